What follows belongs to an exercise in optimizing a design on an open flow for small area and a short achievable clock period; a production flow would make more cautious choices. In this exercise RTL edits were held to simulation tests only and were not proved equivalent to the original. The runs stand in the order in which they began. Some may have run side by side, so a run need not build on the results above it, and the first need not be the original design. The series may have gaps, and a smaller design here may also do less where the tests do not look. Power and IR drop assume default switching activity.

===== flow/run.sh =====
#!/bin/bash
# synth_recipe.tcl (not shown) runs the flow's synth.tcl, then flattens the netlist and writes it again
# the make line also repeats each setting of config.mk as NAME=value (left out here)
make -C /OpenROAD-flow-scripts/flow DESIGN_CONFIG=/design/flow/config.mk WORK_HOME=/design/flow/orfs CLKGATE_MAP_FILE= SYNTH_SCRIPT=/design/flow/synth_recipe.tcl finish

===== flow/config.mk =====
export PLATFORM = sky130hd
export DESIGN_NAME = fp_add64
export DESIGN_NICKNAME = fp_add64
export VERILOG_FILES = /design/flow/design.v
export SDC_FILE = /design/flow/constraint.sdc
export NUM_CORES = 4
export LEC_CHECK = 0
export CAP_MARGIN = 20
export CORE_MARGIN = 2
export CORE_UTILIZATION = 40
export SLEW_MARGIN = 20

===== flow/constraint.sdc =====
create_clock -name core_clock -period 8.0 [get_ports {clk}]
set_input_delay 1.6000 -clock core_clock [delete_from_list [all_inputs] [get_ports {clk}]]
set_output_delay 1.6000 -clock core_clock [all_outputs]
set_load 0.01 [all_outputs]

===== flow/design.v =====
module fp_add64 (
    input  wire        clk,
    input  wire        rst,
    input  wire        in_valid,
    input  wire [63:0] a,
    input  wire [63:0] b,
    input  wire        sub,       
    input  wire [2:0]  rm,        
    output reg         out_valid,
    output reg  [63:0] result,
    output reg  [4:0]  flags      
);
    localparam [2:0] RNE = 3'b001;
    localparam [2:0] RTZ = 3'b010;
    localparam [2:0] RUP = 3'b011;
    localparam [2:0] RDN = 3'b100;
    localparam [2:0] RNA = 3'b101;
    localparam [63:0] QNAN = 64'h7FF8_0000_0000_0000;
    wire        sa   = a[63];
    wire        sb   = b[63] ^ sub;
    wire [10:0] ea   = a[62:52];
    wire [10:0] eb   = b[62:52];
    wire [51:0] fa   = a[51:0];
    wire [51:0] fb   = b[51:0];
    wire a_nan  = (ea == 11'h7FF) && (fa != 52'd0);
    wire b_nan  = (eb == 11'h7FF) && (fb != 52'd0);
    wire a_snan = a_nan && !fa[51];
    wire b_snan = b_nan && !fb[51];
    wire a_inf  = (ea == 11'h7FF) && (fa == 52'd0);
    wire b_inf  = (eb == 11'h7FF) && (fb == 52'd0);
    wire a_zero = (ea == 11'd0) && (fa == 52'd0);
    wire b_zero = (eb == 11'd0) && (fb == 52'd0);
    wire [52:0] ma   = {ea != 11'd0, fa};
    wire [52:0] mb   = {eb != 11'd0, fb};
    wire [10:0] ea1  = (ea == 11'd0) ? 11'd1 : ea;
    wire [10:0] eb1  = (eb == 11'd0) ? 11'd1 : eb;
    wire        a_ge = {ea1, ma} >= {eb1, mb};
    reg         sp1;
    reg  [63:0] sp_res1;
    reg  [4:0]  sp_fl1;
    always @* begin
        sp1     = 1'b1;
        sp_res1 = QNAN;
        sp_fl1  = 5'd0;
        if (a_nan || b_nan) begin
            sp_fl1[0] = a_snan | b_snan;
        end else if (a_inf && b_inf) begin
            if (sa != sb) sp_fl1[0] = 1'b1;
            else          sp_res1   = {sa, 11'h7FF, 52'd0};
        end else if (a_inf) begin
            sp_res1 = {sa, 11'h7FF, 52'd0};
        end else if (b_inf) begin
            sp_res1 = {sb, 11'h7FF, 52'd0};
        end else begin
            sp1 = 1'b0;
        end
    end
    reg         v1;
    reg         sp_r1;
    reg  [63:0] spres_r1;
    reg  [4:0]  spfl_r1;
    reg  [2:0]  rm1;
    reg         sl1;         
    reg         esub1;       
    reg         zz1;         
    reg         zsign1;      
    reg  [10:0] el1;
    reg  [52:0] ml1;
    reg  [52:0] ms1;
    reg  [10:0] ediff1;
    always @(posedge clk) begin
        if (rst) v1 <= 1'b0;
        else     v1 <= in_valid;
        sp_r1    <= sp1;
        spres_r1 <= sp_res1;
        spfl_r1  <= sp_fl1;
        rm1      <= rm;
        sl1      <= a_ge ? sa : sb;
        esub1    <= sa ^ sb;
        zz1      <= a_zero && b_zero && (sa == sb);
        zsign1   <= sa;
        el1      <= a_ge ? ea1 : eb1;
        ml1      <= a_ge ? ma : mb;
        ms1      <= a_ge ? mb : ma;
        ediff1   <= a_ge ? (ea1 - eb1) : (eb1 - ea1);
    end
    wire [55:0]  l_ext = {ml1, 3'b000};
    wire [5:0]   dsh2   = (ediff1 > 11'd58) ? 6'd58 : ediff1[5:0];
    wire [111:0] s_wide = {ms1, 59'd0} >> dsh2;
    wire         s_stk  = |s_wide[55:0];
    wire [55:0]  s_ext  = {s_wide[111:57], s_wide[56] | s_stk};
    wire [56:0]  sum2   = esub1 ? ({1'b0, l_ext} - {1'b0, s_ext})
                                : ({1'b0, l_ext} + {1'b0, s_ext});
    reg         v2;
    reg         sp_r2;
    reg  [63:0] spres_r2;
    reg  [4:0]  spfl_r2;
    reg  [2:0]  rm2;
    reg         sl2;
    reg         zz2;
    reg         zsign2;
    reg  [10:0] el2;
    reg  [56:0] sum_r2;
    always @(posedge clk) begin
        if (rst) v2 <= 1'b0;
        else     v2 <= v1;
        sp_r2    <= sp_r1;
        spres_r2 <= spres_r1;
        spfl_r2  <= spfl_r1;
        rm2      <= rm1;
        sl2      <= sl1;
        zz2      <= zz1;
        zsign2   <= zsign1;
        el2      <= el1;
        sum_r2   <= sum2;
    end
    reg  [6:0] lz3;
    integer    i;
    always @* begin
        lz3 = 7'd56;
        for (i = 0; i < 56; i = i + 1)
            if (sum_r2[i]) lz3 = 7'd55 - i[6:0];
    end
    wire [11:0] lmax3  = {1'b0, el2} - 12'd1;
    wire [6:0]  lsh3   = ({5'd0, lz3} > lmax3) ? lmax3[6:0] : lz3;
    wire [55:0] shl3   = sum_r2[55:0] << lsh3;
    wire [55:0] norm3  = sum_r2[56] ? {sum_r2[56:2], sum_r2[1] | sum_r2[0]} : shl3;
    wire [11:0] exp3   = sum_r2[56] ? ({1'b0, el2} + 12'd1) : ({1'b0, el2} - {5'd0, lsh3});
    wire        zero3  = (sum_r2 == 57'd0);
    reg         v3;
    reg         sp_r3;
    reg  [63:0] spres_r3;
    reg  [4:0]  spfl_r3;
    reg  [2:0]  rm3;
    reg         sl3;
    reg         zz3;
    reg         zsign3;
    reg         zero_r3;
    reg  [11:0] exp_r3;
    reg  [55:0] norm_r3;
    always @(posedge clk) begin
        if (rst) v3 <= 1'b0;
        else     v3 <= v2;
        sp_r3    <= sp_r2;
        spres_r3 <= spres_r2;
        spfl_r3  <= spfl_r2;
        rm3      <= rm2;
        sl3      <= sl2;
        zz3      <= zz2;
        zsign3   <= zsign2;
        zero_r3  <= zero3;
        exp_r3   <= exp3;
        norm_r3  <= norm3;
    end
    wire        lsb4  = norm_r3[3];
    wire        g4    = norm_r3[2];
    wire        st4   = norm_r3[1] | norm_r3[0];
    wire        inx4  = g4 | st4;
    reg         up4;
    always @* begin
        case (rm3)
            RNE:     up4 = g4 & (st4 | lsb4);
            RTZ:     up4 = 1'b0;
            RUP:     up4 = ~sl3 & inx4;
            RDN:     up4 = sl3 & inx4;
            default: up4 = g4;               
        endcase
    end
    wire [53:0] rnd4  = {1'b0, norm_r3[55:3]} + {53'd0, up4};
    wire [52:0] man4  = rnd4[53] ? rnd4[53:1] : rnd4[52:0];
    wire [11:0] e4    = rnd4[53] ? exp_r3 + 12'd1 : exp_r3;
    wire        ovf4  = (e4 >= 12'd2047);
    wire [10:0] efld4 = man4[52] ? e4[10:0] : 11'd0;
    reg         ovf_to_inf4;
    always @* begin
        case (rm3)
            RTZ:     ovf_to_inf4 = 1'b0;
            RUP:     ovf_to_inf4 = ~sl3;
            RDN:     ovf_to_inf4 = sl3;
            default: ovf_to_inf4 = 1'b1;
        endcase
    end
    reg  [63:0] res4;
    reg  [4:0]  fl4;
    always @* begin
        fl4 = 5'd0;
        if (sp_r3) begin
            res4 = spres_r3;
            fl4  = spfl_r3;
        end else if (zero_r3) begin
            if (zz3)
                res4 = {zsign3, 63'd0};
            else
                res4 = {rm3 == RDN, 63'd0};
        end else if (ovf4) begin
            res4   = ovf_to_inf4 ? {sl3, 11'h7FF, 52'd0} : {sl3, 11'h7FE, {52{1'b1}}};
            fl4[2] = 1'b1;
            fl4[4] = 1'b1;
        end else begin
            res4   = {sl3, efld4, man4[51:0]};
            fl4[4] = inx4;
        end
    end
    always @(posedge clk) begin
        if (rst) out_valid <= 1'b0;
        else     out_valid <= v3;
        result <= res4;
        flags  <= fl4;
    end
endmodule

==> impl_metrics.csv, run 1 <==
group,metric,value,unit
drt,aggregate_routed_wire_length,116700,um
power,irDropWorstVdd,0.1755,mV
yosys,synth-compound-area-share,23.66,%
yosys,synth_seq_area_share,24.81,%
layout,multi_input_logic_area,20510,um2
timing,max_freq,0.1317,GHz
yosys,synth.lib_cells_used.distinct,96,
yosys,library_cell_with_the_largest_summed_area_after_synthesis,"dfxtp_1",
run_status,run_status,"complete, no violations",
setup_path,crit_end,"sum_r2[53]$_DFF_P_",
global_route,grt_start_max_net_pins,117,
global_route,gr-total-overflow,0,
cts,cts.hold.buffers_added,0,
yosys,synth_xor_area_share,4.171,%
drt,route.antenna.remaining_nets,0,
die,start_util,40.52,%
cts,cts_htree_levels,2,
cts,max-clock-path-buffers,3,
power,clock_power_share,21.7,%
drt,detail_route.first_pass.iterations,27,
drt,vias_per_cell,6.019,
die,fp.dieArea,76220,um2
setup_path,crit-reg2reg-capture,"sum_r2[53]$_DFF_P_",
power,power.combinational.fraction,47.1,%
layout,num-nets-final,4328,
power,net-switching-power,3.987,mW
layout,synthToLayoutAreaGrowth,16.71,%
timing,timing.final.crit_period,7.593,ns
yosys,ys.flop_type,"dfxtp_1",
placement,pre_cts_ws,0.5381,ns
drt,drcViolationCount,0,
setup_path,timing.critical_path.required,8.52,ns
timing,fin_crit_sh,94.91,%
drt,drtIter0Drc,2990,
yosys,synthesized_area_fraction_occupied_by_adder_cells,8.975,%
die,die_width,276.1,um
cts,cts_root_buf,"clkbuf_16",
setup_path,kind_of_start_point_of_the_critical_path,"register",
cts,clkLatencyLatePin,0.62,ns
yosys,yosys_register_bits,367,
yosys,yosys_warnings,1,
power,static-leakage-power,14.28,nW
cts,cts_num_sinks,367,
timing,rsz0062_at_grt,"false",
power,power_per_unit_of_standard_cell_area,273.5,nW/um2
yosys,syn_area_per_cell,7.705,um2
cts,cts.clk_slew.worst_paths,0.06,ns
yosys,synth_top_cells_by_area,"dfxtp_1, ha_1, mux2i_1, a21oi_1, mux2_2",
yosys,synth_enable_flop_cells,0,
layout,n_fill_cell,7354,
yosys,syn_std_cell_area,29610,um2
setup_path,worstSetupPathType,"register to register",
timing,final_count_of_pins_violating_max_slew,0,
cts,cts_tree,"built",
timing,finalSetupTns,0,ns
worst_hold_path,hp-class,"register to register",
drt,detailroute.via_count,29977,
yosys,post_synth_and_or_nand_nor_area_fraction,19.75,%
timing,slew-limit-headroom,35.32,%
timing,fin_ws,0.4073,ns
setup_path,reg2reg_from,"ediff1[2]$_DFF_P_",
power,share_seq_of_total_power,31.2,%
global_route,via_count_of_the_first_global_routing_pass,28520,
global_route,antenna_found_initial,5,
setup_path,worstRegToRegCells,27,
global_route,grtUsageTotal,29.43,%
power,power_report.internal_total,5.463,mW
yosys,post-synth-top-count-cell,"dfxtp_1",
layout,ff_latch_area,7352,um2
yosys,synth-async-reset-ratio,0,%
setup_path,reg2reg_setup_slack,0.41,ns
layout,layout-drive-gt1-share,10.06,%
die,rows,99,
yosys,synth.area.mux_share,12.31,%
power,design_power_total,9.450,mW
die,placeableCoreArea,73080,um2
timing,final-hold-violation-count,0,
yosys,synth_commonest_cells,"dfxtp_1, nand2_1, nor2_1, a21oi_1, o21ai_0",
power,sw_frac_of_total,42.19,%
yosys,main_combinational_cell_family_by_area_after_synthesis,"compound AO/OA/AOI/OAI gates",
placement,hpwl,93580,um
placement,io_buffers,202,
cts,cts_made_buffers,42,
global_route,grt_pass1_wl,174700,um
placement,place.gp.congestion,1.058,
die,io_pins,205,
yosys,synth.top_cell.area_share,24.81,%
timing,total_of_endpoints_with_negative_setup_slack_in_the_final_report,0,
drt,drt-wirelength-per-cell,23.43,um
setup_path,arrival,8.11,ns
setup_path,setup.worst_path.start,"ediff1[2]$_DFF_P_",
job,max-cap-violations,0,
setup_path,critical_path.max_fanout,14,
die,die-height,276.1,um
timing,worstMarginPinSlew,0.9701,ns
timing,finClkSkew,0.04587,ns
setup_path,endpoint_kind,"register",
yosys,synthCells,3843,
power by group through the flow:
stage | sequential, mW | clock (mW) | combinational, mW
floorplan | 2.82 | 0 | 2.72
detailed placement | 2.97 | 0 | 4.31
global route | 3.01 | 2.17 | 4.77
finish | 2.95 | 2.05 | 4.45
CTS | 2.93 | 2.09 | 4.34
global placement | 2.96 | 0 | 4.33
worst min-delay path by stage:
stage / cells past startpoint / slack (ns) / start / to
global route: 0 / 0.29 / el1[3]$_DFF_P_ / el2[3]$_DFF_P_
CTS: 0 / 0.29 / el1[3]$_DFF_P_ / el2[3]$_DFF_P_
finish: 0 / 0.29 / el1[3]$_DFF_P_ / el2[3]$_DFF_P_
floorplan: 0 / 0.31 / el1[0]$_DFF_P_ / el2[0]$_DFF_P_
detailed placement: 0 / 0.31 / el1[7]$_DFF_P_ / el2[7]$_DFF_P_
global placement: 0 / 0.31 / spfl_r1$_DFF_P_ / spfl_r2$_DFF_P_
cell usage in the layout, fill, tap and decap left out, types with 17 or more instances in the layout:
cell type        Yosys  final
or2_2               17     17
xor2_1              26     26
o21a_1              21     21
clkbuf_16            0     42
and3_1              28     28
a21oi_1            294    292
clkdlybuf4s50_1      0    202
a221oi_1            17     17
nand2_1            344    344
o21ai_0            271    271
mux2_2             124    124
o211ai_1            51     51
nand4_1             56     56
buf_4               10    126
o21bai_1            43     43
o22ai_1             39     39
nor3_1              89     88
nor2b_1             46     46
or3_1               32     32
o31ai_1             38     36
a31oi_1             36     36
mux2i_1            209    207
nand3_1            102    102
nand2b_1            51     51
ha_1               206    206
nor4_1              72     71
nor2_1             333    331
a211oi_1            36     35
dfxtp_1            367    363
a21o_1              50     49
inv_1              231    231
xnor2_1            115    115
cell type report:
type                    instances  area share [%]
inverters                     231           2.509
repair buffers                336           9.051
diodes                          4         0.02896
well taps                     959           3.472
clock buffers                  55           3.385
multi-input cells            3005           59.34
flip-flops and latches        367           21.27
clock inverters                23          0.9377
repair_timing:
item | in CTS | in global routing
setup endpoints to repair | 0 | 3
resized for setup | 0 | 6
setup buffers | 0 | 1
sequential cells by signal, indices dropped and copies added (netlist names), 2 cells and up:
name	cells
flags	3
el1	11
norm_r3	56
ms1	53
spres_r2	2
spres_r3	2
rm2	3
ml1	53
el2	11
rm3	3
exp_r3	12
ediff1	11
spres_r1	2
rm1	3
sum_r2	57
result	64
critical path, stage by stage (launching register included):
cell and delay, ns:
dfxtp_1 0.48, a21oi_1 0.37, o211a_2 0.54, mux2_2 0.40, o21ai_0 0.20, nand2_1 0.19, o2111ai_1 0.39, o21ai_0 0.23
ha_1 0.29, fa_1 0.40, a21o_1 0.17, a21o_1 0.18, a21oi_1 0.15, o21bai_1 0.12, a21o_1 0.23, a41oi_1 0.30
a21oi_1 0.22, o31a_1 0.35, o311a_1 0.36, nor3_1 0.30, nor2_1 0.10, a311oi_1 0.35, or3_1 0.19, a31oi_1 0.11
a221oi_1 0.43, o22ai_1 0.14, a21oi_1 0.18, xor2_1 0.15
cell families after synthesis:
group                      count (synthesis)
buffers and inverters                    472
xor gates and xnor gates                 141
AOI/OAI and AO/OA                       1089
muxes                                    340
and+or+nand+nor                         1223
adders and majority gates                210
other                                      1
DFF                                      367
per-layer routing:
layer	GRT usage, %	vias up	share of wire, %
li1	-	14179	-
met1	36.18	13846	41
met2	48.26	1523	45
met3	5.112	429	7.4
met4	17.50	0	7.0
met5	0	-	0
stage by stage:
stage / util [%] / hold WS, ns / cells / instance area, um2
2_1_floorplan: - / 0.3096 / 3844 / 29610
3_3_place_gp: 45.18 / 0.3101 / 4897 / 33020
3_5_place_dp: 45.18 / 0.3121 / 4897 / 33020
4_1_cts: 47.23 / 0.2899 / 4975 / 34510
5_1_grt: 47.29 / 0.2930 / 4980 / 34560
6_report: 47.29 / 0.2911 / 4980 / 34560
==> run 2: changes to the inputs <==
==> flow/design.v (replaced) <==
module fp_add64 (
    input  wire        clk,
    input  wire        rst,
    input  wire        in_valid,
    input  wire [63:0] a,
    input  wire [63:0] b,
    input  wire        sub,       
    input  wire [2:0]  rm,        
    output reg         out_valid,
    output reg  [63:0] result,
    output reg  [4:0]  flags      
);
    localparam [2:0] RNE = 3'b001;
    localparam [2:0] RUP = 3'b011;
    localparam [2:0] RDN = 3'b100;
    localparam [2:0] RNA = 3'b101;
    wire        sa   = a[63];
    wire        sb   = b[63] ^ sub;
    wire [10:0] ea   = a[62:52];
    wire [10:0] eb   = b[62:52];
    wire [51:0] fa   = a[51:0];
    wire [51:0] fb   = b[51:0];
    wire ea_z   = (ea == 11'd0);
    wire eb_z   = (eb == 11'd0);
    wire ea_m   = (ea == 11'h7FF);
    wire eb_m   = (eb == 11'h7FF);
    wire fa_z   = (fa == 52'd0);
    wire fb_z   = (fb == 52'd0);
    wire a_nan  = ea_m & ~fa_z;
    wire b_nan  = eb_m & ~fb_z;
    wire a_inf  = ea_m & fa_z;
    wire b_inf  = eb_m & fb_z;
    wire esub   = sa ^ sb;
    wire sp_nan = a_nan | b_nan | (a_inf & b_inf & esub);
    wire sp_inf = ~sp_nan & (a_inf | b_inf);
    wire sp_iv  = (a_nan & ~fa[51]) | (b_nan & ~fb[51]) |
                  (~a_nan & ~b_nan & a_inf & b_inf & esub);
    wire        x1   = ea_z ^ eb_z;
    wire [11:0] d_ab, d_ba;
    pfx_add_lc #(.N(11)) u_dab (.a(ea), .b(~eb), .ci(~x1), .s(d_ab[10:0]));
    pfx_add_lc #(.N(11)) u_dba (.a(eb), .b(~ea), .ci(~x1), .s(d_ba[10:0]));
    assign d_ab[11] = 1'b0;
    assign d_ba[11] = 1'b0;
    wire        e_lt = (ea < eb);
    wire        e_eq = (ea == eb);
    wire [10:0] ediff = e_lt ? d_ba[10:0] : d_ab[10:0];
    wire [5:0]  dsh   = (ediff[10:6] != 5'd0) ? 6'd63 : ediff[5:0];
    wire        f_lt  = (fa < fb);
    wire        a_eq  = (a[62:0] == b[62:0]);
    wire        b_big = e_lt | (e_eq & f_lt);
    wire zres  = a_eq & (esub | (ea_z & fa_z));
    wire sl    = b_big ? sb : sa;
    wire sgn   = zres ? (esub ? (rm == RDN) : sa) : sl;
    wire [2:0] rmc = {(rm == RNE) | (rm == RNA), (rm == RNA) | (rm == RUP), rm == RDN};
    reg         v1;
    reg         spn1, spi1, spv1;
    reg  [2:0]  rmc1;
    reg         sg1;
    reg         invl1, invs1;    
    reg  [10:0] el1;
    reg  [52:0] ml1;
    reg  [52:0] ms1;
    reg  [5:0]  dsh1;
    always @(posedge clk) begin
        if (rst) v1 <= 1'b0;
        else     v1 <= in_valid;
        spn1  <= sp_nan;
        spi1  <= sp_inf;
        spv1  <= sp_iv;
        rmc1  <= rmc;
        sg1   <= sgn;
        invl1 <= esub & e_eq & f_lt;
        invs1 <= esub & ~(e_eq & f_lt);
        el1   <= zres ? 11'd1 : e_lt ? {eb[10:1], eb[0] | eb_z} : {ea[10:1], ea[0] | ea_z};
        ml1   <= e_lt ? {~eb_z, fb} : {~ea_z, fa};
        ms1   <= e_lt ? {~ea_z, fa} : {~eb_z, fb};
        dsh1  <= dsh;
    end
    wire [55:0] s_sh  = {ms1, 3'b000} >> dsh1;
    reg  [52:0] lost;
    integer j;
    always @* begin
        for (j = 0; j < 53; j = j + 1)
            lost[j] = (j + 3 < dsh1);
    end
    wire        s_stk = |(ms1 & lost);
    wire [56:0] opl   = {1'b0, ml1, 3'b000} ^ {57{invl1}};
    wire [56:0] ops   = {1'b0, s_sh[55:1], s_sh[0] | s_stk} ^ {57{invs1}};
    wire [56:0] sum2;
    wire [1:0]  rmd1 = {rmc1[2], rmc1[2] ? rmc1[1] : (rmc1[1] & ~sg1) | (rmc1[0] & sg1)};
    pfx_add #(.N(57)) u_add (.a(opl), .b(ops), .ci(invl1 | invs1), .s(sum2));
    reg         v2;
    reg         spn2, spi2, spv2;
    reg  [1:0]  rmd2;
    reg         sg2;
    reg  [10:0] el2;
    reg  [56:0] sum_r2;
    always @(posedge clk) begin
        if (rst) v2 <= 1'b0;
        else     v2 <= v1;
        spn2   <= spn1;
        spi2   <= spi1;
        spv2   <= spv1;
        rmd2   <= rmd1;
        sg2    <= sg1;
        el2    <= el1;
        sum_r2 <= sum2;
    end
    reg  [56:0] mark3;
    integer k;
    always @* begin
        for (k = 0; k < 57; k = k + 1)
            mark3[k] = ({1'b0, el2} == 12'd56 - k);
    end
    wire [5:0]  lz3;
    lzc64 u_lzc (.x({sum_r2 | mark3, 7'h7F}), .z(lz3));
    wire [56:0] shl3  = sum_r2 << lz3;
    wire [11:0] em3   = {1'b0, el2} - {6'd0, lz3};
    reg         v3;
    reg         spn3, spi3, spv3;
    reg  [1:0]  rmd3;
    reg         sg3;
    reg  [11:0] em_r3;
    reg  [54:0] nrm_r3;      
    always @(posedge clk) begin
        if (rst) v3 <= 1'b0;
        else     v3 <= v2;
        spn3   <= spn2;
        spi3   <= spi2;
        spv3   <= spv2;
        rmd3   <= rmd2;
        sg3    <= sg2;
        em_r3  <= em3;
        nrm_r3 <= {shl3[56:3], |shl3[2:0]};
    end
    wire        h4   = nrm_r3[54];
    wire [51:0] fr4  = nrm_r3[53:2];
    wire        g4   = nrm_r3[1];
    wire        st4  = nrm_r3[0];
    wire        inx4 = g4 | st4;
    wire        up4  = rmd3[1] ? (g4 & (st4 | fr4[0] | rmd3[0])) : (rmd3[0] & inx4);
    reg  [51:0] pa4;             
    integer l4, i4;
    always @* begin
        pa4 = fr4;
        for (l4 = 1; l4 < 52; l4 = l4 * 2)
            for (i4 = 0; i4 < 52; i4 = i4 + 1)
                if ((i4 / l4) % 2 == 1)
                    pa4[i4] = pa4[i4] & pa4[(i4 / l4) * l4 - 1];
    end
    wire [51:0] frr4 = fr4 ^ ({pa4[50:0], 1'b1} & {52{up4}});
    wire        c4   = up4 & pa4[51];
    wire [11:0] ex04 = em_r3 + {11'd0, h4};
    wire [11:0] ex14 = em_r3 + {10'd0, h4, ~h4};
    wire        ov04 = ex04[11] | (ex04[10:0] == 11'h7FF);
    wire        ov14 = ex14[11] | (ex14[10:0] == 11'h7FF);
    wire [10:0] ex4  = c4 ? ex14[10:0] : ex04[10:0];
    wire        ovf4 = c4 ? ov14 : ov04;
    wire        ovf_inf4 = rmd3[1] | rmd3[0];
    reg  [63:0] res4;
    reg  [4:0]  fl4;
    always @* begin
        fl4 = 5'd0;
        if (spn3) begin
            res4   = 64'h7FF8_0000_0000_0000;
            fl4[0] = spv3;
        end else if (spi3) begin
            res4   = {sg3, 11'h7FF, 52'd0};
        end else if (ovf4) begin
            res4   = ovf_inf4 ? {sg3, 11'h7FF, 52'd0} : {sg3, 11'h7FE, {52{1'b1}}};
            fl4[2] = 1'b1;
            fl4[4] = 1'b1;
        end else begin
            res4   = {sg3, ex4, frr4};
            fl4[4] = inx4;
        end
    end
    always @(posedge clk) begin
        if (rst) out_valid <= 1'b0;
        else     out_valid <= v3;
        result <= res4;
        flags  <= fl4;
    end
endmodule
module pfx_add #(parameter N = 57) (
    input  wire [N-1:0] a,
    input  wire [N-1:0] b,
    input  wire         ci,
    output wire [N-1:0] s
);
    reg [N:0] g, p;
    integer l, i;
    always @* begin
        g = {a & b, ci};
        p = {a ^ b, 1'b0};
        for (l = 1; l <= N; l = l * 2)
            for (i = 0; i <= N; i = i + 1)
                if ((i / l) % 2 == 1) begin
                    g[i] = g[i] | (p[i] & g[(i / l) * l - 1]);
                    p[i] = p[i] & p[(i / l) * l - 1];
                end
    end
    assign s = (a ^ b) ^ g[N-1:0];
endmodule
module pfx_add_lc #(parameter N = 11) (
    input  wire [N-1:0] a,
    input  wire [N-1:0] b,
    input  wire         ci,
    output wire [N-1:0] s
);
    reg [N-1:0] g, p;
    integer l, i;
    always @* begin
        g = a & b;
        p = a ^ b;
        for (l = 1; l < N; l = l * 2)
            for (i = 0; i < N; i = i + 1)
                if ((i / l) % 2 == 1) begin
                    g[i] = g[i] | (p[i] & g[(i / l) * l - 1]);
                    p[i] = p[i] & p[(i / l) * l - 1];
                end
    end
    wire [N-1:0] c = {g[N-2:0] | (p[N-2:0] & {(N-1){ci}}), ci};
    assign s = (a ^ b) ^ c;
endmodule
module lzc64 (
    input  wire [63:0] x,
    output wire [5:0]  z
);
    wire [1:0]  c4 [0:15];
    wire [15:0] v4;
    genvar n;
    generate
        for (n = 0; n < 16; n = n + 1) begin : nib
            wire [3:0] q = x[4*n+3:4*n];
            assign v4[n] = |q;
            assign c4[n] = q[3] ? 2'd0 : q[2] ? 2'd1 : q[1] ? 2'd2 : 2'd3;
        end
    endgenerate
    wire [2:0] c8  [0:7];
    wire [7:0] v8;
    generate
        for (n = 0; n < 8; n = n + 1) begin : oct
            assign v8[n] = v4[2*n+1] | v4[2*n];
            assign c8[n] = v4[2*n+1] ? {1'b0, c4[2*n+1]} : {1'b1, c4[2*n]};
        end
    endgenerate
    wire [3:0] c16 [0:3];
    wire [3:0] v16;
    generate
        for (n = 0; n < 4; n = n + 1) begin : hex
            assign v16[n] = v8[2*n+1] | v8[2*n];
            assign c16[n] = v8[2*n+1] ? {1'b0, c8[2*n+1]} : {1'b1, c8[2*n]};
        end
    endgenerate
    wire [4:0] c32 [0:1];
    wire [1:0] v32;
    generate
        for (n = 0; n < 2; n = n + 1) begin : h32
            assign v32[n] = v16[2*n+1] | v16[2*n];
            assign c32[n] = v16[2*n+1] ? {1'b0, c16[2*n+1]} : {1'b1, c16[2*n]};
        end
    endgenerate
    assign z = v32[1] ? {1'b0, c32[1]} : {1'b1, c32[0]};
endmodule
--- a/flow/config.mk
+++ b/flow/config.mk
@@ -10,2 +10,3 @@
 export CORE_UTILIZATION = 40
+export SETUP_SLACK_MARGIN = 1.5
 export SLEW_MARGIN = 20
==> impl_metrics.csv, run 2 <==
group,metric,value,unit
run_status,run_status,"complete, no violations",
cts,cts.clk_slew.worst_paths,0.06,ns
cts,cts_htree_levels,2,
setup_path,timing.critical_path.required,8.47,ns
yosys,synth-compound-area-share,19.58,%
layout,register_bank_with_the_most_flops,"result",
drt,detailroute.wirelength.met2,43740,um
yosys,synth_seq_area_share,27.71,%
cts,cts_num_sinks,350,
yosys,post_synth_and_or_nand_nor_area_fraction,17.39,%
cts,max-clock-path-buffers,3,
timing,fin_crit_sh,76.62,%
layout,mostFrequentLayoutCells,"dfxtp_1, nand2_1, nor2_1",
yosys,yosys_warnings,4,
placement,io_buffers,202,
yosys,synth.area.mux_share,13.99,%
placement,hpwl,72230,um
cts,cts_root_buf,"clkbuf_16",
yosys,synth_enable_flop_cells,0,
global_route,via_count_of_the_first_global_routing_pass,23188,
setup_path,arrival,6.60,ns
timing,finalSetupTns,0,ns
setup_path,kind_of_start_point_of_the_critical_path,"register",
timing,finClkSkew,0.03770,ns
global_route,grt_pass1_wl,137100,um
worst_hold_path,worst_hold_path.num_cells,0,
yosys,synth_xor_area_share,8.140,%
global_route,grtUsageTotal,26.63,%
drt,drtIter0Drc,1696,
layout,synthToLayoutAreaGrowth,16.18,%
cts,clkLatencyLatePin,0.58,ns
yosys,syn_std_cell_area,25290,um2
yosys,synth-async-reset-ratio,0,%
power,irDropWorstVdd,0.2693,mV
die,start_util,40.31,%
yosys,yosys_register_bits,350,
yosys,synth.top_cell.area_share,27.71,%
die,fp.dieArea,65240,um2
setup_path,worstRegToRegCells,25,
yosys,library_cell_with_the_largest_summed_area_after_synthesis,"dfxtp_1",
drt,vias_per_cell,5.850,
timing,timing.final.crit_period,6.130,ns
yosys,ys.flop_type,"dfxtp_1",
timing,hold_slack,0.3242,ns
layout,fin_util,46.83,%
cts,cts_made_buffers,40,
die,placeableCoreArea,62740,um2
job,max-cap-violations,0,
die,io_pins,205,
power,design_power_total,9.543,mW
drt,drcViolationCount,0,
drt,route.top_layer_used,"met4",
global_route,antenna_found_initial,2,
global_route,gr-total-overflow,0,
layout,most_common_library_cell_in_the_layout_ignoring_fill_and_taps,"dfxtp_1",
cts,cts_tree,"built",
yosys,syn_area_per_cell,8.207,um2
timing,rsz0062_at_grt,"false",
yosys,synth_commonest_cells,"dfxtp_1, nand2_1, nor2_1, mux2i_1, o21ai_0",
die,die-height,255.4,um
timing,max_freq,0.1631,GHz
layout,num-nets-final,3469,
timing,total_of_endpoints_with_negative_setup_slack_in_the_final_report,0,
setup_path,endpoint_kind,"register",
cts,cts.hold.buffers_added,0,
layout,ff_latch_area,7020,um2
timing,final_count_of_pins_violating_max_slew,0,
yosys,main_combinational_cell_family_by_area_after_synthesis,"compound AO/OA/AOI/OAI gates",
setup_path,worstSetupPathType,"register to register",
drt,aggregate_routed_wire_length,90480,um
layout,largest_reg_flops,64,
yosys,post-synth-top-count-cell,"dfxtp_1",
setup_path,critical_path.max_fanout,61,
power,static-leakage-power,12.00,nW
drt,route.antenna.remaining_nets,0,
timing,slew-limit-headroom,32.10,%
worst_hold_path,hp-class,"register to register",
drt,detail_route.first_pass.iterations,6,
drt,drt-wirelength-per-cell,22.27,um
yosys,synthesized_area_fraction_occupied_by_adder_cells,7.966,%
layout,layout-drive-gt1-share,8.528,%
layout,multi_input_logic_area,17040,um2
drt,detailroute.via_count,23764,
drt,routedLengthMet1,36300,um
placement,place.gp.congestion,0.9720,
die,rows,92,
yosys,synthCells,3081,
layout,n_fill_cell,6167,
timing,worstMarginPinSlew,1.008,ns
layout,layout_top_registers,"result x64, sum_r2 x57, nrm_r3 x55",
timing,final-hold-violation-count,0,
yosys,synth_top_cells_by_area,"dfxtp_1, mux2i_1, ha_1, nand2_1, xnor2_1",
power,power_per_unit_of_standard_cell_area,324.8,nW/um2
global_route,grt_start_max_net_pins,187,
yosys,synth.lib_cells_used.distinct,96,
drt,wl_met3,4949,um
die,die_width,255.4,um
-- run 2: cell types whose count changed in the layout (fill, tap and decap cells not counted), moves of 33 or more --
cell	change
mux2_2	-33
nor2_1	-80
inv_1	-103
buf_4	-85
ha_1	-65
o21bai_1	-40
xor2_1	+88
a21oi_1	-103
nand2b_1	-35
o21ai_0	-76
nand3_1	-41
nand2_1	-54
-- run 2: critical path, cell delays in order, from the launching register on --
cell,delay [ns]
dfxtp_2,0.32
buf_4,0.31
inv_1,0.36
nand2_1,0.20
or3_1,0.38
a21oi_1,0.31
a31oi_1,0.15
o22ai_1,0.15
nand3_1,0.15
nor3_1,0.17
nand2_1,0.10
a211oi_2,0.36
xnor2_1,0.14
fa_1,0.45
nor2b_1,0.13
o21a_1,0.13
o21ai_0,0.13
a21bo_2,0.23
a21o_1,0.25
a211oi_1,0.27
buf_4,0.19
o2111ai_1,0.14
a21boi_2,0.32
a21oi_1,0.15
a21boi_0,0.27
xor2_1,0.19
-- run 2: through the flow --
step           setup WS (ns)  cells  area (um2)
2_1_floorplan          2.780   3082       25290
3_3_place_gp           1.757   3985       27940
3_5_place_dp           1.688   3985       27950
4_1_cts                1.614   4057       29310
5_1_grt                1.530   4061       29380
6_report               1.870   4062       29380
-- run 2: cells by family (layout without fill, tap and decap cells) --
family | after synthesis | count (layout)
compound gates | 769 | 769
xor+xnor | 235 | 235
fa+ha+maj | 156 | 156
buf+inv | 325 | 456
flops | 350 | 350
mux | 317 | 317
other cells | 1 | 5
simple gates | 928 | 928
-- run 2: area by class of cell --
class | count | area share (%)
diodes | 3 | 0.02555
clock buffers | 55 | 3.871
clock inverters | 17 | 0.7411
inverters | 138 | 1.784
multi-input cells | 2407 | 57.99
flip-flops and latches | 350 | 23.90
well taps | 846 | 3.603
repair buffers | 245 | 8.066
repair inverters | 1 | 0.02555
-- run 2: power by group --
group          internal, mW  switching, mW
Sequential             2.35          0.622
Clock                  1.08          0.764
Combinational          2.00           2.73
-- run 2: worst paths after layout --
check                                        start                 end  slack [ns]
worst max-delay path            dsh1[4]$_SDFF_PP1_  sum_r2[55]$_DFF_P_        1.87
worst min-delay path             el1[8]$_SDFF_PP0_      el2[8]$_DFF_P_        0.32
worst max register to register  dsh1[4]$_SDFF_PP1_  sum_r2[55]$_DFF_P_        1.87
worst min register to register   el1[8]$_SDFF_PP0_      el2[8]$_DFF_P_        0.32
-- run 2: routing by layer --
| layer | vias to the layer above | track usage, % |
|---|---|---|
| li1 | 11306 | - |
| met1 | 11226 | 31.65 |
| met2 | 986 | 46.44 |
| met3 | 246 | 3.145 |
| met4 | 0 | 15.05 |
| met5 | - | 0 |
-- run 2: timing repair --
item / CTS / global route
setup buffers: 0 / 1
resized for setup: 0 / 8
setup endpoints to repair: 0 / 17
==> run 3: changes to the inputs <==
--- a/flow/config.mk
+++ b/flow/config.mk
@@ -10,3 +10,3 @@
 export CORE_UTILIZATION = 40
-export SETUP_SLACK_MARGIN = 1.5
+export SETUP_SLACK_MARGIN = 2.5
 export SLEW_MARGIN = 20
==> impl_metrics.csv, run 3 <==
group,metric,value,unit
yosys,yosys_register_bits,350,
setup_path,timing.critical_path.required,8.43,ns
yosys,yosys_warnings,4,
global_route,via_count_of_the_first_global_routing_pass,23485,
cts,cts_htree_levels,2,
layout,multi_input_logic_area,17130,um2
power,irDropWorstVdd,0.2675,mV
timing,fin_crit_sh,66.40,%
timing,hold_slack,0.3241,ns
layout,num-nets-final,3500,
cts,cts.clk_slew.worst_paths,0.06,ns
layout,n_fill_cell,6109,
drt,route.antenna.remaining_nets,0,
die,start_util,40.31,%
die,io_pins,205,
die,placeableCoreArea,62740,um2
drt,detailroute.via_count,24024,
power,static-leakage-power,12.22,nW
setup_path,critical_path.max_fanout,8,
drt,vias_per_cell,5.871,
drt,aggregate_routed_wire_length,92500,um
yosys,ys.flop_type,"dfxtp_1",
timing,worstMarginPinSlew,0.9577,ns
placement,hpwl,72230,um
yosys,synth_seq_area_share,27.71,%
yosys,synth_commonest_cells,"dfxtp_1, nand2_1, nor2_1, mux2i_1, o21ai_0",
cts,cts.hold.buffers_added,0,
timing,rsz0062_at_grt,"false",
timing,slew-limit-headroom,35.66,%
yosys,synthCells,3081,
global_route,grt_start_max_net_pins,94,
setup_path,arrival,5.74,ns
placement,place.gp.congestion,0.9720,
placement,pre_cts_ws,1.688,ns
layout,mostFrequentLayoutCells,"dfxtp_1, nand2_1, nor2_1",
timing,final_count_of_pins_violating_max_slew,0,
cts,cts_tree,"built",
layout,most_common_library_cell_in_the_layout_ignoring_fill_and_taps,"dfxtp_1",
yosys,post-synth-top-count-cell,"dfxtp_1",
run_status,run_status,"complete, no violations",
global_route,grtUsageTotal,27.22,%
cts,cts_root_buf,"clkbuf_16",
global_route,gr-total-overflow,0,
cts,cts_num_sinks,350,
worst_hold_path,hp-class,"register to register",
cts,cts_made_buffers,40,
die,fp.dieArea,65240,um2
layout,layout-drive-gt1-share,10.17,%
drt,drtIter0Drc,1844,
layout,layout_top_registers,"result x64, sum_r2 x57, nrm_r3 x55",
yosys,synth_enable_flop_cells,0,
yosys,syn_std_cell_area,25290,um2
global_route,antenna_found_initial,2,
yosys,synth-async-reset-ratio,0,%
layout,ff_latch_area,7023,um2
drt,drt-wirelength-per-cell,22.60,um
yosys,synth.top_cell.area_share,27.71,%
timing,total_of_endpoints_with_negative_setup_slack_in_the_final_report,0,
job,max-cap-violations,0,
yosys,synth.lib_cells_used.distinct,96,
yosys,synth_top_cells_by_area,"dfxtp_1, mux2i_1, ha_1, nand2_1, xnor2_1",
die,die_width,255.4,um
yosys,library_cell_with_the_largest_summed_area_after_synthesis,"dfxtp_1",
drt,drcViolationCount,0,
setup_path,worstSetupPathType,"register to register",
timing,fin_ws,2.688,ns
timing,final-hold-violation-count,0,
layout,largest_reg_flops,64,
layout,synthToLayoutAreaGrowth,18.18,%
die,rows,92,
drt,detail_route.first_pass.iterations,6,
cts,clkLatencyLatePin,0.58,ns
die,die-height,255.4,um
timing,finClkSkew,0.03715,ns
timing,finalSetupTns,0,ns
timing,max_freq,0.1882,GHz
timing,timing.final.crit_period,5.312,ns
power,power_per_unit_of_standard_cell_area,321.1,nW/um2
placement,io_buffers,202,
setup_path,kind_of_start_point_of_the_critical_path,"register",
layout,register_bank_with_the_most_flops,"result",
setup_path,endpoint_kind,"register",
global_route,grt_pass1_wl,139900,um
cts,max-clock-path-buffers,3,
yosys,syn_area_per_cell,8.207,um2
==> run 3: cell count changes in the layout (fill, tap and decap cells not counted), sizes merged <==
cell,change
bufbuf,+2
clkinvlp,+2
buf,+27
clkinv,+1
diode,-1
clkbuf,+1
inv,-2
==> run 3: what timing repair did <==
| item | CTS | global route |
|---|---|---|
| endpoints found under the hold margin | 0 | 0 |
| endpoints found under the setup margin | 34 | 47 |
| cloned | 3 | 2 |
| resized for setup | 25 | 40 |
| pin swaps | 2 | 8 |
| setup buffers | 6 | 22 |
==> run 3: final timing paths <==
path / from / depth (start not counted) / to / slack [ns]
worst min-delay path: el1[8]$_SDFF_PP0_ / 0 / el2[8]$_DFF_P_ / 0.32
worst max-delay path: dsh1[1]$_SDFF_PP1_ / 23 / sum_r2[49]$_DFF_P_ / 2.69
worst min register to register: el1[8]$_SDFF_PP0_ / 0 / el2[8]$_DFF_P_ / 0.32
worst max register to register: dsh1[1]$_SDFF_PP1_ / 23 / sum_r2[49]$_DFF_P_ / 2.69
==> run 3: cell families (layout without fill, tap and decap cells) <==
group	after synthesis	in the layout	share of synthesized area, %
mux	317	317	13.99
fa+ha+maj	156	156	7.966
xor+xnor	235	235	8.140
simple gates	928	928	17.39
other cells	1	4	0.01483
flops	350	350	27.71
compound gates	769	769	19.58
buf+inv	325	487	5.205
==> run 3: per-stage QoR <==
stage	power (mW)	cell area, um2	util, %	std cells
global placement	7.597	27940	44.54	3985
global route	10.15	29880	47.63	4092
detailed placement	7.647	27950	44.55	3985
floorplan	5.909	25290	-	3082
finish	9.596	29880	47.63	4092
CTS	9.557	29540	47.09	4066
==> run 3: cell type report <==
| class | count | area share, % |
|---|---|---|
| Clock inverter | 17 | 0.7285 |
| Antenna cell | 2 | 0.01675 |
| Timing Repair Buffer | 275 | 9.220 |
| Sequential cell | 350 | 23.50 |
| Inverter | 138 | 1.813 |
| Multi-Input combinational cell | 2407 | 57.33 |
| Clock buffer | 55 | 3.806 |
| Tap cell | 846 | 3.542 |
| Timing Repair inverter | 2 | 0.04187 |
==> run 3: critical path, stage by stage, from the launching register on <==
cell and delay, ns:
dfxtp_4 0.47, buf_4 0.25, mux2_2 0.39, a21oi_2 0.35
mux2_2 0.27, nor2_1 0.07, a21oi_2 0.23, nand2_1 0.13
a211oi_4 0.31, xnor2_1 0.13, fa_2 0.40, nor2b_1 0.12
o21a_1 0.14, o21ai_1 0.09, a21bo_2 0.21, a21o_2 0.25
a211oi_2 0.20, buf_4 0.17, o2111ai_1 0.14, a21boi_2 0.33
buf_4 0.17, o21a_1 0.13, nor2_1 0.06, xnor2_1 0.12
==> run 3: report_power, final <==
group          internal [mW]  switching (mW)
sequential              2.35           0.623
clock                   1.08           0.766
combinational           2.03            2.75
==> run 3: metal layers <==
layer / track usage [%] / routed length (um) / part of all wire, % / vias to the layer above
met5: 0 / 0 / 0 / -
met4: 15.98 / 6075 / 6.6 / 0
met3: 2.907 / 4794 / 5.2 / 265
met2: 47.43 / 44460 / 48 / 994
met1: 32.35 / 37170 / 40 / 11384
li1: - / - / - / 11381
==> run 4: changes to the inputs <==
--- a/flow/config.mk
+++ b/flow/config.mk
@@ -7,2 +7,3 @@
 export LEC_CHECK = 0
+export ABC_AREA = 1
 export CAP_MARGIN = 20
@@ -10,3 +11,3 @@
 export CORE_UTILIZATION = 40
-export SETUP_SLACK_MARGIN = 2.5
+export SETUP_SLACK_MARGIN = 3.0
 export SLEW_MARGIN = 20
==> impl_metrics.csv, run 4 <==
group,metric,value,unit
run_status,run_status,"complete, no violations",
setup_path,reg2reg_setup_slack,3.19,ns
global_route,grt_use_met3,2.640,%
timing,hold_slack,0.3284,ns
global_route,gr-total-overflow,0,
power,irDropWorstVdd,0.1762,mV
timing,finClkSkew,0.01680,ns
yosys,library_cell_with_the_largest_summed_area_after_synthesis,"dfxtp_1",
yosys,synth.top_cell.area_share,27.14,%
global_route,grtUsageTotal,25.75,%
setup_path,endpoint_kind,"register",
layout,largest_reg_flops,64,
global_route,via_count_of_the_first_global_routing_pass,24454,
layout,layout_top_registers,"result x64, sum_r2 x57, nrm_r3 x55",
global_route,grtUsageMet1,32.18,%
layout,register_bank_with_the_most_flops,"result",
global_route,antenna_found_initial,1,
setup_path,worstSetupPathType,"register to register",
global_route,grt_start_max_net_pins,108,
die,die-height,258.0,um
yosys,synth_seq_area_share,27.14,%
worst_hold_path,hold-path-endpoint,"spn3$_DFF_P_",
placement,hpwl,70590,um
drt,detailroute.via_count,26170,
timing,worstMarginPinSlew,0.8326,ns
setup_path,kind_of_start_point_of_the_critical_path,"register",
die,start_util,40.26,%
layout,most_common_library_cell_in_the_layout_ignoring_fill_and_taps,"nand2_1",
drt,aggregate_routed_wire_length,88600,um
timing,finalSetupTns,0,ns
timing,slew-limit-headroom,44.49,%
setup_path,reg2reg_from,"dsh1[0]$_SDFF_PP1_",
yosys,synth.lib_cells_used.distinct,64,
layout,antenna-diode-count,0,
power,clock_power_share,20.8,%
die,rows,93,
power,share_seq_of_total_power,27.8,%
setup_path,crit-reg2reg-capture,"sum_r2[43]$_DFF_P_",
power,power_report.internal_total,5.510,mW
cts,cts_htree_levels,2,
yosys,yosys_warnings,4,
global_route,grt_pass1_wl,135900,um
yosys,ys.flop_type,"dfxtp_1",
yosys,synth_enable_flop_cells,0,
cts,cts.clk_slew.worst_paths,0.06,ns
yosys,synthCells,3983,
drt,drcViolationCount,0,
placement,io_buffers,202,
die,fp.dieArea,66580,um2
drt,detail_route.first_pass.iterations,8,
timing,fin_crit_sh,60.11,%
drt,vias_per_cell,5.220,
cts,max-clock-path-buffers,3,
layout,synthToLayoutAreaGrowth,18.22,%
die,placeableCoreArea,64120,um2
global_route,gr-usage-met2,43.97,%
power,sw_frac_of_total,44.39,%
power,power_per_unit_of_standard_cell_area,324.7,nW/um2
power,net-switching-power,4.399,mW
placement,pre_cts_ws,1.856,ns
worst_hold_path,min-delay-start,"spn2$_DFF_P_",
cts,cts_tree,"built",
timing,total_of_endpoints_with_negative_setup_slack_in_the_final_report,0,
cts,clkLatencyLatePin,0.59,ns
die,die_width,258.0,um
power,design_power_total,9.909,mW
die,io_pins,205,
yosys,yosys_register_bits,350,
yosys,synth_top_cells_by_area,"dfxtp_1, nand2_1, nand3_1, ha_1, inv_1",
timing,final-hold-violation-count,0,
drt,drt-wirelength-per-cell,17.67,um
worst_hold_path,worst_hold_path.num_cells,0,
drt,route.antenna.remaining_nets,0,
yosys,syn_std_cell_area,25810,um2
layout,n_fill_cell,6744,
layout,num-nets-final,4412,
timing,timing.final.crit_period,4.809,ns
setup_path,timing.critical_path.required,8.48,ns
setup_path,worstRegToRegCells,26,
layout,layout-drive-gt1-share,5.868,%
timing,fin_ws,3.191,ns
drt,drtIter0Drc,2041,
timing,max_freq,0.2079,GHz
layout,mostFrequentLayoutCells,"nand2_1, nand3_1, inv_1",
global_route,grt_busiest_layer,"met2",
yosys,synth-async-reset-ratio,0,%
power,static-leakage-power,14.68,nW
yosys,post-synth-top-count-cell,"nand2_1",
yosys,syn_area_per_cell,6.481,um2
placement,place.gp.congestion,1.009,
setup_path,critical_path.max_fanout,12,
job,max-cap-violations,0,
setup_path,arrival,5.29,ns
timing,rsz0062_at_grt,"true",
yosys,synth_commonest_cells,"nand2_1, nand3_1, inv_1, dfxtp_1, o21ai_0",
power,power.combinational.fraction,51.4,%
worst_hold_path,hp-class,"register to register",
cts,cts_root_buf,"clkbuf_16",
cts,cts_made_buffers,41,
timing,final_count_of_pins_violating_max_slew,0,
cts,cts_num_sinks,350,
## run 4: cell count changes in the layout (fill, tap and decap cells not counted), moves of 86 or more
cell     change
inv_1      +334
mux2_2      -90
mux2i_1    -178
nand2_1    +706
nand3_1    +495
o21ai_0     +91
xnor2_1     -86
## run 4: area by class of cell
class	instances	area [um2]	share of cell area, %
tap	855	1070	3.506
clock buffer	52	1147	3.760
inverter	481	1824	5.978
sequential	350	7025	23.02
multi-input combinational	2977	16370	53.64
timing repair buffer	274	2696	8.836
clock inverter	23	376.6	1.234
timing repair inverter	1	7.507	0.02460
## run 4: cells by family after synthesis
kind of cell	count (synthesis)	synth area share, %
AND/OR/NAND/NOR	1964	33.28
XOR/XNOR	226	7.668
buffers and inverters	657	10.21
other	1	0.01453
adder cells (fa/ha/maj)	151	7.610
multiplexers	22	0.8580
AO/OA/AOI/OAI	612	13.21
flip-flops	350	27.14
## run 4: stage by stage
step	std cells	area [um2]	util, %
2_1_floorplan	3984	25820	-
3_3_place_gp	4904	28400	44.29
3_5_place_dp	4904	28400	44.29
4_1_cts	4986	30100	46.94
5_1_grt	5013	30510	47.59
6_report	5013	30510	47.59
## run 4: layer usage
metal  wire length (um)  part of all wire [%]
met1              37560                    42
met2              41810                    47
met3               4432                   5.0
met4               4806                   5.4
met5                  0                     0
## run 4: timing repair
action | 4_1_cts | 5_1_grt
setup buffers | 6 | 25
endpoints found under the setup margin | 55 | 49
resized for setup | 39 | 55
hold buffers | 0 | 0
pin swaps | 1 | 14
gates cloned | 1 | 2
## run 4: power groups by stage
stage               sequential (mW)  clock, mW  combinational (mW)
finish                         2.75       2.07                5.09
global route                   2.80       2.19                5.70
CTS                            2.75       2.12                4.98
detailed placement             2.79          0                4.94
global placement               2.78          0                4.94
floorplan                      2.72          0                3.41
## run 4: worst max-delay path, stage by stage (launching register included)
cell and delay (ns):
dfxtp_4 0.40, clkinvlp_4 0.10, buf_4 0.18, buf_12 0.14, nand2_1 0.07, a31oi_1 0.14
nand2_1 0.09, o21ai_0 0.14, o21ai_0 0.64, o221ai_1 0.29, a21oi_1 0.25, xor2_1 0.16
inv_1 0.06, ha_1 0.31, a21oi_1 0.17, o21ai_0 0.16, a21oi_4 0.19, o21ai_4 0.10
a21oi_4 0.25, inv_2 0.08, nand2_1 0.11, nand2_4 0.06, buf_4 0.15, clkbuf_16 0.16
nand3_1 0.06, nand3_1 0.08, xor2_1 0.15
## run 4: how the worst max path moves through the flow
stage	from	end	cells past startpoint
2_1_floorplan	dsh1[1]$_SDFF_PP1_	sum_r2[32]$_DFF_P_	27
3_3_place_gp	dsh1[0]$_SDFF_PP1_	sum_r2[31]$_DFF_P_	26
3_5_place_dp	dsh1[0]$_SDFF_PP1_	sum_r2[32]$_DFF_P_	26
4_1_cts	dsh1[0]$_SDFF_PP1_	sum_r2[31]$_DFF_P_	30
5_1_grt	dsh1[3]$_SDFF_PP1_	sum_r2[31]$_DFF_P_	29
6_report	dsh1[0]$_SDFF_PP1_	sum_r2[43]$_DFF_P_	26
==> run 5: changes to the inputs <==
--- a/flow/design.v
+++ b/flow/design.v
@@ -46,3 +46,2 @@
     wire [10:0] ediff = e_lt ? d_ba[10:0] : d_ab[10:0];
-    wire [5:0]  dsh   = (ediff[10:6] != 5'd0) ? 6'd63 : ediff[5:0];
     wire        f_lt  = (fa < fb);
@@ -54,2 +53,3 @@
     wire [2:0] rmc = {(rm == RNE) | (rm == RNA), (rm == RNA) | (rm == RUP), rm == RDN};
+    wire [52:0] ms_s = b_big ? {~ea_z, fa} : {~eb_z, fb};
     reg         v1;
@@ -58,7 +58,7 @@
     reg         sg1;
-    reg         invl1, invs1;    
+    reg         esub1;
     reg  [10:0] el1;
     reg  [52:0] ml1;
-    reg  [52:0] ms1;
-    reg  [5:0]  dsh1;
+    reg  [55:0] ms1;         
+    reg  [5:2]  dsh1;
     always @(posedge clk) begin
@@ -71,22 +71,24 @@
         sg1   <= sgn;
-        invl1 <= esub & e_eq & f_lt;
-        invs1 <= esub & ~(e_eq & f_lt);
+        esub1 <= esub;
         el1   <= zres ? 11'd1 : e_lt ? {eb[10:1], eb[0] | eb_z} : {ea[10:1], ea[0] | ea_z};
-        ml1   <= e_lt ? {~eb_z, fb} : {~ea_z, fa};
-        ms1   <= e_lt ? {~ea_z, fa} : {~eb_z, fb};
-        dsh1  <= dsh;
-    end
-    wire [55:0] s_sh  = {ms1, 3'b000} >> dsh1;
-    reg  [52:0] lost;
+        ml1   <= b_big ? {~eb_z, fb} : {~ea_z, fa};
+        ms1   <= {ms_s, 3'b000} >> ediff[1:0];
+        dsh1  <= (ediff[10:6] != 5'd0) ? 4'hF : ediff[5:2];
+    end
+    wire [55:0] s_sh  = ms1 >> {dsh1, 2'b00};
+    reg  [55:0] lost;
     integer j;
     always @* begin
-        for (j = 0; j < 53; j = j + 1)
-            lost[j] = (j + 3 < dsh1);
+        for (j = 0; j < 56; j = j + 1)
+            lost[j] = (j < {dsh1, 2'b00});
     end
     wire        s_stk = |(ms1 & lost);
-    wire [56:0] opl   = {1'b0, ml1, 3'b000} ^ {57{invl1}};
-    wire [56:0] ops   = {1'b0, s_sh[55:1], s_sh[0] | s_stk} ^ {57{invs1}};
-    wire [56:0] sum2;
-    wire [1:0]  rmd1 = {rmc1[2], rmc1[2] ? rmc1[1] : (rmc1[1] & ~sg1) | (rmc1[0] & sg1)};
-    pfx_add #(.N(57)) u_add (.a(opl), .b(ops), .ci(invl1 | invs1), .s(sum2));
+    wire [55:0] s_ext = {s_sh[55:1], s_sh[0] | s_stk};
+    wire [53:0] opl   = {1'b0, ml1} ^ {54{esub1}};
+    wire [53:0] ops   = {1'b0, s_ext[55:3]};
+    wire        c3in  = esub1 & (s_ext[2:0] != 3'd0);
+    wire [2:0]  lo2   = s_ext[2:0] - {2'd0, esub1};
+    wire [53:0] hi2   = opl + ops + {53'd0, c3in};
+    wire [56:0] sum2  = {hi2, lo2};
+    wire [1:0]  rmd1  = {rmc1[2], rmc1[2] ? rmc1[1] : (rmc1[1] & ~sg1) | (rmc1[0] & sg1)};
     reg         v2;
@@ -97,2 +99,3 @@
     reg  [56:0] sum_r2;
+    reg         neg_r2;
     always @(posedge clk) begin
@@ -107,3 +110,5 @@
         sum_r2 <= sum2;
-    end
+        neg_r2 <= esub1;
+    end
+    wire [56:0] sm3 = sum_r2 ^ {57{neg_r2}};
     reg  [56:0] mark3;
@@ -115,4 +120,4 @@
     wire [5:0]  lz3;
-    lzc64 u_lzc (.x({sum_r2 | mark3, 7'h7F}), .z(lz3));
-    wire [56:0] shl3  = sum_r2 << lz3;
+    lzc64 u_lzc (.x({sm3 | mark3, 7'h7F}), .z(lz3));
+    wire [56:0] shl3  = sm3 << lz3;
     wire [11:0] em3   = {1'b0, el2} - {6'd0, lz3};
--- a/flow/config.mk
+++ b/flow/config.mk
@@ -11,3 +11,3 @@
 export CORE_UTILIZATION = 40
-export SETUP_SLACK_MARGIN = 3.0
+export SETUP_SLACK_MARGIN = 3.5
 export SLEW_MARGIN = 20
==> impl_metrics.csv, run 5 <==
group,metric,value,unit
power,design_power_total,9.421,mW
yosys,synth_enable_flop_cells,0,
setup_path,critical_path.max_fanout,4,
yosys,library_cell_with_the_largest_summed_area_after_synthesis,"dfxtp_1",
layout,largest_reg_flops,64,
layout,mostFrequentLayoutCells,"nand2_1, nand3_1, inv_1",
yosys,ys.flop_type,"dfxtp_1",
global_route,gr-total-overflow,0,
yosys,synth.lib_cells_used.distinct,60,
cts,cts_htree_levels,2,
setup_path,kind_of_start_point_of_the_critical_path,"primary input",
die,start_util,40.22,%
yosys,synth-async-reset-ratio,0,%
placement,pre_cts_ws,2.197,ns
cts,cts.hold.buffers_added,0,
timing,final_count_of_pins_violating_max_slew,0,
yosys,synth_seq_area_share,26.67,%
layout,layout_top_registers,"result x64, sum_r2 x57, ms1 x56",
die,rows,94,
die,io_pins,205,
cts,cts_root_buf,"clkbuf_16",
run_status,run_status,"complete, no violations",
drt,aggregate_routed_wire_length,97240,um
drt,detailroute.via_count,27966,
timing,final-hold-violation-count,0,
layout,antenna-diode-count,0,
die,placeableCoreArea,65510,um2
layout,stdcell_area,31310,um2
setup_path,endpoint_kind,"register",
yosys,syn_area_per_cell,6.452,um2
cts,max-clock-path-buffers,3,
placement,postPlaceCellArea,28870,um2
timing,max_freq,0.2235,GHz
power,static-leakage-power,14.84,nW
global_route,via_count_of_the_first_global_routing_pass,26105,
timing,fin_crit_sh,55.92,%
yosys,yosys_register_bits,351,
drt,drt-wirelength-per-cell,18.98,um
placement,dp.cells,5005,
layout,ff_latch_area,7049,um2
yosys,synth_commonest_cells,"nand2_1, nand3_1, inv_1, dfxtp_1, nor2_1",
setup_path,worstSetupPathType,"primary input to register",
setup_path,critical_path.max_stage_delay,0.77,ns
cts,cts_num_sinks,351,
cts,cts.clk_slew.worst_paths,0.06,ns
timing,slew-limit-headroom,30.19,%
global_route,antenna_found_initial,1,
job,max-cap-violations,0,
drt,drtIter0Drc,2393,
layout,fin_util,47.80,%
power,power_per_unit_of_standard_cell_area,300.9,nW/um2
drt,vias_per_cell,5.460,
timing,total_of_endpoints_with_negative_setup_slack_in_the_final_report,0,
yosys,yosys_warnings,3,
drt,detail_route.first_pass.iterations,6,
layout,synthToLayoutAreaGrowth,18.85,%
layout,n_fill_cell,6916,
layout,layout-drive-gt1-share,7.140,%
drt,route.antenna.remaining_nets,0,
global_route,grt_pass1_wl,146200,um
setup_path,timing.critical_path.required,8.48,ns
setup_path,cp_slowest_cell,"or4_1",
layout,num-nets-final,4508,
cts,cts_tree,"built",
die,die_width,260.6,um
timing,finalSetupTns,0,ns
setup_path,crit_chain,"clkdlybuf4s50_1, inv_1, ha_1, nand4_1, or4_1, nor4_2, nand4_1, o21ai_0",
global_route,grtUsageTotal,27.46,%
cts,clkLatencyLatePin,0.60,ns
timing,worstMarginPinSlew,1.046,ns
global_route,grt_start_max_net_pins,65,
timing,rsz0062_at_grt,"true",
setup_path,arrival,4.95,ns
cts,cts_made_buffers,42,
layout,register_bank_with_the_most_flops,"result",
placement,hpwl,75550,um
timing,hold_slack,0.3210,ns
layout,multi_input_logic_area,17250,um2
yosys,synthCells,4083,
timing,timing.final.crit_period,4.474,ns
placement,place.gp.congestion,0.9880,
yosys,synth_top_cells_by_area,"dfxtp_1, nand2_1, nand3_1, ha_1, inv_1",
yosys,syn_std_cell_area,26350,um2
yosys,synth.top_cell.area_share,26.67,%
yosys,post-synth-top-count-cell,"nand2_1",
die,die-height,260.6,um
layout,post_layout_nonfiller_instances,5122,
die,fp.dieArea,67930,um2
drt,drcViolationCount,0,
worst_hold_path,hp-class,"register to register",
timing,finClkSkew,0.04225,ns
setup_path,timing.critical_path.mode_cell,"nand4_1",
timing,fin_ws,3.526,ns
power,irDropWorstVdd,0.1478,mV
placement,io_buffers,202,
layout,most_common_library_cell_in_the_layout_ignoring_fill_and_taps,"nand2_1",
run 5: cell count changes in the layout (fill, tap and decap cells not counted), moves of 13 or more:
cell / change
o22ai_1: -18
inv_1: -81
nand2_1: +47
o21ai_0: -94
o221ai_1: +14
nor2_1: +27
xnor2_2: +13
o21ai_1: -14
xor2_1: -39
nand3_1: +142
nor4_1: +26
xnor2_1: +28
run 5: worst paths after layout:
kind / start / to / slack, ns / cells past startpoint
max: b[47] / sg1$_DFF_P_ / 3.53 / 8
min reg2reg: el1[8]$_SDFF_PP0_ / el2[8]$_DFF_P_ / 0.32 / 0
max reg2reg: el2[9]$_DFF_P_ / em_r3[7]$_DFF_P_ / 3.63 / 23
min: el1[8]$_SDFF_PP0_ / el2[8]$_DFF_P_ / 0.32 / 0
run 5: what timing repair did:
action | in CTS | in global routing
endpoints found under the setup margin | 263 | 197
cloned | 3 | 9
setup buffers | 11 | 20
pin swaps | 4 | 14
resized for setup | 79 | 84
run 5: worst max-delay path, delay by kind of cell:
kind                     cells  cell delay [ns]
AND/OR/NAND/NOR              4             2.11
buffers and inverters        2             0.62
adder cells (fa/ha/maj)      1             0.31
AO/OA/AOI/OAI                1             0.31
run 5: layout make-up:
| type | instances | share of cell area [%] |
|---|---|---|
| flip-flops and latches | 351 | 22.51 |
| clock inverters | 17 | 0.8152 |
| multi-input cells | 3135 | 55.08 |
| inverters | 422 | 5.207 |
| clock buffers | 57 | 3.824 |
| well taps | 864 | 3.453 |
| repair inverters | 3 | 0.07193 |
| repair buffers | 273 | 9.031 |
run 5: logic make-up (layout without fill, tap and decap cells):
family / count (synthesis) / after routing / synth area share [%]
AOI/OAI and AO/OA: 524 / 524 / 11.51
xor gates and xnor gates: 232 / 232 / 7.998
adders and majority gates: 145 / 145 / 7.057
buffers and inverters: 601 / 772 / 9.351
DFF: 351 / 351 / 26.67
muxes: 8 / 8 / 0.3040
other: 1 / 2 / 0.01423
and+or+nand+nor: 2221 / 2224 / 37.10
run 5: layer usage:
metal / global-route usage [%] / share of wire [%] / vias to the layer above
li1: - / - / 13899
met1: 32.79 / 40 / 12796
met2: 48.93 / 49 / 1024
met3: 2.885 / 5.1 / 245
met4: 13.48 / 5.7 / 2
met5: 0 / 0.0062 / -
run 5: power breakdown:
| group | total, mW | internal (mW) | switching [mW] | leakage, nW |
|---|---|---|---|---|
| combinational | 4.75 | 1.70 | 3.05 | 11.2 |
| sequential | 2.71 | 2.34 | 0.365 | 2.95 |
| clock | 1.96 | 1.17 | 0.794 | 0.708 |
| total | 9.42 | 5.21 | 4.21 | 14.8 |
==> run 6: changes to the inputs <==
==> flow/flow/run.sh (new file) <==
#!/bin/bash
# The standard layout (standard.sh, unchanged synthesis and steps),
# except that the port buffers are plain sky130_fd_sc_hd__buf_2 cells instead
# of the delay cells buffer_ports picks by default. Every input and output
# port still gets its own buffer. The full make output goes to
# standard_flow.log; each ORFS step keeps its own log under orfs/logs/.
set -euo pipefail
bash standard.sh "BUFFER_PORTS_ARGS=-buffer_cell sky130_fd_sc_hd__buf_2" finish > standard_flow.log 2>&1
==> flow/standard.sh (new file) <==
#!/bin/bash
# synth_recipe.tcl (not shown) runs the flow's synth.tcl, then flattens the netlist and writes it again
# the make line also repeats each setting of config.mk as NAME=value (left out here)
make -C /OpenROAD-flow-scripts/flow DESIGN_CONFIG=/design/flow/config.mk WORK_HOME=/design/flow/orfs CLKGATE_MAP_FILE= SYNTH_SCRIPT=/design/flow/synth_recipe.tcl "${@:-finish}"
removed: flow/run.sh
==> impl_metrics.csv, run 6 <==
group,metric,value,unit
yosys,synth-compound-area-share,11.51,%
yosys,synth.area.mux_share,0.3040,%
cts,cts_made_buffers,43,
layout,most_common_library_cell_in_the_layout_ignoring_fill_and_taps,"nand2_1",
yosys,synth_top_cells_by_area,"dfxtp_1, nand2_1, nand3_1, ha_1, inv_1",
worst_hold_path,hp-class,"register to register",
timing,hold_slack,0.3016,ns
layout,num-nets-final,4497,
global_route,grt_start_max_net_pins,81,
power,static-leakage-power,14.81,nW
global_route,antenna_found_initial,0,
layout,layout-drive-gt1-share,11.29,%
drt,drt-wirelength-per-cell,18.73,um
setup_path,reg2reg_from,"dsh1[2]$_SDFF_PP1_",
yosys,ys.flop_type,"dfxtp_1",
die,io_pins,205,
timing,final-hold-violation-count,0,
cts,cts.clk_slew.worst_paths,0.06,ns
setup_path,worstRegToRegCells,24,
die,start_util,40.22,%
yosys,yosys_register_bits,351,
yosys,syn_std_cell_area,26350,um2
layout,largest_reg_flops,64,
timing,slew-limit-headroom,35.43,%
timing,fin_crit_sh,54.34,%
job,max-cap-violations,0,
drt,drcViolationCount,0,
timing,max_freq,0.2300,GHz
drt,drtIter0Drc,2512,
layout,multi_input_logic_area,17190,um2
global_route,grt_pass1_wl,145600,um
layout,mostFrequentLayoutCells,"nand2_1, nand3_1, inv_1",
setup_path,endpoint_kind,"register",
placement,io_buffers,202,
yosys,synth_xor_area_share,7.998,%
yosys,synthCells,4083,
layout,synthToLayoutAreaGrowth,14.52,%
timing,finClkSkew,0.02890,ns
timing,final_count_of_pins_violating_max_slew,0,
setup_path,kind_of_start_point_of_the_critical_path,"primary input",
die,placeableCoreArea,65510,um2
setup_path,critical_path.max_fanout,44,
yosys,main_combinational_cell_family_by_area_after_synthesis,"simple AND/OR/NAND/NOR gates",
drt,detail_route.first_pass.iterations,7,
cts,clkLatencyLatePin,0.59,ns
timing,worstMarginPinSlew,0.9675,ns
drt,route.antenna.remaining_nets,0,
yosys,synth-async-reset-ratio,0,%
setup_path,timing.critical_path.required,8.42,ns
drt,vias_per_cell,5.422,
setup_path,reg2reg_setup_slack,3.73,ns
placement,place.gp.congestion,0.9990,
run_status,run_status,"complete, no violations",
timing,rsz0062_at_grt,"false",
yosys,post_synth_and_or_nand_nor_area_fraction,37.10,%
layout,register_bank_with_the_most_flops,"result",
global_route,gr-total-overflow,0,
global_route,via_count_of_the_first_global_routing_pass,25969,
setup_path,critical_path.max_stage_delay,0.58,ns
layout,ff_latch_area,7046,um2
yosys,synth.lib_cells_used.distinct,60,
cts,cts_root_buf,"clkbuf_16",
yosys,synth_enable_flop_cells,0,
placement,hpwl,75680,um
global_route,grtUsageTotal,27.40,%
worst_hold_path,worst_hold_path.num_cells,0,
power,design_power_total,9.365,mW
cts,cts_htree_levels,2,
worst_hold_path,hold-path-endpoint,"el2[3]$_DFF_P_",
setup_path,worstSetupPathType,"primary input to register",
setup_path,cp_slowest_cell,"nor4_4",
yosys,synth.top_cell.area_share,26.67,%
layout,fin_util,46.06,%
layout,layout_top_registers,"result x64, sum_r2 x57, ms1 x56",
yosys,library_cell_with_the_largest_summed_area_after_synthesis,"dfxtp_1",
drt,aggregate_routed_wire_length,95820,um
timing,timing.final.crit_period,4.347,ns
layout,antenna-diode-count,0,
timing,finalSetupTns,0,ns
yosys,syn_area_per_cell,6.452,um2
die,die_width,260.6,um
die,die-height,260.6,um
timing,total_of_endpoints_with_negative_setup_slack_in_the_final_report,0,
yosys,synthesized_area_fraction_occupied_by_adder_cells,7.057,%
setup_path,setup.worst_path.start,"a[52]",
yosys,post-synth-top-count-cell,"nand2_1",
cts,cts_tree,"built",
setup_path,arrival,4.77,ns
yosys,synth_seq_area_share,26.67,%
drt,detailroute.via_count,27734,
yosys,yosys_warnings,3,
power,power_per_unit_of_standard_cell_area,310.4,nW/um2
setup_path,crit-reg2reg-capture,"sum_r2[55]$_DFF_P_",
cts,cts.hold.buffers_added,0,
cts,cts_num_sinks,351,
yosys,synth_commonest_cells,"nand2_1, nand3_1, inv_1, dfxtp_1, nor2_1",
die,rows,94,
setup_path,crit_chain,"buf_2, inv_1, nand2_1, nor4_4, xnor2_1, fa_2, inv_1, buf_6, nand3_1, o21ai_0, o21ai_0",
cts,max-clock-path-buffers,3,
worst_hold_path,min-delay-start,"el1[3]$_SDFF_PP0_",
layout,n_fill_cell,6947,
power,irDropWorstVdd,0.1777,mV
die,fp.dieArea,67930,um2
[run 6: cell counts after synthesis]
Identical to the previous run, type by type.
[run 6: layout make-up]
class / instances / share of cell area, %
timing repair inverter: 2 / 0.04976
tap: 864 / 3.583
inverter: 422 / 5.403
clock buffer: 53 / 3.857
clock inverter: 26 / 1.352
timing repair buffer: 263 / 5.416
sequential: 351 / 23.35
multi-input combinational: 3134 / 56.99
[run 6: where the power goes]
| group | total, mW | internal, mW | switching, mW |
|---|---|---|---|
| logic | 4.53 | 1.49 | 3.05 |
| clock network | 2.13 | 1.31 | 0.817 |
| registers | 2.71 | 2.34 | 0.362 |
| total | 9.36 | 5.14 | 4.23 |
[run 6: worst max-delay path by stage]
stage,endpoint,slack (ns),depth (start not counted)
global placement,sum_r2[55]$_DFF_P_,2.41,22
global route,ms1[53]$_DFF_P_,3.47,17
detailed placement,sum_r2[55]$_DFF_P_,2.34,22
floorplan,sum_r2[55]$_DFF_P_,3.63,20
finish,ms1[3]$_DFF_P_,3.65,11
CTS,ms1[3]$_DFF_P_,3.48,16
[run 6: per-layer routing]
layer,global-route usage [%],vias to the layer above,routed length [um]
li1,-,13874,-
met1,33.29,12651,39490
met2,48.20,982,46270
met3,2.846,227,4831
met4,13.29,0,5233
met5,0,-,0
[run 6: worst max-delay path: cells and delay by family]
family,cells,cell delay [ns]
AND/OR/NAND/NOR,3,0.82
buffers and inverters,4,1.20
AO/OA/AOI/OAI,2,0.27
adder cells (fa/ha/maj),1,0.58
XOR/XNOR,1,0.26
[run 6: cells by family after synthesis]
kind of cell | count (synthesis)
and+or+nand+nor | 2221
buffers and inverters | 601
AOI/OAI and AO/OA | 524
DFF | 351
xor gates and xnor gates | 232
adders and majority gates | 145
muxes | 8
other | 1
[run 6: timing repair]
action	CTS	global route
cloned	2	6
setup buffers	7	21
endpoints found under the setup margin	230	212
gates resized for setup	63	62
pin swaps	2	9
[run 6: stage by stage]
stage                     cell area [um2]  instances  setup WS [ns]
after floorplan                     26350       4084          3.628
after global placement              27820       5000          2.405
after detailed placement            27820       5000          2.345
after CTS                           29670       5088          3.475
after global routing                30170       5115          3.470
final                               30170       5115          3.653
==> run 7: changes to the inputs <==
--- a/flow/config.mk
+++ b/flow/config.mk
@@ -11,3 +11,3 @@
 export CORE_UTILIZATION = 40
-export SETUP_SLACK_MARGIN = 3.5
+export SETUP_SLACK_MARGIN = 3.7
 export SLEW_MARGIN = 20
==> impl_metrics.csv, run 7 <==
group,metric,value,unit
timing,final-hold-violation-count,0,
layout,largest_reg_flops,64,
timing,finalSetupTns,0,ns
layout,layout_top_registers,"result x64, sum_r2 x57, ms1 x56",
timing,final_count_of_pins_violating_max_slew,0,
power,static-leakage-power,14.97,nW
setup_path,timing.critical_path.mode_cell,"nand2_1",
yosys,yosys_register_bits,351,
setup_path,endpoint_kind,"register",
timing,slew-limit-headroom,29.66,%
cts,cts_tree,"built",
job,max-cap-violations,0,
placement,hpwl,75240,um
die,io_pins,205,
yosys,post-synth-top-count-cell,"nand2_1",
cts,cts.clk_slew.worst_paths,0.06,ns
power,clock_power_share,19.6,%
yosys,library_cell_with_the_largest_summed_area_after_synthesis,"dfxtp_1",
setup_path,cp_slowest_cell,"dfxtp_4",
drt,aggregate_routed_wire_length,97330,um
power,irDropWorstVdd,0.1770,mV
setup_path,reg2reg_from,"dsh1[2]$_SDFF_PP1_",
run_status,run_status,"complete, no violations",
setup_path,setup.worst_path.start,"dsh1[2]$_SDFF_PP1_",
yosys,synth_xor_area_share,7.998,%
yosys,syn_area_per_cell,6.452,um2
layout,num-nets-final,4517,
timing,rsz0062_at_grt,"true",
cts,max-clock-path-buffers,3,
yosys,synth.lib_cells_used.distinct,60,
timing,max_freq,0.2375,GHz
timing,fin_ws,3.789,ns
timing,worstMarginPinSlew,1.055,ns
cts,cts_root_buf,"clkbuf_16",
timing,finClkSkew,0.03320,ns
global_route,grt_pass1_wl,147300,um
yosys,yosys_warnings,3,
power,power.combinational.fraction,50.7,%
global_route,grt_busiest_layer,"met2",
worst_hold_path,hp-class,"register to register",
placement,io_buffers,202,
drt,detail_route.first_pass.iterations,6,
power,share_seq_of_total_power,29.7,%
cts,cts_num_sinks,351,
power,power_report.internal_total,4.956,mW
drt,drtIter0Drc,2493,
setup_path,kind_of_start_point_of_the_critical_path,"register",
die,placeableCoreArea,65510,um2
layout,antenna-diode-count,0,
layout,most_common_library_cell_in_the_layout_ignoring_fill_and_taps,"nand2_1",
layout,register_bank_with_the_most_flops,"result",
die,start_util,40.22,%
drt,vias_per_cell,5.465,
power,power_per_unit_of_standard_cell_area,299.7,nW/um2
setup_path,critical_path.max_fanout,16,
layout,fin_util,46.61,%
yosys,post_synth_and_or_nand_nor_area_fraction,37.10,%
setup_path,arrival,4.68,ns
setup_path,reg2reg_setup_slack,3.79,ns
yosys,synthCells,4083,
drt,route.antenna.remaining_nets,0,
die,die-height,260.6,um
cts,cts_htree_levels,2,
setup_path,crit_end,"sum_r2[53]$_DFF_P_",
cts,cts_made_buffers,41,
timing,timing.final.crit_period,4.211,ns
global_route,antenna_found_initial,0,
timing,total_of_endpoints_with_negative_setup_slack_in_the_final_report,0,
yosys,synth.area.mux_share,0.3040,%
yosys,synth.top_cell.area_share,26.67,%
layout,mostFrequentLayoutCells,"nand2_1, nand3_1, inv_1",
yosys,synth_commonest_cells,"nand2_1, nand3_1, inv_1, dfxtp_1, nor2_1",
power,net-switching-power,4.194,mW
layout,stdcell_area,30530,um2
setup_path,critical_path.max_stage_delay,0.40,ns
global_route,grtUsageTotal,27.59,%
global_route,via_count_of_the_first_global_routing_pass,26220,
yosys,synth-async-reset-ratio,0,%
drt,drt-wirelength-per-cell,18.99,um
drt,detailroute.via_count,28016,
timing,fin_crit_sh,52.63,%
placement,postPlaceCellArea,27830,um2
die,fp.dieArea,67930,um2
global_route,grt_use_met3,3.001,%
placement,pre_cts_ws,2.541,ns
global_route,gr-total-overflow,0,
drt,drcViolationCount,0,
yosys,synth_top_cells_by_area,"dfxtp_1, nand2_1, nand3_1, ha_1, inv_1",
yosys,main_combinational_cell_family_by_area_after_synthesis,"simple AND/OR/NAND/NOR gates",
yosys,synthesized_area_fraction_occupied_by_adder_cells,7.057,%
setup_path,worstSetupPathType,"register to register",
placement,place.gp.congestion,0.9681,
global_route,grtUsageMet1,33.38,%
layout,synthToLayoutAreaGrowth,15.90,%
die,rows,94,
cts,clkLatencyLatePin,0.58,ns
yosys,synth_enable_flop_cells,0,
yosys,ys.flop_type,"dfxtp_1",
setup_path,worstRegToRegCells,22,
global_route,gr-usage-met2,48.74,%
layout,layout-drive-gt1-share,12.53,%
global_route,grt_start_max_net_pins,67,
power,sw_frac_of_total,45.84,%
yosys,syn_std_cell_area,26350,um2
setup_path,timing.critical_path.required,8.46,ns
die,die_width,260.6,um
setup_path,crit-reg2reg-capture,"sum_r2[53]$_DFF_P_",
yosys,synth-compound-area-share,11.51,%
setup_path,crit_chain,"buf_12, o21ai_0, o21ai_1, nand2_1, o21ai_1, nor2_1, nor3_2, nand3_1, nand2_1, fa_2, fa_2, o21ai_2, a21boi_2, o21ai_2, a21oi_2, inv_2, nand3_1, nand3_2, nand2_1, o211ai_1, a21oi_1, xor2_1",
yosys,synth_seq_area_share,26.67,%
[run 7: cell counts after synthesis]
No cell type changed its count.
[run 7: logic make-up (layout without fill, tap and decap cells)]
family	Yosys count	in the layout
xor gates and xnor gates	232	232
DFF	351	351
other	1	2
and+or+nand+nor	2221	2225
adders and majority gates	145	145
muxes	8	8
buffers and inverters	601	775
AOI/OAI and AO/OA	524	524
[run 7: worst max-delay path, delay by kind of cell (launching register included)]
kind,cells,cell delay (ns)
AOI/OAI and AO/OA,9,1.59
and+or+nand+nor,8,0.82
adders and majority gates,2,0.76
DFF,1,0.40
buffers and inverters,2,0.28
xor gates and xnor gates,1,0.25
[run 7: metrics by stage]
step / cells / total power, mW / hold WS, ns
floorplan: 4084 / 5.731 / 0.3096
global placement: 5001 / 7.117 / 0.3098
detailed placement: 5001 / 7.102 / 0.3121
CTS: 5091 / 8.995 / 0.3251
global route: 5126 / 9.808 / 0.3299
finish: 5126 / 9.150 / 0.3248
[run 7: what timing repair did]
action,4_1_cts,5_1_grt
setup buffers,15,26
resized for setup,107,94
pin swaps,5,21
endpoints found under the setup margin,254,200
gates cloned,7,9
hold buffers,0,0
[run 7: cell type report]
cell class / instances / area, um2
Clock inverter: 13 / 115.1
Timing Repair inverter: 3 / 20.02
Inverter: 422 / 1645
Multi-Input combinational cell: 3136 / 17490
Fill cell: 6899 / 34980
Timing Repair Buffer: 282 / 1974
Clock buffer: 55 / 1161
Tap cell: 864 / 1081
Sequential cell: 351 / 7046
[run 7: worst min-delay path by stage]
stage                       startpoint              end  slack (ns)  depth (start not counted)
floorplan            el1[0]$_SDFF_PP1_   el2[0]$_DFF_P_        0.31                          0
global placement           sg2$_DFF_P_      sg3$_DFF_P_        0.31                          0
detailed placement  el1[10]$_SDFF_PP0_  el2[10]$_DFF_P_        0.31                          0
CTS                 el1[10]$_SDFF_PP0_  el2[10]$_DFF_P_        0.33                          0
global route              spn2$_DFF_P_     spn3$_DFF_P_        0.33                          0
finish              el1[10]$_SDFF_PP0_  el2[10]$_DFF_P_        0.32                          0
[run 7: power groups by stage]
| stage | clock network, mW | registers [mW] | logic, mW |
|---|---|---|---|
| after global routing | 1.90 | 2.78 | 5.13 |
| after global placement | 0 | 2.74 | 4.37 |
| after floorplan | 0 | 2.70 | 3.03 |
| final | 1.80 | 2.72 | 4.64 |
| after detailed placement | 0 | 2.75 | 4.35 |
| after CTS | 1.84 | 2.70 | 4.46 |
[run 7: routing by layer]
layer / wire length, um / vias up
met5: 0 / -
met4: 5468 / 0
met3: 5190 / 274
met2: 47430 / 1097
met1: 39240 / 12741
li1: - / 13904
==> run 8: changes to the inputs <==
--- a/flow/config.mk
+++ b/flow/config.mk
@@ -10,3 +10,3 @@
 export CORE_MARGIN = 2
-export CORE_UTILIZATION = 40
+export CORE_UTILIZATION = 50
 export SETUP_SLACK_MARGIN = 3.7
==> impl_metrics.csv, run 8 <==
group,metric,value,unit
run_status,run_status,"complete, no violations",
placement,io_buffers,202,
setup_path,critical_path.max_stage_delay,0.55,ns
setup_path,critical_path.n_buffers_inverters,3,
setup_path,worstSetupPathType,"primary input to register",
setup_path,endpoint_kind,"register",
layout,antenna-diode-count,0,
placement,pre_cts_ws,2.038,ns
global_route,grt_start_max_net_pins,114,
global_route,grt_pass1_wl,143900,um
power,power.combinational.fraction,50.2,%
timing,final-hold-violation-count,0,
timing,worstMarginPinSlew,0.9125,ns
timing,final_count_of_pins_violating_max_slew,0,
setup_path,kind_of_start_point_of_the_critical_path,"primary input",
power,net-switching-power,4.296,mW
drt,aggregate_routed_wire_length,95650,um
setup_path,crit_chain,"buf_2, inv_1, ha_1, nand4_1, nor3_1, nand3_1, nand4_1, nand2_2, clkbuf_8, o21ai_1, nand2_1, nand2_1, o21ai_0",
yosys,synthCells,4083,
drt,detailroute.via_count,28052,
die,die-height,233.5,um
cts,cts_tree,"built",
setup_path,critical_path.max_fanout,80,
power,power_per_unit_of_standard_cell_area,305.4,nW/um2
placement,postPlaceCellArea,27600,um2
setup_path,worstRegToRegCells,22,
drt,drt-wirelength-per-cell,19.33,um
yosys,synth_seq_area_share,26.67,%
drt,vias_per_cell,5.668,
layout,most_common_library_cell_in_the_layout_ignoring_fill_and_taps,"nand2_1",
yosys,syn_area_per_cell,6.452,um2
timing,max_freq,0.2397,GHz
layout,largest_reg_flops,64,
layout,synthToLayoutAreaGrowth,14.53,%
die,fp.dieArea,54540,um2
cts,cts.hold.buffers_added,0,
global_route,antenna_found_initial,0,
layout,num-nets-final,4511,
timing,slew-limit-headroom,39.10,%
job,max-cap-violations,0,
yosys,yosys_register_bits,351,
cts,cts_num_sinks,351,
die,start_util,50.33,%
global_route,grtUsageTotal,33.78,%
cts,cts_htree_levels,2,
timing,rsz0062_at_grt,"true",
setup_path,cp_slowest_cell,"o21ai_1",
timing,finalSetupTns,0,ns
layout,stdcell_area,30170,um2
yosys,ys.flop_type,"dfxtp_1",
power,sw_frac_of_total,46.62,%
yosys,post-synth-top-count-cell,"nand2_1",
layout,fin_util,57.65,%
layout,mostFrequentLayoutCells,"nand2_1, nand3_1, inv_1",
drt,detail_route.first_pass.iterations,7,
die,io_pins,205,
power,clock_power_share,19.9,%
worst_hold_path,hold-path-endpoint,"sg3$_DFF_P_",
timing,finClkSkew,0.04396,ns
power,power_report.internal_total,4.919,mW
yosys,synth_enable_flop_cells,0,
yosys,yosys_warnings,3,
setup_path,reg2reg_from,"neg_r2$_DFF_P_",
worst_hold_path,worst_hold_path.num_cells,0,
setup_path,arrival,4.61,ns
yosys,synth_top_cells_by_area,"dfxtp_1, nand2_1, nand3_1, ha_1, inv_1",
worst_hold_path,hp-class,"register to register",
yosys,synth.lib_cells_used.distinct,60,
cts,cts_made_buffers,39,
drt,route.antenna.remaining_nets,0,
global_route,via_count_of_the_first_global_routing_pass,25772,
timing,fin_ws,3.828,ns
yosys,synth.top_cell.area_share,26.67,%
worst_hold_path,min-delay-start,"sg2$_DFF_P_",
die,die_width,233.5,um
layout,register_bank_with_the_most_flops,"result",
yosys,synth_commonest_cells,"nand2_1, nand3_1, inv_1, dfxtp_1, nor2_1",
setup_path,crit-reg2reg-capture,"em_r3[9]$_DFF_P_",
cts,cts.clk_slew.worst_paths,0.07,ns
timing,hold_slack,0.3219,ns
die,placeableCoreArea,52340,um2
timing,total_of_endpoints_with_negative_setup_slack_in_the_final_report,0,
setup_path,timing.critical_path.required,8.43,ns
yosys,synth-async-reset-ratio,0,%
yosys,library_cell_with_the_largest_summed_area_after_synthesis,"dfxtp_1",
power,irDropWorstVdd,0.1922,mV
cts,max-clock-path-buffers,3,
setup_path,cpLargestDelayFamily,"simple AND/OR/NAND/NOR gates",
yosys,syn_std_cell_area,26350,um2
die,rows,84,
cts,cts_root_buf,"clkbuf_16",
layout,post_layout_nonfiller_instances,4949,
placement,place.gp.congestion,1.039,
timing,fin_crit_sh,52.15,%
drt,drtIter0Drc,2699,
power,static-leakage-power,14.89,nW
drt,drcViolationCount,0,
placement,dp.cells,4824,
layout,layout-drive-gt1-share,12.44,%
global_route,gr-total-overflow,0,
setup_path,reg2reg_setup_slack,3.86,ns
cts,clkLatencyLatePin,0.59,ns
placement,hpwl,74580,um
power,design_power_total,9.215,mW
timing,timing.final.crit_period,4.172,ns
power,share_seq_of_total_power,29.8,%
layout,layout_top_registers,"result x64, sum_r2 x57, ms1 x56",
==> run 8: cell counts after synthesis <==
Identical to the previous run, type by type.
==> run 8: repair_timing <==
action                                  in CTS  in global routing
gates resized for setup                     73                111
pin swaps                                    5                 15
cloned                                       6                  9
setup buffers                               18                 21
endpoints found under the setup margin     228                233
==> run 8: per-layer routing <==
| layer | part of all wire, % | routed length, um | vias up | GRT usage (%) |
|---|---|---|---|---|
| met5 | 0 | 0 | - | 0 |
| met2 | 47 | 44610 | 1219 | 56.31 |
| li1 | - | - | 13912 | - |
| met1 | 42 | 39710 | 12674 | 43.46 |
| met3 | 6.3 | 6062 | 247 | 3.638 |
| met4 | 5.5 | 5263 | 0 | 16.18 |
==> run 8: how the worst max path moves through the flow <==
stage / endpoint / startpoint / slack (ns) / cells after the start
final: ms1[52]$_DFF_P_ / b[47] / 3.83 / 13
after global routing: em_r3[9]$_DFF_P_ / el2[8]$_DFF_P_ / 3.60 / 25
after CTS: em_r3[9]$_DFF_P_ / el2[0]$_DFF_P_ / 3.66 / 25
after detailed placement: em_r3[9]$_DFF_P_ / neg_r2$_DFF_P_ / 2.04 / 21
after global placement: em_r3[11]$_DFF_P_ / neg_r2$_DFF_P_ / 2.19 / 22
after floorplan: sum_r2[55]$_DFF_P_ / dsh1[2]$_SDFF_PP1_ / 3.78 / 20
==> run 8: area by class of cell <==
| cell class | count | area (um2) |
|---|---|---|
| Multi-Input combinational cell | 3137 | 17380 |
| Sequential cell | 351 | 7071 |
| Clock buffer | 48 | 1070 |
| Tap cell | 688 | 860.8 |
| Timing Repair Buffer | 278 | 1869 |
| Clock inverter | 23 | 269.0 |
| Timing Repair inverter | 2 | 15.01 |
| Fill cell | 5303 | 22170 |
| Inverter | 422 | 1638 |
==> run 8: worst reg2reg max path: cells and delay by family, from the launching register on <==
family	cells	cell delay [ns]
compound gates	4	0.62
fa+ha+maj	1	0.36
flops	1	0.41
simple gates	12	1.58
xor+xnor	2	0.69
buf+inv	3	0.38
==> run 8: cells by family after synthesis <==
group                      share of synthesized area [%]
xor gates and xnor gates                           7.998
AOI/OAI and AO/OA                                  11.51
DFF                                                26.67
adders and majority gates                          7.057
buffers and inverters                              9.351
muxes                                             0.3040
and+or+nand+nor                                    37.10
other                                            0.01423
==> run 8: power groups by stage <==
stage	registers, mW	logic, mW	clock network, mW
2_1_floorplan	2.70	3.03	0
3_3_place_gp	2.78	4.39	0
3_5_place_dp	2.78	4.36	0
4_1_cts	2.74	4.46	1.86
5_1_grt	2.81	5.10	1.94
6_report	2.75	4.63	1.84
==> run 9: changes to the inputs <==
--- a/flow/design.v
+++ b/flow/design.v
@@ -54,2 +54,5 @@
     wire [52:0] ms_s = b_big ? {~ea_z, fa} : {~eb_z, fb};
+    wire [1:0]  p_ab = ea[1:0] - eb[1:0] - {1'b0, x1};
+    wire [1:0]  p_ba = eb[1:0] - ea[1:0] - {1'b0, x1};
+    wire [1:0]  psh  = e_lt ? p_ba : p_ab;
     reg         v1;
@@ -74,3 +77,3 @@
         ml1   <= b_big ? {~eb_z, fb} : {~ea_z, fa};
-        ms1   <= {ms_s, 3'b000} >> ediff[1:0];
+        ms1   <= {ms_s, 3'b000} >> psh;
         dsh1  <= (ediff[10:6] != 5'd0) ? 4'hF : ediff[5:2];
@@ -90,3 +93,4 @@
     wire [2:0]  lo2   = s_ext[2:0] - {2'd0, esub1};
-    wire [53:0] hi2   = opl + ops + {53'd0, c3in};
+    wire [53:0] hi2;
+    pfx_add_lc #(.N(54)) u_add (.a(opl), .b(ops), .ci(c3in), .s(hi2));
     wire [56:0] sum2  = {hi2, lo2};
--- a/flow/config.mk
+++ b/flow/config.mk
@@ -10,4 +10,4 @@
 export CORE_MARGIN = 2
-export CORE_UTILIZATION = 50
-export SETUP_SLACK_MARGIN = 3.7
+export CORE_UTILIZATION = 40
+export SETUP_SLACK_MARGIN = 4.0
 export SLEW_MARGIN = 20
==> impl_metrics.csv, run 9 <==
group,metric,value,unit
die,io_pins,205,
yosys,synth_seq_area_share,26.98,%
yosys,library_cell_with_the_largest_summed_area_after_synthesis,"dfxtp_1",
layout,largest_reg_flops,64,
yosys,yosys_register_bits,351,
layout,layout_top_registers,"result x64, sum_r2 x57, ms1 x56",
yosys,synth_top_cells_by_area,"dfxtp_1, nand3_1, nand2_1, ha_1, xor2_1",
setup_path,endpoint_kind,"register",
cts,cts_htree_levels,2,
die,placeableCoreArea,64460,um2
timing,finalSetupTns,0,ns
yosys,yosys_warnings,4,
yosys,syn_area_per_cell,6.479,um2
setup_path,arrival,4.29,ns
yosys,synth.top_cell.area_share,26.98,%
worst_hold_path,worst_hold_path.num_cells,0,
timing,fin_ws,4.157,ns
layout,antenna-diode-count,0,
die,rows,93,
yosys,synth_commonest_cells,"nand2_1, nand3_1, inv_1, dfxtp_1, nor2_1",
setup_path,cp_slowest_cell,"dfxtp_4",
yosys,synth_enable_flop_cells,0,
drt,detailroute.via_count,27344,
global_route,via_count_of_the_first_global_routing_pass,24641,
drt,drcViolationCount,0,
setup_path,worstSetupPathType,"register to register",
global_route,antenna_found_initial,0,
timing,fin_crit_sh,48.03,%
die,die-height,259.2,um
die,fp.dieArea,67180,um2
cts,cts_root_buf,"clkbuf_16",
timing,max_freq,0.2602,GHz
cts,cts_made_buffers,41,
power,irDropWorstVdd,0.1437,mV
setup_path,worstRegToRegCells,22,
power,power_per_unit_of_standard_cell_area,291.3,nW/um2
layout,layout-drive-gt1-share,14.22,%
cts,cts.clk_slew.worst_paths,0.07,ns
layout,num-nets-final,4480,
power,static-leakage-power,15.20,nW
cts,cts_num_sinks,351,
layout,register_bank_with_the_most_flops,"result",
setup_path,critical_path.max_fanout,28,
timing,finClkSkew,0.02374,ns
setup_path,timing.critical_path.mode_cell,"nand2_1",
yosys,synth-async-reset-ratio,0,%
drt,vias_per_cell,5.373,
cts,cts_tree,"built",
setup_path,crit_chain,"clkbuf_4, clkbuf_16, xor2_1, a21oi_1, nand4_1, nor2_4, nand3_2, nor2_4, buf_12, a21oi_2, o21ai_4, buf_12, ha_1, nand2_1, nor2_1, a211oi_2, o21ai_1, nand2_1, nand2_1, nor2_2, nand2_1, xor2_1",
worst_hold_path,hp-class,"register to register",
yosys,post-synth-top-count-cell,"nand2_1",
global_route,gr-total-overflow,0,
timing,slew-limit-headroom,30.76,%
placement,pre_cts_ws,2.348,ns
drt,detail_route.first_pass.iterations,6,
timing,worstMarginPinSlew,1.037,ns
die,start_util,40.41,%
timing,timing.final.crit_period,3.843,ns
global_route,grt_pass1_wl,134600,um
yosys,synth.lib_cells_used.distinct,61,
job,max-cap-violations,0,
drt,aggregate_routed_wire_length,89370,um
global_route,grtUsageTotal,24.96,%
placement,io_buffers,202,
cts,max-clock-path-buffers,3,
yosys,ys.flop_type,"dfxtp_1",
layout,synthToLayoutAreaGrowth,19.46,%
setup_path,reg2reg_setup_slack,4.16,ns
drt,route.antenna.remaining_nets,0,
drt,drtIter0Drc,2175,
die,die_width,259.2,um
timing,final_count_of_pins_violating_max_slew,0,
cts,clkLatencyLatePin,0.58,ns
yosys,synthCells,4020,
setup_path,timing.critical_path.required,8.45,ns
setup_path,critical_path.max_stage_delay,0.40,ns
layout,most_common_library_cell_in_the_layout_ignoring_fill_and_taps,"nand2_1",
run_status,run_status,"complete, no violations",
cts,cts.hold.buffers_added,0,
layout,mostFrequentLayoutCells,"nand2_1, nand3_1, inv_1",
drt,drt-wirelength-per-cell,17.56,um
yosys,syn_std_cell_area,26050,um2
layout,n_fill_cell,6841,
placement,hpwl,66560,um
global_route,grt_start_max_net_pins,94,
placement,place.gp.congestion,0.9712,
setup_path,kind_of_start_point_of_the_critical_path,"register",
timing,total_of_endpoints_with_negative_setup_slack_in_the_final_report,0,
timing,final-hold-violation-count,0,
timing,rsz0062_at_grt,"true",
## run 9: area by class of cell
cell class	instances	area [um2]	share of cell area [%]
Clock buffer	55	1171	3.764
Clock inverter	20	292.8	0.9409
Inverter	409	1597	5.131
Multi-Input combinational cell	3074	17430	56.01
Sequential cell	351	7058	22.68
Tap cell	855	1070	3.438
Timing Repair Buffer	320	2466	7.925
Timing Repair inverter	5	35.03	0.1126
## run 9: logic make-up after synthesis
logic type / count (synthesis) / share of synthesized area, %
flops: 351 / 26.98
buf+inv: 603 / 9.276
mux: 21 / 0.8070
other cells: 1 / 0.01440
fa+ha+maj: 143 / 7.013
xor+xnor: 234 / 7.983
compound gates: 519 / 11.34
simple gates: 2148 / 36.59
## run 9: path summary, 6_finish.rpt
check / to / start
hold reg to reg: spv3$_DFF_P_ / spv2$_DFF_P_
setup / recovery: em_r3[10]$_DFF_P_ / neg_r2$_DFF_P_
hold / removal: spv3$_DFF_P_ / spv2$_DFF_P_
setup reg to reg: em_r3[10]$_DFF_P_ / neg_r2$_DFF_P_
## run 9: repair_timing
item / 4_1_cts / 5_1_grt
setup endpoints to repair: 298 / 210
setup buffers: 24 / 47
gates cloned: 14 / 16
resized for setup: 124 / 146
endpoints found under the hold margin: 0 / 0
pin swaps: 9 / 26
## run 9: layer usage
| layer | global-route usage, % | routed length, um | vias to the layer above |
|---|---|---|---|
| met5 | 0 | 0 | - |
| met4 | 8.876 | 3306 | 0 |
| met3 | 2.431 | 4552 | 191 |
| met2 | 43.37 | 43440 | 963 |
| met1 | 32.11 | 38070 | 12374 |
| li1 | - | - | 13816 |
## run 9: power by group
group	total, mW	switching (mW)	leakage, nW	internal [mW]
combinational	4.39	2.84	11.5	1.54
clock	2.01	0.771	0.711	1.23
sequential	2.67	0.335	2.95	2.34
## run 9: critical path: cells and delay by family, from the launching register on
| kind | cells | cell delay (ns) |
|---|---|---|
| DFF | 1 | 0.40 |
| and+or+nand+nor | 10 | 1.17 |
| buffers and inverters | 4 | 0.76 |
| adders and majority gates | 1 | 0.31 |
| xor gates and xnor gates | 2 | 0.33 |
| AOI/OAI and AO/OA | 5 | 0.70 |
## run 9: stage by stage
step	power (mW)	util, %	hold WS, ns	cells	instance area, um2
after floorplan	5.576	-	0.3096	4021	26110
after global placement	6.732	42.73	0.3107	4913	27540
after detailed placement	6.733	42.73	0.3121	4913	27540
after CTS	8.863	46.27	0.3252	5026	29820
after global routing	9.753	48.27	0.3293	5089	31120
final	9.064	48.27	0.3251	5089	31120
==> run 10: changes to the inputs <==
--- a/flow/config.mk
+++ b/flow/config.mk
@@ -10,3 +10,3 @@
 export CORE_MARGIN = 2
-export CORE_UTILIZATION = 40
+export CORE_UTILIZATION = 50
 export SETUP_SLACK_MARGIN = 4.0
==> impl_metrics.csv, run 10 <==
group,metric,value,unit
run_status,run_status,"complete, no violations",
yosys,synth_seq_area_share,26.98,%
setup_path,kind_of_start_point_of_the_critical_path,"primary input",
setup_path,endpoint_kind,"register",
setup_path,crit-reg2reg-capture,"sum_r2[36]$_DFF_P_",
die,fp.dieArea,53940,um2
timing,timing.final.crit_period,3.984,ns
timing,final_count_of_pins_violating_max_slew,0,
power,power_per_unit_of_standard_cell_area,287.6,nW/um2
timing,slew-limit-headroom,28.14,%
timing,total_of_endpoints_with_negative_setup_slack_in_the_final_report,0,
yosys,syn_area_per_cell,6.479,um2
die,die-height,232.2,um
placement,io_buffers,202,
job,max-cap-violations,0,
yosys,post_synth_and_or_nand_nor_area_fraction,36.59,%
setup_path,critical_path.max_fanout,13,
power,net-switching-power,3.870,mW
timing,fin_crit_sh,49.80,%
layout,stdcell_area,30320,um2
yosys,syn_std_cell_area,26050,um2
die,start_util,50.67,%
timing,rsz0062_at_grt,"true",
power,sw_frac_of_total,44.38,%
layout,most_common_library_cell_in_the_layout_ignoring_fill_and_taps,"nand2_1",
timing,finalSetupTns,0,ns
placement,postPlaceCellArea,27340,um2
layout,mostFrequentLayoutCells,"nand2_1, nand3_1, inv_1",
cts,cts.clk_slew.worst_paths,0.06,ns
power,irDropWorstVdd,0.1352,mV
setup_path,reg2reg_setup_slack,4.15,ns
layout,register_bank_with_the_most_flops,"result",
setup_path,worstRegToRegCells,18,
setup_path,setup.worst_path.start,"a[55]",
placement,hpwl,66840,um
cts,cts_num_sinks,351,
yosys,ys.flop_type,"dfxtp_1",
global_route,grt_start_max_net_pins,68,
placement,place.gp.congestion,1.001,
drt,route.antenna.remaining_nets,0,
yosys,synth.area.mux_share,0.8070,%
global_route,grtUsageTotal,31.35,%
timing,finClkSkew,0.02824,ns
cts,cts_htree_levels,2,
worst_hold_path,hp-class,"register to register",
yosys,yosys_register_bits,351,
setup_path,worstSetupPathType,"primary input to register",
yosys,synth_xor_area_share,7.983,%
yosys,synth-compound-area-share,11.34,%
cts,cts_tree,"built",
timing,max_freq,0.2510,GHz
yosys,library_cell_with_the_largest_summed_area_after_synthesis,"dfxtp_1",
layout,num-nets-final,4445,
yosys,synth.top_cell.area_share,26.98,%
die,rows,83,
die,die_width,232.2,um
yosys,yosys_warnings,4,
cts,max-clock-path-buffers,3,
power,design_power_total,8.721,mW
layout,n_fill_cell,5178,
power,clock_power_share,19.5,%
yosys,synth.lib_cells_used.distinct,61,
power,power_report.internal_total,4.851,mW
yosys,main_combinational_cell_family_by_area_after_synthesis,"simple AND/OR/NAND/NOR gates",
drt,detailroute.via_count,27521,
worst_hold_path,hold-path-endpoint,"el2[8]$_DFF_P_",
layout,layout-drive-gt1-share,13.05,%
layout,fin_util,58.99,%
cts,cts.hold.buffers_added,0,
drt,drtIter0Drc,2460,
timing,worstMarginPinSlew,1.077,ns
global_route,grt_pass1_wl,133900,um
drt,drt-wirelength-per-cell,18.48,um
setup_path,arrival,4.40,ns
yosys,synthCells,4020,
worst_hold_path,worst_hold_path.num_cells,0,
setup_path,reg2reg_from,"dsh1[5]$_SDFF_PP1_",
die,placeableCoreArea,51410,um2
yosys,synth_top_cells_by_area,"dfxtp_1, nand3_1, nand2_1, ha_1, xor2_1",
cts,cts_made_buffers,37,
cts,clkLatencyLatePin,0.57,ns
cts,cts_root_buf,"clkbuf_16",
drt,drcViolationCount,0,
timing,hold_slack,0.3212,ns
yosys,synth_commonest_cells,"nand2_1, nand3_1, inv_1, dfxtp_1, nor2_1",
setup_path,timing.critical_path.required,8.42,ns
global_route,gr-total-overflow,0,
drt,aggregate_routed_wire_length,90040,um
global_route,via_count_of_the_first_global_routing_pass,24859,
yosys,post-synth-top-count-cell,"nand2_1",
layout,synthToLayoutAreaGrowth,16.42,%
die,io_pins,205,
yosys,synth_enable_flop_cells,0,
yosys,synthesized_area_fraction_occupied_by_adder_cells,7.013,%
yosys,synth-async-reset-ratio,0,%
timing,final-hold-violation-count,0,
power,static-leakage-power,14.91,nW
worst_hold_path,min-delay-start,"el1[8]$_SDFF_PP0_",
layout,largest_reg_flops,64,
power,share_seq_of_total_power,30.7,%
power,power.combinational.fraction,49.8,%
drt,detail_route.first_pass.iterations,6,
global_route,antenna_found_initial,4,
drt,vias_per_cell,5.648,
layout,layout_top_registers,"result x64, sum_r2 x57, ms1 x56",
-- run 10: worst max path at each step --
| stage | endpoint | slack [ns] | depth (start not counted) |
|---|---|---|---|
| finish | sg1$_DFF_P_ | 4.02 | 12 |
| global route | sum_r2[51]$_DFF_P_ | 3.90 | 20 |
| CTS | em_r3[9]$_DFF_P_ | 3.98 | 22 |
| detailed placement | em_r3[9]$_DFF_P_ | 2.46 | 21 |
| global placement | ms1[53]$_DFF_P_ | 2.54 | 17 |
| floorplan | sum_r2[47]$_DFF_P_ | 4.00 | 26 |
-- run 10: repair_timing --
action,CTS,global route
setup buffers,17,26
gates cloned,11,14
setup endpoints to repair,298,259
resized for setup,129,129
pin swaps,8,16
-- run 10: power by group through the flow --
stage | Combinational, mW | Clock (mW) | Sequential [mW]
floorplan | 2.89 | 0 | 2.68
global placement | 4.02 | 0 | 2.70
detailed placement | 4.01 | 0 | 2.71
CTS | 4.13 | 1.73 | 2.67
global route | 4.85 | 1.80 | 2.74
finish | 4.35 | 1.70 | 2.68
-- run 10: cells by family (layout without fill, tap and decap cells) --
| kind of cell | after synthesis | in the layout |
|---|---|---|
| other | 1 | 5 |
| XOR/XNOR | 234 | 234 |
| multiplexers | 21 | 21 |
| AO/OA/AOI/OAI | 519 | 521 |
| adder cells (fa/ha/maj) | 143 | 143 |
| AND/OR/NAND/NOR | 2148 | 2151 |
| buffers and inverters | 603 | 767 |
| flip-flops | 351 | 351 |
-- run 10: per-layer routing --
metal	up-vias	track usage [%]	routed length, um
met3	264	3.831	5321
met5	-	0	0
met2	1079	52.70	42510
li1	13741	-	-
met4	0	15.54	4857
met1	12437	39.49	37350
-- run 10: area by class of cell --
class                      instances  area [um2]  area share, %
timing repair buffer             293        2228          7.349
multi-input combinational       3072       17380          57.32
sequential                       351        7053          23.26
clock inverter                    14       168.9         0.5570
tap                              680       850.8          2.806
timing repair inverter             3       22.52        0.07427
clock buffer                      48        1017          3.355
inverter                         409        1595          5.261
antenna                            3       7.507        0.02476
-- run 10: through the flow --
step / instances / setup slack (ns)
floorplan: 4021 / 4.004
detailed placement: 4740 / 2.463
global route: 4873 / 3.900
global placement: 4740 / 2.542
finish: 4873 / 4.016
CTS: 4830 / 3.977
-- run 10: worst max-delay path: stages --
cell and delay, ns:
buf_2 0.15, inv_1 0.07, ha_1 0.37, nand2_1 0.13
nor4b_2 0.47, nand4_1 0.17, nor4b_2 0.63, nand2_1 0.44
inv_1 0.13, a21oi_1 0.05, o21ai_0 0.08, o21ai_0 0.11

==> what the ideal ports hide <==
The results above use ideal ports. As a check the final layouts listed here were re-extracted and re-timed, cells and wires unchanged. Step 1, drivers: a clkbuf_16 drives clk and a buf_2 each remaining input, both assumed. Step 2 adds t to the input delays and takes it off the output delays; t is the mean of the earliest and latest rising clock arrival at the registers after step 1. Input paths then give back, and output paths get back, about the clock's delay inside the block. a / b / c = no drivers / after step 1 / after step 2; a / b = the first two.
run | t (ns) | setup WS [ns] | latest minus earliest clock arrival (ns)
run 1 | 0.657 | 0.407 / 0.407 / 0.407 | 0.049 / 0.049
run 2 | 0.627 | 1.870 / 1.870 / 1.863 | 0.039 / 0.039
run 3 | 0.627 | 2.688 / 2.688 / 2.242 | 0.037 / 0.038
run 4 | 0.641 | 3.191 / 3.191 / 2.653 | 0.018 / 0.019
run 5 | 0.637 | 3.526 / 3.566 / 2.928 | 0.043 / 0.043
run 6 | 0.639 | 3.653 / 3.696 / 3.057 | 0.029 / 0.029
run 7 | 0.627 | 3.789 / 3.789 / 3.248 | 0.033 / 0.033
run 8 | 0.631 | 3.828 / 3.863 / 3.233 | 0.046 / 0.045
run 9 | 0.628 | 4.157 / 4.157 / 3.605 | 0.024 / 0.024
run 10 | 0.617 | 4.016 / 4.053 / 3.436 | 0.029 / 0.029
After both steps every run listed still meets setup and hold. The setup slack of run 5, which loses most, moves by +0.040 ns with the drivers and by -0.598 ns with both steps.
